Source: an optimization exercise on an open RTL-to-GDS flow (aim: small area, a short achievable clock period and few clock cycles per item). Production flows keep margins and buffers that such runs may drop. RTL that was checked went through simulation tests only; none was proved equivalent to the original. Order is by start time. A run may have started before the one above it ended, and the first run may already hold edits. The series may have gaps, and a smaller design here may also do less where the tests do not look. The RTL of runs 2, 4 and 5 was laid out without a check of its function.

File: flow/design.v
module lpe_lane (
    input  wire        clk,
    input  wire        rst,
    input  wire        start,
    output reg         done,
    input  wire [2:0]  mode,           
    input  wire        action,         
    input  wire        split,          
    input  wire        first,          
    input  wire        sp_track_cfg,   
    input  wire        sp_track_act,   
    input  wire [2:0]  sp_src,         
    input  wire        sp_stale,       
    input  wire        ff_en,          
    input  wire        trk_en,         
    input  wire        out_loop,       
    input  wire        out2_loop,      
    input  wire [31:0] kpv,  input wire [4:0] s_kpv,
    input  wire [31:0] opv,
    input  wire [31:0] ksp,  input wire [4:0] s_ksp,
    input  wire [31:0] osp,
    input  wire [31:0] kp,   input wire [4:0] s_kp,
    input  wire [31:0] ki,   input wire [4:0] s_ki,
    input  wire [31:0] kd,   input wire [4:0] s_kd,
    input  wire [31:0] kdf,  input wire [4:0] s_kdf,
    input  wire [31:0] kff,  input wire [4:0] s_kff,
    input  wire [31:0] kout, input wire [4:0] s_kout,
    input  wire [31:0] oout,
    input  wire [31:0] kout2, input wire [4:0] s_kout2,
    input  wire [31:0] oout2,
    input  wire [31:0] spmin,
    input  wire [31:0] spmax,
    input  wire [31:0] sprate,
    input  wire [31:0] imin,
    input  wire [31:0] imax,
    input  wire [31:0] omin,
    input  wire [31:0] omax,
    input  wire [31:0] orate,
    input  wire [31:0] dband,
    input  wire [31:0] fixed_sp,
    input  wire [31:0] x_in,
    input  wire [31:0] sp_in,
    input  wire [31:0] ff_in,
    input  wire [31:0] trk_in,
    input  wire [31:0] pv_last,
    input  wire [31:0] sp_last,
    input  wire [31:0] out_last,
    input  wire [31:0] d_last,
    input  wire [47:0] i_last,
    input  wire [31:0] man_out,
    output reg  [31:0] pv_new,
    output reg  [31:0] sp_new,
    output reg  [31:0] out_new,
    output reg  [31:0] d_new,
    output reg  [47:0] i_new,
    output reg  [31:0] err,
    output reg  [31:0] code,
    output reg  [31:0] code2,
    output reg         emit,
    output reg         sat,
    output reg         i_clamp,
    output reg         rate_lim
);
    localparam [2:0] M_OFF = 3'd0, M_TRACK = 3'd1, M_MANUAL = 3'd2, M_HOLD = 3'd3, M_CLOSED = 3'd4;
    localparam [3:0] S_IDLE  = 4'd0,
                     S_PV    = 4'd1,    
                     S_SP    = 4'd2,    
                     S_SPSEL = 4'd3,    
                     S_ERR   = 4'd4,    
                     S_P     = 4'd5,    
                     S_DF    = 4'd6,    
                     S_D     = 4'd7,    
                     S_FF    = 4'd8,    
                     S_KI    = 4'd9,    
                     S_I     = 4'd10,   
                     S_V     = 4'd11,   
                     S_U     = 4'd12,   
                     S_O1    = 4'd13,   
                     S_O2    = 4'd14;   
    function automatic signed [79:0] rconv80(input signed [79:0] v, input [5:0] s);
        reg signed [79:0] q;
        reg        [79:0] r, h;
        reg               up;
        begin
            q  = v >>> s;
            r  = v & ((80'd1 << s) - 80'd1);
            h  = (s == 6'd0) ? 80'd0 : (80'd1 << (s - 6'd1));
            up = (s != 6'd0) && ((r > h) || ((r == h) && q[0]));
            rconv80 = q + {79'd0, up};
        end
    endfunction
    function automatic [32:0] sat32_80(input signed [79:0] v);
        begin
            if (v > 80'sh0_0000_0000_0000_7FFF_FFFF)
                sat32_80 = {1'b1, 32'h7FFF_FFFF};
            else if (v < -80'sh0_0000_0000_0000_8000_0000)
                sat32_80 = {1'b1, 32'h8000_0000};
            else
                sat32_80 = {1'b0, v[31:0]};
        end
    endfunction
    function automatic [48:0] sat48_80(input signed [79:0] v);
        begin
            if (v > 80'sh0_0000_7FFF_FFFF_FFFF)
                sat48_80 = {1'b1, 48'h7FFF_FFFF_FFFF};
            else if (v < -80'sh0_0000_8000_0000_0000)
                sat48_80 = {1'b1, 48'h8000_0000_0000};
            else
                sat48_80 = {1'b0, v[47:0]};
        end
    endfunction
    function automatic [32:0] add_sat(input [31:0] a, input [31:0] b);
        reg signed [33:0] s;
        begin
            s = $signed({{2{a[31]}}, a}) + $signed({{2{b[31]}}, b});
            add_sat = sat32_80({{46{s[33]}}, s});
        end
    endfunction
    function automatic [32:0] sub_sat(input [31:0] a, input [31:0] b);
        reg signed [33:0] s;
        begin
            s = $signed({{2{a[31]}}, a}) - $signed({{2{b[31]}}, b});
            sub_sat = sat32_80({{46{s[33]}}, s});
        end
    endfunction
    function automatic slt(input [31:0] a, input [31:0] b);
        slt = $signed(a) < $signed(b);
    endfunction
    function automatic [31:0] clamp32(input [31:0] a, input [31:0] lo, input [31:0] hi);
        begin
            if (slt(a, lo))      clamp32 = lo;
            else if (slt(hi, a)) clamp32 = hi;
            else                 clamp32 = a;
        end
    endfunction
    function automatic [33:0] rate_limit(input [31:0] val, input [31:0] last, input [31:0] r);
        reg [32:0] dv, lim;
        begin
            dv = sub_sat(val, last);
            if (!slt(32'd0, r)) begin
                rate_limit = {2'b00, val};
            end else if (slt(r, dv[31:0])) begin
                lim = add_sat(last, r);
                rate_limit = {lim[32], 1'b1, lim[31:0]};
            end else if ($signed({dv[31], dv[31:0]}) < -$signed({r[31], r})) begin
                lim = sub_sat(last, r);
                rate_limit = {lim[32], 1'b1, lim[31:0]};
            end else begin
                rate_limit = {2'b00, val};
            end
        end
    endfunction
    function automatic [32:0] i_term(input [47:0] i);
        begin
            i_term = sat32_80(rconv80({{32{i[47]}}, i}, 6'd16));
        end
    endfunction
    reg  [31:0] mk, my;
    reg  [4:0]  ms;
    reg         mfrac;    
    wire signed [63:0] mprod   = $signed(mk) * $signed(my);
    wire signed [79:0] mwide   = mfrac ? {mprod, 16'd0} : {{16{mprod[63]}}, mprod};
    wire signed [79:0] mround  = rconv80(mwide, {1'b0, ms});
    wire        [32:0] mres32  = sat32_80(mround);
    wire        [48:0] mres48  = sat48_80(mround);
    reg  [3:0]  st;
    reg  [31:0] pv, raw, sp, e, dpv, p, dfm, d, fft, v, u, tgt;
    reg  [47:0] iacc, inc;
    reg         ic, rl;
    wire scaled_src  = (sp_src == 3'd1) || (sp_src == 3'd2);
    wire raw_used    = (!sp_track_act && !sp_stale) || (first && !sp_track_cfg);
    wire running     = (mode != M_OFF);
    wire closed      = (mode == M_CLOSED);
    wire backcalc    = (mode == M_TRACK) || (mode == M_MANUAL);
    wire emits       = closed || backcalc;
    wire [31:0] ff   = ff_en ? ff_in : 32'd0;
    wire [31:0] d_prev = first ? 32'd0 : d_last;
    wire [47:0] imin48 = {imin, 16'd0};
    wire [47:0] imax48 = {imax, 16'd0};
    always @(*) begin
        mk = 32'd0; my = 32'd0; ms = 5'd0; mfrac = 1'b0;
        case (st)
            S_PV: begin mk = kpv;   my = x_in;   ms = s_kpv;   end
            S_SP: begin mk = ksp;   my = sp_in;  ms = s_ksp;   end
            S_P:  begin mk = kp;    my = e;      ms = s_kp;    end
            S_DF: begin mk = kdf;   my = d_prev; ms = s_kdf;   end
            S_D:  begin mk = kd;    my = dpv;    ms = s_kd;    end
            S_FF: begin mk = kff;   my = ff;     ms = s_kff;   end
            S_KI: begin mk = ki;    my = e;      ms = s_ki;    mfrac = 1'b1; end
            S_O1: begin mk = kout;  my = u;      ms = s_kout;  end
            S_O2: begin mk = kout2; my = u;      ms = s_kout2; end
            default: ;
        endcase
    end
    reg  [32:0] sp_sum;
    reg  [31:0] sp_last_eff, sp_sel;
    reg  [33:0] sp_lim;
    reg  [32:0] e_raw, dpv_s;
    reg  [32:0] e_abs;
    reg  [31:0] pv_prev;
    reg  [48:0] i_sum;
    reg  [47:0] i_cl;
    reg  [32:0] it, v1, v2, v3;
    reg  [31:0] man_c;
    reg  [33:0] man_lim;
    reg  [47:0] i_wd;
    reg  [32:0] it_w, w1, w2, w3;
    reg  [32:0] b1, b2, b3;
    reg  [47:0] i_bc;
    reg         ki_pos, ki_neg, e_pos, e_neg, withdraw;
    reg  [33:0] out_lim;
    reg  [32:0] code_sum;
    always @(*) begin
        sp_sum = add_sat(mres32[31:0], osp);
        sp_last_eff = first ? (sp_track_cfg ? pv : raw) : sp_last;
        sp_lim      = rate_limit(clamp32(raw, spmin, spmax), sp_last_eff, sprate);
        if (sp_track_act)  sp_sel = pv;
        else if (sp_stale) sp_sel = sp_last_eff;
        else               sp_sel = sp_lim[31:0];
        pv_prev = first ? pv : pv_last;
        e_raw   = action ? sub_sat(pv, sp) : sub_sat(sp, pv);
        dpv_s   = action ? sub_sat(pv, pv_prev) : sub_sat(pv_prev, pv);
        e_abs   = e_raw[31] ? (33'd0 - {e_raw[31], e_raw[31:0]}) : {1'b0, e_raw[31:0]};
        i_sum = sat48_80($signed({{32{iacc[47]}}, iacc}) + $signed({{32{inc[47]}}, inc}));
        if ($signed(i_sum[47:0]) < $signed(imin48))      i_cl = imin48;
        else if ($signed(i_sum[47:0]) > $signed(imax48)) i_cl = imax48;
        else                                             i_cl = i_sum[47:0];
        it = i_term(i_cl);
        v1 = add_sat(p, it[31:0]);
        v2 = add_sat(v1[31:0], d);
        v3 = add_sat(v2[31:0], fft);
        man_c   = clamp32(man_out, omin, omax);
        man_lim = rate_limit(man_c, out_last, orate);
        ki_pos   = !ki[31] && (ki != 32'd0);
        ki_neg   = ki[31];
        e_pos    = !e[31] && (e != 32'd0);
        e_neg    = e[31];
        withdraw = (((ki_pos && e_pos) || (ki_neg && e_neg)) && slt(omax, v)) ||
                   (((ki_pos && e_neg) || (ki_neg && e_pos)) && slt(v, omin));
        if ($signed(i_last) < $signed(imin48))      i_wd = imin48;
        else if ($signed(i_last) > $signed(imax48)) i_wd = imax48;
        else                                        i_wd = i_last;
        it_w = i_term(i_wd);
        w1 = add_sat(p, it_w[31:0]);
        w2 = add_sat(w1[31:0], d);
        w3 = add_sat(w2[31:0], fft);
        b1 = sub_sat(tgt, p);
        b2 = sub_sat(b1[31:0], d);
        b3 = sub_sat(b2[31:0], fft);
        if (slt(b3[31:0], imin))      i_bc = imin48;
        else if (slt(imax, b3[31:0])) i_bc = imax48;
        else                          i_bc = {b3[31:0], 16'd0};
        out_lim = rate_limit(clamp32(v, omin, omax), out_last, orate);
        code_sum = add_sat(mres32[31:0], (st == S_O2) ? oout2 : oout);
    end
    always @(posedge clk) begin
        if (rst) begin
            st   <= S_IDLE;
            done <= 1'b0;
        end else begin
            done <= 1'b0;
            case (st)
                S_IDLE: begin
                    if (start) begin
                        st       <= S_PV;
                        emit     <= emits;
                        sat      <= 1'b0;
                        ic       <= 1'b0;
                        rl       <= 1'b0;
                        e        <= 32'd0;
                        p        <= 32'd0;
                        d        <= d_last;
                        fft      <= 32'd0;
                        iacc     <= i_last;
                        u        <= out_last;
                    end
                end
                S_PV: begin
                    begin : pv_blk
                        reg [32:0] s;
                        s = add_sat(mres32[31:0], opv);
                        pv  <= s[31:0];
                        sat <= sat | mres32[32] | s[32];
                    end
                    st <= S_SP;
                end
                S_SP: begin
                    if (sp_src == 3'd0)  raw <= fixed_sp;
                    else if (scaled_src) raw <= sp_sum[31:0];
                    else                 raw <= sp_in;
                    if (scaled_src && raw_used)
                        sat <= sat | mres32[32] | sp_sum[32];
                    st <= S_SPSEL;
                end
                S_SPSEL: begin
                    sp <= sp_sel;
                    if (!sp_track_act && !sp_stale)
                        sat <= sat | sp_lim[33];
                    st <= S_ERR;
                end
                S_ERR: begin
                    if (running) begin
                        e   <= (e_abs > {1'b0, dband}) ? e_raw[31:0] : 32'd0;
                        dpv <= dpv_s[31:0];
                        sat <= sat | e_raw[32] | dpv_s[32];
                    end
                    st <= S_P;
                end
                S_P: begin
                    if (running) begin
                        p   <= mres32[31:0];
                        sat <= sat | mres32[32];
                    end
                    st <= S_DF;
                end
                S_DF: begin
                    if (running) begin
                        dfm <= mres32[31:0];
                        sat <= sat | mres32[32];
                    end
                    st <= S_D;
                end
                S_D: begin
                    if (running) begin : d_blk
                        reg [32:0] s;
                        s = add_sat(dfm, mres32[31:0]);
                        d   <= s[31:0];
                        sat <= sat | mres32[32] | s[32];
                    end
                    st <= S_FF;
                end
                S_FF: begin
                    if (emits) begin
                        fft <= mres32[31:0];
                        sat <= sat | mres32[32];
                    end
                    st <= S_KI;
                end
                S_KI: begin
                    if (closed) begin
                        inc <= mres48[47:0];
                        sat <= sat | mres48[48];
                    end
                    st <= S_I;
                end
                S_I: begin
                    if (closed) begin
                        iacc <= i_cl;
                        ic   <= (i_cl != i_sum[47:0]);
                        v    <= v3[31:0];
                        sat  <= sat | i_sum[48] | it[32] | v1[32] | v2[32] | v3[32];
                    end else if (mode == M_MANUAL) begin
                        tgt <= man_lim[31:0];
                        u   <= man_lim[31:0];
                        rl  <= man_lim[32];
                        sat <= sat | man_lim[33];
                    end else if (mode == M_TRACK) begin
                        tgt <= trk_en ? trk_in : out_last;
                        u   <= trk_en ? trk_in : out_last;
                    end
                    st <= S_V;
                end
                S_V: begin
                    if (closed) begin
                        if (withdraw) begin
                            iacc <= i_wd;
                            v    <= w3[31:0];
                            sat  <= sat | it_w[32] | w1[32] | w2[32] | w3[32];
                        end
                    end else if (backcalc) begin
                        iacc <= i_bc;
                        ic   <= (i_bc != {b3[31:0], 16'd0});
                        sat  <= sat | b1[32] | b2[32] | b3[32];
                    end
                    st <= S_U;
                end
                S_U: begin
                    if (closed) begin
                        u   <= out_lim[31:0];
                        rl  <= out_lim[32];
                        sat <= sat | out_lim[33];
                    end
                    st <= S_O1;
                end
                S_O1: begin
                    if (emits) begin
                        if (out_loop) begin
                            code <= u;
                        end else begin
                            code <= code_sum[31:0];
                            sat  <= sat | mres32[32] | code_sum[32];
                        end
                    end
                    st <= S_O2;
                end
                S_O2: begin
                    if (emits && split) begin
                        if (out2_loop) begin
                            code2 <= u;
                        end else begin
                            code2 <= code_sum[31:0];
                            sat   <= sat | mres32[32] | code_sum[32];
                        end
                    end
                    st   <= S_IDLE;
                    done <= 1'b1;
                end
                default: st <= S_IDLE;
            endcase
        end
    end
    always @(*) begin
        pv_new   = pv;
        sp_new   = sp;
        out_new  = u;
        d_new    = d;
        i_new    = iacc;
        err      = e;
        i_clamp  = ic;
        rate_lim = rl;
    end
endmodule
File: flow/run.sh
#!/bin/bash
# synth_recipe.tcl (not shown) runs the flow's synth.tcl, then flattens the netlist and writes it again
# the make line also repeats each setting of config.mk as NAME=value (left out here)
make -C /OpenROAD-flow-scripts/flow DESIGN_CONFIG=/design/flow/config.mk WORK_HOME=/design/flow/orfs CLKGATE_MAP_FILE= SYNTH_SCRIPT=/design/flow/synth_recipe.tcl finish
File: flow/config.mk
export PLATFORM = sky130hd
export DESIGN_NAME = lpe_lane
export DESIGN_NICKNAME = lpe_lane
export VERILOG_FILES = /design/flow/design.v
export SDC_FILE = /design/flow/constraint.sdc
export NUM_CORES = 8
export LEC_CHECK = 0
export CAP_MARGIN = 20
export CORE_AREA = 10 10 610 610
export DIE_AREA = 0 0 620 620
export SLEW_MARGIN = 20
File: flow/constraint.sdc
create_clock -name core_clock -period 33.0 [get_ports {clk}]
set_input_delay 6.6000 -clock core_clock [delete_from_list [all_inputs] [get_ports {clk}]]
set_output_delay 6.6000 -clock core_clock [all_outputs]
set_load 0.01 [all_outputs]
==> impl_metrics.env, run 1 <==
export IMPL_hold_path_class="reg -> reg"
export IMPL_hold_viol_final=0
export IMPL_antenna_found_initial=242
export IMPL_maxSlewHeadroom=0.0810
export IMPL_synth_cell_types=109
export IMPL_worstHoldStart="st[2]$_SDFFE_PP0N_"
export IMPL_crit_start="first"
export IMPL_clock_latency_ns=0.90
export IMPL_routed_wl_um=944000
export IMPL_rsz0062_at_grt="false"
export IMPL_cts_buffers=80
export IMPL_ys_warn_count=1
export IMPL_place_congestion=1.13
export IMPL_cts_tree="done"
export IMPL_synth_area_top_cells="fa_1 (15%), ha_1 (14%), edfxtp_1 (11%)"
export IMPL_synth_cells=18800
export IMPL_cts_repair_resized=0
export IMPL_drv_cap=0
export IMPL_die_height_um=620
export IMPL_r2r_start="iacc[0]$_DFFE_PP_"
export IMPL_io_buffers=1412
export IMPL_ios=1413
export IMPL_setup_viol=0
export IMPL_synth_largest_area_cell="fa_1"
export IMPL_root_buffer="clkbuf_16"
export IMPL_crit_slowest_cell="fa_1"
export IMPL_row_count=220
export IMPL_fin_crit_sh=0.945
export IMPL_n_fill_cell=36700
export IMPL_endpoint_kind="flop"
export IMPL_arrival_ns=31.77
export IMPL_dr_total_vias=163000
export IMPL_cts_path_max_buffers=4
export IMPL_crit_top_cell="fa_1"
export IMPL_drive_gt1_frac=0.0501
export IMPL_ant_nets=0
export IMPL_ys_ff_latch=553
export IMPL_yosysSeqAreaShare=0.114
export IMPL_tns_ns=0
export IMPL_clk_pin_slew_ns=0.06
export IMPL_grt_pass1_vias=151000
export IMPL_period_minus_slack_ns=31.18
export IMPL_avgSynthCellArea_um2=7.70
export IMPL_start_kind="input port"
export IMPL_path_max_fanout=25
export IMPL_via_per_inst=6.50
export IMPL_synth_edf_count=548
export IMPL_syn_cell_area_mm2=0.145
export IMPL_start_util=0.404
export IMPL_cts_setup_buffers=0
export IMPL_outcome="timing/DRC/antenna clean"
export IMPL_grt_max_degree=88
export IMPL_grt_overflow_total=0
export IMPL_yosysTopAreaCellShare=0.153
export IMPL_firstDrtPassIters=10
export IMPL_finalMaxSlewViolations=0
export IMPL_synth_ff_type="edfxtp_1"
export IMPL_h_tree_depth=3
export IMPL_dpl_hpwl_um=787000
export IMPL_drt_iter0_drc=24500
export IMPL_worst_slew_pin_slew_ns=1.36
export IMPL_clkSinkCount=553
export IMPL_dieArea_mm2=0.384
export IMPL_max_stage_delay_ns=1.31
export IMPL_postCtsHoldBufs=0
export IMPL_die_w_um=620
export IMPL_core_area_mm2=0.359
export IMPL_async_flop_share=0
export IMPL_grt_use_total=0.468
export IMPL_area_growth_pct=17.1
export IMPL_wire_per_inst_um=37.6
export IMPL_grt_pass1_wl_um=1270000
export IMPL_fin_nets=23800
export IMPL_reg_largest_list="iacc (48), inc (48)"
export IMPL_path_class="in -> reg"
export IMPL_skew_ns=0.146
export IMPL_critical_path_required_ns=33.58
export IMPL_post_route_drc_count=0
export IMPL_max_freq_ghz=0.0321
[Yosys cell counts (259+ instances only)]
library cell and count:
a21o_1 442, a21oi_1 1541, clkbuf_1 830, edfxtp_1 548, fa_1 1107, ha_1 1671
inv_1 1856, nand2_1 2297, nand2b_1 276, nand3_1 407, nor2_1 1194, nor2b_1 259
nor3_1 396, o21ai_0 1255, xnor2_1 666, xor2_1 317
[placed cells by master, fill, tap and decap left out, types with 147 or more instances in the layout]
cell type,netlist,layout
o21a_1,214,213
a21oi_1,1541,1532
nand2_1,2297,2289
a22oi_1,149,147
nand3_1,407,376
clkdlybuf4s50_1,0,1404
a211oi_1,209,209
nor2b_1,259,257
o21ai_0,1255,1220
xnor2_1,666,664
diode_2,0,383
fa_1,1107,1106
xor2_1,317,314
ha_1,1671,1671
nor3_1,396,379
nand4_1,224,224
mux2i_1,241,236
nor2_1,1194,1178
a21o_1,442,442
a31oi_1,165,160
and2_1,157,156
nand2b_1,276,274
edfxtp_1,548,548
inv_1,1856,1856
buf_4,2,491
[routing by layer]
metal | vias up | part of all wire | global-route usage
met4 | 54 | 0.10 | 0.378
met5 | - | 0.00035 | 0.00125
li1 | 69100 | - | -
met2 | 11400 | 0.40 | 0.653
met1 | 80000 | 0.37 | 0.581
met3 | 2501 | 0.13 | 0.164
[through the flow]
stage	hold slack [ns]	cell area [um^2]	instances	setup slack, ns	util
after floorplan	0.631	145000	18900	4.47	-
after global placement	0.719	166000	24600	1.57	0.463
after detailed placement	0.724	166000	24600	1.48	0.463
after CTS	0.674	169000	24700	2.35	0.470
after global routing	0.715	170000	25000	0.612	0.472
final	0.676	170000	25100	1.82	0.473
[critical path, delay by kind of cell]
| family | cells | cell delay (ns) |
|---|---|---|
| fa+ha+maj | 12 | 6.74 |
| buf+inv | 9 | 2.49 |
| compound gates | 23 | 6.38 |
| xor+xnor | 1 | 0.56 |
| simple gates | 26 | 8.79 |
[kinds of logic after synthesis]
kind of cell | count (synthesis) | share of synthesized area
compound gates | 5470 | 0.242
xor+xnor | 983 | 0.0594
fa+ha+maj | 2855 | 0.302
buf+inv | 2838 | 0.0742
flops | 553 | 0.114
mux | 279 | 0.0200
other cells | 2 | 0.0000518
simple gates | 5833 | 0.188
[final cells by class]
cell class	count	area, um^2	share of cell area
Antenna cell	383	958	0.00565
Clock buffer	93	2070	0.0122
Clock inverter	44	509	0.00300
Inverter	1860	6980	0.0411
Multi-Input combinational cell	15500	119000	0.700
Sequential cell	553	16600	0.0976
Tap cell	4773	5970	0.0352
Timing Repair Buffer	1913	17900	0.105
[final timing paths]
| check | to | slack (ns) | depth (start not counted) |
|---|---|---|---|
| max | code[18]$_DFFE_PP_ | 1.82 | 71 |
| min | sat$_DFFE_PP_ | 0.68 | 2 |
| max reg2reg | v[1]$_DFFE_PP_ | 3.56 | 114 |
| min reg2reg | sat$_DFFE_PP_ | 0.68 | 2 |
Testbench counts, summed over its fixed seeds: cycles 120,000, items 8,000.
Power of run 1 is left out: the tool's default activity adds up to more than one toggle a clock period on the data nets, which glitch-free logic cannot reach.
==> run 2: too many edits to list; what changed since run 1 <==
flow/design.v: 422 -> 2103 lines; modules unchanged: 0
  lpe_lane: edited, 422 -> 399 lines
  lpe_lane_mul: new, 1625 lines, shown in part
  lpe_lane_add: new, 67 lines
  lpe_lane_addsat: new, 12 lines
==> module lpe_lane as of run 2 <==
module lpe_lane (
    input  wire        clk,
    input  wire        rst,
    input  wire        start,
    output reg         done,
    input  wire [2:0]  mode,           
    input  wire        action,         
    input  wire        split,          
    input  wire        first,          
    input  wire        sp_track_cfg,   
    input  wire        sp_track_act,   
    input  wire [2:0]  sp_src,         
    input  wire        sp_stale,       
    input  wire        ff_en,          
    input  wire        trk_en,         
    input  wire        out_loop,       
    input  wire        out2_loop,      
    input  wire [31:0] kpv,  input wire [4:0] s_kpv,
    input  wire [31:0] opv,
    input  wire [31:0] ksp,  input wire [4:0] s_ksp,
    input  wire [31:0] osp,
    input  wire [31:0] kp,   input wire [4:0] s_kp,
    input  wire [31:0] ki,   input wire [4:0] s_ki,
    input  wire [31:0] kd,   input wire [4:0] s_kd,
    input  wire [31:0] kdf,  input wire [4:0] s_kdf,
    input  wire [31:0] kff,  input wire [4:0] s_kff,
    input  wire [31:0] kout, input wire [4:0] s_kout,
    input  wire [31:0] oout,
    input  wire [31:0] kout2, input wire [4:0] s_kout2,
    input  wire [31:0] oout2,
    input  wire [31:0] spmin,
    input  wire [31:0] spmax,
    input  wire [31:0] sprate,
    input  wire [31:0] imin,
    input  wire [31:0] imax,
    input  wire [31:0] omin,
    input  wire [31:0] omax,
    input  wire [31:0] orate,
    input  wire [31:0] dband,
    input  wire [31:0] fixed_sp,
    input  wire [31:0] x_in,
    input  wire [31:0] sp_in,
    input  wire [31:0] ff_in,
    input  wire [31:0] trk_in,
    input  wire [31:0] pv_last,
    input  wire [31:0] sp_last,
    input  wire [31:0] out_last,
    input  wire [31:0] d_last,
    input  wire [47:0] i_last,
    input  wire [31:0] man_out,
    output reg  [31:0] pv_new,
    output reg  [31:0] sp_new,
    output reg  [31:0] out_new,
    output reg  [31:0] d_new,
    output reg  [47:0] i_new,
    output reg  [31:0] err,
    output reg  [31:0] code,
    output reg  [31:0] code2,
    output reg         emit,
    output reg         sat,
    output reg         i_clamp,
    output reg         rate_lim
);
    localparam GA = 2;    
    localparam GW = 1;    
    localparam [2:0] M_OFF = 3'd0, M_TRACK = 3'd1, M_MANUAL = 3'd2, M_HOLD = 3'd3, M_CLOSED = 3'd4;
    localparam [3:0] S_IDLE = 4'd0,
                     S_A    = 4'd1,    
                     S_B    = 4'd2,    
                     S_2    = 4'd3,    
                     S_3    = 4'd4,    
                     S_G    = 4'd5,    
                     S_E    = 4'd6,    
                     S_V1   = 4'd7,    
                     S_F    = 4'd8,    
                     S_U    = 4'd9,    
                     S_H    = 4'd10,   
                     S_I    = 4'd11,   
                     S_BC   = 4'd12;   
    function automatic [32:0] sat34(input [33:0] s);
        begin
            if (s[33:31] == 3'b000 || s[33:31] == 3'b111)
                sat34 = {1'b0, s[31:0]};
            else if (s[33])
                sat34 = {1'b1, 32'h8000_0000};
            else
                sat34 = {1'b1, 32'h7FFF_FFFF};
        end
    endfunction
    function automatic [32:0] add_sat(input [31:0] a, input [31:0] b);
        add_sat = sat34({{2{a[31]}}, a} + {{2{b[31]}}, b});
    endfunction
    function automatic [32:0] sub_sat(input [31:0] a, input [31:0] b);
        sub_sat = sat34({{2{a[31]}}, a} - {{2{b[31]}}, b});
    endfunction
    function automatic [32:0] addsub_sat(input [31:0] a, input [31:0] b, input sub);
        addsub_sat = sat34({{2{a[31]}}, a} + ({{2{b[31]}}, b} ^ {34{sub}}) + {33'd0, sub});
    endfunction
    function automatic slt(input [31:0] a, input [31:0] b);
        slt = $signed(a) < $signed(b);
    endfunction
    function automatic [31:0] rnd16(input [47:0] i);
        rnd16 = i[47:16] + {31'd0, i[15] & (i[16] | (i[14:0] != 15'd0))};
    endfunction
    wire scaled_src = (sp_src == 3'd1) || (sp_src == 3'd2);
    wire raw_used   = (!sp_track_act && !sp_stale) || (first && !sp_track_cfg);
    wire need_a     = scaled_src && raw_used;
    reg f_run, f_closed, f_manual, f_bc, f_emits;
    reg f_c, f_d, f_f, f_h, f_i, f_first;
    reg f_stc, f_sta, f_sps;
    reg f_2l;              
    reg f_kpos, f_kneg;    
    reg f_action;
    reg  [3:0]  st;
    reg         is_a, is_b, is_2, is_3, is_h, is_i;    
    reg  [31:0] kr, yr;
    reg  [4:0]  sr;
    wire frac = (st == S_G);    
    reg  [30:0] rin;
    always @(*) begin
        rin = 31'd0;
        if (!frac && sr != 5'd0)   rin = 31'd1 << (sr - 5'd1);
        if (frac && sr > 5'd16)    rin = 31'd1 << (sr - 5'd17);
    end
    wire [63:0] prod;    
    lpe_lane_mul u_mul (.a(kr), .b(yr), .rin(rin), .p(prod));
    wire [79:0] pext  = {prod, 16'd0};
    wire [79:0] zsh   = $signed(pext) >>> sr;
    wire [47:0] z     = zsh[47:0];
    wire [31:0] ge_mask  = 32'hFFFF_FFFF << sr;               
    wire [31:0] lo_mask  = ~ge_mask;                           
    wire [31:0] lo_fmask = (sr > 5'd16) ? ~(32'hFFFF_FFFF << (sr - 5'd16)) : 32'd0;
    wire        fits = ((prod[62:31] ^ {32{prod[63]}}) & ge_mask) == 32'd0;
    wire        tie  = frac ? ((sr > 5'd16) && ((prod[30:0] & lo_fmask[30:0]) == 31'd0))
                            : ((sr != 5'd0) && ((prod[30:0] & lo_mask[30:0]) == 31'd0));
    wire [31:0] q32   = {z[47:17], z[16] & ~tie};
    wire [47:0] q48   = {z[47:1],  z[0]  & ~tie};
    wire [32:0] m32   = fits ? {1'b0, q32} : {1'b1, prod[63] ? 32'h8000_0000 : 32'h7FFF_FFFF};
    wire [48:0] m48   = fits ? {1'b0, q48} : {1'b1, prod[63] ? 48'h8000_0000_0000 : 48'h7FFF_FFFF_FFFF};
    wire [31:0] off = is_a ? osp : is_b ? opv : is_3 ? d_new :    
                      is_h ? oout : is_i ? oout2 : 32'd0;
    wire [32:0] qsum  = add_sat(q32, off);
    wire [31:0] offm1 = off - 32'd1;
    wire [32:0] smax  = (!off[31] && off != 32'd0) ? {1'b1, 32'h7FFF_FFFF} : {1'b0, ~offm1[31], offm1[30:0]};
    wire [32:0] smin  = off[31] ? {1'b1, 32'h8000_0000} : {1'b0, 1'b1, off[30:0]};
    wire [32:0] msum  = fits ? qsum : (prod[63] ? smin : smax);
    wire        mflag = !fits | msum[32];
    reg  [31:0] raw;       
    reg  [31:0] p;         
    reg  [31:0] it;        
    reg  [31:0] itw;       
    reg  [31:0] fft;
    reg  [47:0] inc;       
    reg         l_lo, l_hi;    
    reg         wflag;         
    wire bc_st = f_bc;    
    wire [31:0] raw_in  = (sp_src == 3'd0) ? fixed_sp : sp_in;
    wire [31:0] raw_src = need_a ? raw : raw_in;
    wire [32:0] a1, a2, a3, a4, a5, a6, a7;
    lpe_lane_addsat #(GA) u_a1 (.a(it), .b(p), .sub(bc_st), .y(a1));
    lpe_lane_addsat #(GA) u_a2 (.a(a1[31:0]), .b(d_new), .sub(bc_st), .y(a2));
    lpe_lane_addsat #(GA) u_a5 (.a(p), .b(fft), .sub(1'b0), .y(a5));
    lpe_lane_addsat #(GA) u_a7 (.a(a2[31:0]), .b(fft), .sub(1'b1), .y(a7));
    lpe_lane_addsat #(GW) u_a3 (.a(p), .b(itw), .sub(1'b0), .y(a3));
    lpe_lane_addsat #(GW) u_a4 (.a(a3[31:0]), .b(d_new), .sub(1'b0), .y(a4));
    lpe_lane_addsat #(GA) u_a6 (.a(it), .b(fft), .sub(1'b0), .y(a6));
    wire [31:0] cl_v  = is_b ? raw_src : man_out;
    wire [31:0] cl_lo = is_b ? spmin : omin;
    wire [31:0] cl_hi = is_b ? spmax : omax;
    wire [31:0] cl_out = slt(cl_v, cl_lo) ? cl_lo : (slt(cl_hi, cl_v) ? cl_hi : cl_v);
    wire        cl_below = slt(a5[31:0], code);
    wire        cl_above = slt(code2, a5[31:0]);
    wire [31:0] v_clv    = cl_below ? code : (cl_above ? code2 : a5[31:0]);
    wire ki_pos   = f_kpos;
    wire ki_neg   = f_kneg;
    wire e_pos    = !err[31] && (err != 32'd0);
    wire e_neg    = err[31];
    wire withdraw = (((ki_pos && e_pos) || (ki_neg && e_neg)) && cl_above) ||
                    (((ki_pos && e_neg) || (ki_neg && e_pos)) && cl_below);
    wire        w_below = slt(a6[31:0], code);
    wire        w_above = slt(code2, a6[31:0]);
    wire [31:0] w_cl    = w_below ? code : (w_above ? code2 : a6[31:0]);
    wire [31:0] v_cl    = withdraw ? w_cl : v_clv;
    wire [31:0] sp_prev = f_first ? (f_stc ? pv_new : raw) : sp_last;
    wire [31:0] lm_c    = is_2 ? sp_new : is_3 ? out_new : v_cl;
    wire [31:0] lm_l    = is_2 ? sp_prev : out_last;
    wire [31:0] lm_r    = is_2 ? sprate : orate;
    wire [33:0] lc  = {{2{lm_c[31]}}, lm_c};
    wire [33:0] ll  = {{2{lm_l[31]}}, lm_l};
    wire [33:0] lr  = {2'b00, lm_r};
    wire [33:0] xs  = lc ^ ~ll ^ ~lr;
    wire [33:0] xc  = (lc & ~ll) | (lc & ~lr) | (~ll & ~lr);
    wire [33:0] xsum = xs + {xc[32:0], 1'b1};
    wire [33:0] ys  = lc ^ ~ll ^ lr;
    wire [33:0] yc  = (lc & ~ll) | (lc & lr) | (~ll & lr);
    wire [33:0] ysum = ys + {yc[32:0], 1'b1};
    wire        lm_on   = !lm_r[31] && (lm_r != 32'd0);
    wire        lm_up   = lm_on && !xsum[33] && (lm_r != 32'h7FFF_FFFF);
    wire        lm_down = lm_on && ysum[33];
    wire [31:0] lm_pl, lm_mi;
    wire        lm_c1, lm_c2, lm_c3, lm_c4;
    lpe_lane_add #(.W(32), .ARCH(GA)) u_lpl (.a(lm_l), .b(lm_r), .cin(1'b0), .s(lm_pl), .cm(lm_c1), .co(lm_c2));
    lpe_lane_add #(.W(32), .ARCH(GA)) u_lmi (.a(lm_l), .b(~lm_r), .cin(1'b1), .s(lm_mi), .cm(lm_c3), .co(lm_c4));
    wire [31:0] lm_val  = lm_up ? lm_pl : (lm_down ? lm_mi : lm_c);
    wire        lm_lim  = lm_up | lm_down;
    wire [31:0] sp_sel  = f_sta ? pv_new : (f_sps ? sp_prev : lm_val);
    wire [31:0] ds_o    = is_2 ? raw : sp_new;
    wire [32:0] ds;
    lpe_lane_addsat #(GA) u_ds (.a(f_action ? pv_new : ds_o), .b(f_action ? ds_o : pv_new), .sub(1'b1), .y(ds));
    wire [33:0] e_pd    = {{2{ds[31]}}, ds[31:0]} + {2'b00, dband};    
    wire [33:0] e_md    = {2'b00, dband} - {{2{ds[31]}}, ds[31:0]};    
    wire [31:0] e_db    = (e_pd[33] || e_md[33]) ? ds[31:0] : 32'd0;
    wire [49:0] i_sx   = {{2{i_new[47]}}, i_new} + {{2{inc[47]}}, inc};
    wire        i_ov   = (i_sx[49:47] != 3'b000) && (i_sx[49:47] != 3'b111);
    wire [47:0] i_sum  = i_ov ? (i_sx[49] ? 48'h8000_0000_0000 : 48'h7FFF_FFFF_FFFF) : i_sx[47:0];
    wire [47:0] ib_x   = is_b ? i_last : i_sum;
    wire        ib_lo  = slt(ib_x[47:16], imin);
    wire        ib_hi  = slt(imax, ib_x[47:16]) || (ib_x[47:16] == imax && ib_x[15:0] != 16'd0);
    wire [47:0] imin48 = {imin, 16'd0};
    wire [47:0] imax48 = {imax, 16'd0};
    wire [47:0] ib_cl  = ib_lo ? imin48 : (ib_hi ? imax48 : ib_x);
    wire [31:0] ib_rnd = ib_lo ? imin : (ib_hi ? imax : rnd16(ib_x));
    wire [47:0] i_wd   = l_lo ? imin48 : (l_hi ? imax48 : i_last);
    wire        bc_lo  = slt(a7[31:0], imin);
    wire        bc_hi  = slt(imax, a7[31:0]);
    wire [47:0] i_bc   = bc_lo ? imin48 : (bc_hi ? imax48 : {a7[31:0], 16'd0});
    function automatic [3:0] succ(input [3:0] s);
        case (s)
            S_A:     succ = S_B;
            S_B:     succ = S_2;
            S_2:     succ = f_run ? S_3 : S_IDLE;
            S_3:     succ = f_closed ? S_G : S_E;
            S_G:     succ = S_E;
            S_E:     succ = f_closed ? S_V1 : !f_emits ? S_IDLE :
                            f_f ? S_F : f_h ? S_H : f_i ? S_I : S_BC;
            S_V1:    succ = S_U;
            S_F:     succ = f_h ? S_H : f_i ? S_I : S_BC;
            S_U:     succ = f_h ? S_H : f_i ? S_I : S_IDLE;
            S_H:     succ = f_i ? S_I : S_IDLE;
            default: succ = S_IDLE;
        endcase
    endfunction
    wire [3:0] s1 = succ(st);
    wire [3:0] nx = rst ? S_IDLE :
                    (st == S_IDLE) ? (start ? (need_a ? S_A : S_B) : S_IDLE) : s1;
    wire [3:0] nx2 = (st == S_IDLE) ? ((start && !need_a) ? S_2 : S_IDLE) : succ(s1);
    reg fs_2, fs_3, fs_g, fs_e, fs_f, fs_h, fs_i;
    wire [31:0] u_fin = (st == S_U) ? lm_val : out_new;
    always @(posedge clk) begin
        if (st == S_IDLE) begin
            kr <= need_a ? ksp : kpv;
            yr <= need_a ? sp_in : x_in;
            sr <= need_a ? s_ksp : s_kpv;
        end else if (is_a) begin
            kr <= kpv; yr <= x_in; sr <= s_kpv;
        end else begin
            kr <= fs_2 ? kdf : fs_3 ? kd : fs_g ? ki : fs_e ? kp : fs_f ? kff : fs_h ? kout : kout2;
            sr <= fs_2 ? s_kdf : fs_3 ? s_kd : fs_g ? s_ki : fs_e ? s_kp : fs_f ? s_kff : fs_h ? s_kout : s_kout2;
            if (fs_2)                      yr <= d_last;
            else if (fs_3)                 yr <= ds[31:0];
            else if (fs_g || (fs_e && is_3)) yr <= e_db;
            else if (fs_f)                 yr <= ff_in;
            else if (fs_h || fs_i)         yr <= u_fin;
        end
        fs_2 <= (nx2 == S_2);
        fs_3 <= (nx2 == S_3);
        fs_g <= (nx2 == S_G);
        fs_e <= (nx2 == S_E);
        fs_f <= (nx2 == S_V1) || (nx2 == S_F);
        fs_h <= (nx2 == S_H);
        fs_i <= (nx2 == S_I);
        if (rst) begin
            st   <= S_IDLE;
            done <= 1'b0;
            is_a <= 1'b0; is_b <= 1'b0; is_2 <= 1'b0; is_3 <= 1'b0; is_h <= 1'b0; is_i <= 1'b0;
            fs_2 <= 1'b0; fs_3 <= 1'b0; fs_g <= 1'b0; fs_e <= 1'b0; fs_f <= 1'b0; fs_h <= 1'b0; fs_i <= 1'b0;
        end else begin
            st   <= nx;
            is_a <= (nx == S_A);
            is_b <= (nx == S_B);
            is_2 <= (nx == S_2);
            is_3 <= (nx == S_3);
            is_h <= (nx == S_H);
            is_i <= (nx == S_I);
            done <= (st != S_IDLE) && (nx == S_IDLE);
            if (st != S_IDLE && nx == S_IDLE && f_emits) begin
                if (!f_h) code  <= u_fin;    
                if (f_2l) code2 <= u_fin;
            end
            case (st)
                S_IDLE: if (start) begin
                    f_run    <= (mode != M_OFF);
                    f_closed <= (mode == M_CLOSED);
                    f_manual <= (mode == M_MANUAL);
                    f_bc     <= (mode == M_TRACK) || (mode == M_MANUAL);
                    f_emits  <= (mode == M_CLOSED) || (mode == M_TRACK) || (mode == M_MANUAL);
                    f_first  <= first;
                    f_stc    <= sp_track_cfg;
                    f_sta    <= sp_track_act;
                    f_sps    <= sp_stale;
                    f_action <= action;
                    f_kpos   <= !ki[31] && (ki != 32'd0);
                    f_kneg   <= ki[31];
                    f_c      <= !first && (kdf != 32'd0) && (d_last != 32'd0);
                    f_d      <= !first && (kd != 32'd0);
                    f_f      <= ff_en && (kff != 32'd0) && (ff_in != 32'd0);
                    f_h      <= !out_loop;
                    f_i      <= split && !out2_loop;
                    f_2l     <= split && out2_loop;
                    emit     <= (mode == M_CLOSED) || (mode == M_TRACK) || (mode == M_MANUAL);
                    sat      <= 1'b0;
                    i_clamp  <= 1'b0;
                    rate_lim <= 1'b0;
                    err      <= 32'd0;
                    d_new    <= d_last;
                    i_new    <= i_last;
                    fft      <= 32'd0;
                    out_new  <= (mode == M_TRACK && trk_en) ? trk_in : out_last;
                    it       <= (mode == M_TRACK && trk_en) ? trk_in : out_last;
                    code     <= omin;
                    code2    <= omax;
                end
                S_A: begin
                    raw <= msum[31:0];
                    sat <= sat | mflag;
                end
                S_B: begin
                    pv_new <= msum[31:0];
                    sat    <= sat | mflag;
                    if (!first)       raw <= pv_last;
                    else if (!need_a) raw <= raw_in;
                    sp_new <= cl_out;
                    itw    <= ib_rnd;
                    l_lo   <= ib_lo;
                    l_hi   <= ib_hi;
                end
                S_2: begin
                    sp_new <= sp_sel;
                    sat    <= sat | 
                              (f_run && ((!f_first && ds[32]) || (f_c && m32[32])));
                    if (f_run) d_new <= f_c ? m32[31:0] : 32'd0;
                    if (f_manual) out_new <= cl_out;
                end
                S_3: begin
                    err <= e_db;
                    if (f_d) d_new <= msum[31:0];
                    sat <= sat | ds[32] | (f_d & mflag);
                    if (f_manual) begin
                        out_new  <= lm_val;
                        it       <= lm_val;
                        rate_lim <= lm_lim;
                    end
                end
                S_G: begin
                    inc <= m48[47:0];
                    sat <= sat | m48[48];
                end
                S_E: begin
                    p <= m32[31:0];
                    if (f_closed) begin
                        inc     <= ib_cl;
                        it      <= ib_rnd;
                        i_clamp <= ib_lo | ib_hi;
                        sat     <= sat | m32[32] | i_ov;
                    end else begin
                        sat     <= sat | m32[32];
                    end
                end
                S_V1: begin
                    p     <= a2[31:0];
                    it    <= a4[31:0];
                    wflag <= a3[32] | a4[32];
                    if (f_f) fft <= m32[31:0];
                    sat   <= sat | a1[32] | a2[32] | (f_f & m32[32]);
                end
                S_F: begin
                    fft <= m32[31:0];
                    sat <= sat | m32[32];
                end
                S_U: begin
                    i_new    <= withdraw ? i_wd : inc;
                    out_new  <= lm_val;
                    rate_lim <= lm_lim;
                    sat      <= sat | a5[32] | (withdraw & (wflag | a6[32]));
                end
                S_H, S_I, S_BC: begin
                    if (st == S_H) code  <= msum[31:0];
                    if (st == S_I) code2 <= msum[31:0];
                    sat <= sat | ((st != S_BC) & mflag) | (f_bc & (a1[32] | a2[32] | a7[32]));
                    if (f_bc) begin
                        i_new   <= i_bc;
                        i_clamp <= bc_lo | bc_hi;
                    end
                end
                default: ;
            endcase
        end
    end
endmodule
==> module lpe_lane_mul as of run 2, first 35 of 1625 lines <==
module lpe_lane_mul (
    input  wire [31:0] a,
    input  wire [31:0] b,
    input  wire [30:0] rin,
    output wire [63:0] p
);
    wire [32:0] bx = {b, 1'b0};
    wire one0 = bx[1] ^ bx[0];
    wire two0 = (bx[2] & ~bx[1] & ~bx[0]) | (~bx[2] & bx[1] & bx[0]);
    wire neg0 = bx[2];
    wire [32:0] pp0;
    assign pp0[0] = ((one0 & a[0]) | (two0 & 1'b0)) ^ neg0;
    assign pp0[1] = ((one0 & a[1]) | (two0 & a[0])) ^ neg0;
    assign pp0[2] = ((one0 & a[2]) | (two0 & a[1])) ^ neg0;
    assign pp0[3] = ((one0 & a[3]) | (two0 & a[2])) ^ neg0;
    assign pp0[4] = ((one0 & a[4]) | (two0 & a[3])) ^ neg0;
    assign pp0[5] = ((one0 & a[5]) | (two0 & a[4])) ^ neg0;
    assign pp0[6] = ((one0 & a[6]) | (two0 & a[5])) ^ neg0;
    assign pp0[7] = ((one0 & a[7]) | (two0 & a[6])) ^ neg0;
    assign pp0[8] = ((one0 & a[8]) | (two0 & a[7])) ^ neg0;
    assign pp0[9] = ((one0 & a[9]) | (two0 & a[8])) ^ neg0;
    assign pp0[10] = ((one0 & a[10]) | (two0 & a[9])) ^ neg0;
    assign pp0[11] = ((one0 & a[11]) | (two0 & a[10])) ^ neg0;
    assign pp0[12] = ((one0 & a[12]) | (two0 & a[11])) ^ neg0;
    assign pp0[13] = ((one0 & a[13]) | (two0 & a[12])) ^ neg0;
    assign pp0[14] = ((one0 & a[14]) | (two0 & a[13])) ^ neg0;
    assign pp0[15] = ((one0 & a[15]) | (two0 & a[14])) ^ neg0;
    assign pp0[16] = ((one0 & a[16]) | (two0 & a[15])) ^ neg0;
    assign pp0[17] = ((one0 & a[17]) | (two0 & a[16])) ^ neg0;
    assign pp0[18] = ((one0 & a[18]) | (two0 & a[17])) ^ neg0;
    assign pp0[19] = ((one0 & a[19]) | (two0 & a[18])) ^ neg0;
    assign pp0[20] = ((one0 & a[20]) | (two0 & a[19])) ^ neg0;
    assign pp0[21] = ((one0 & a[21]) | (two0 & a[20])) ^ neg0;
    assign pp0[22] = ((one0 & a[22]) | (two0 & a[21])) ^ neg0;
    assign pp0[23] = ((one0 & a[23]) | (two0 & a[22])) ^ neg0;
==> module lpe_lane_add as of run 2 <==
module lpe_lane_add #(parameter W = 32, parameter ARCH = 2) (
    input  wire [W-1:0] a,
    input  wire [W-1:0] b,
    input  wire         cin,
    output wire [W-1:0] s,
    output wire         cm,
    output wire         co
);
    localparam L = $clog2(W);
    wire [W-1:0] g0 = a & b;
    wire [W-1:0] p0 = a ^ b;
    wire [W-1:0] gi = {g0[W-1:1], g0[0] | (p0[0] & cin)};
    wire [W-1:0] gg;    
    genvar i, l;
    generate
        if (ARCH == 2) begin : skl
            wire [W-1:0] G [0:L];
            wire [W-1:0] P [0:L];
            assign G[0] = gi;
            assign P[0] = p0;
            for (l = 0; l < L; l = l + 1) begin : lv
                for (i = 0; i < W; i = i + 1) begin : b
                    if ((i >> l) & 1) begin : m
                        localparam integer J = ((i >> l) << l) - 1;
                        assign G[l+1][i] = G[l][i] | (P[l][i] & G[l][J]);
                        assign P[l+1][i] = P[l][i] & P[l][J];
                    end else begin : k
                        assign G[l+1][i] = G[l][i];
                        assign P[l+1][i] = P[l][i];
                    end
                end
            end
            assign gg = G[L];
        end else begin : bk
            wire [W-1:0] G [0:2*L];
            wire [W-1:0] P [0:2*L];
            assign G[0] = gi;
            assign P[0] = p0;
            for (l = 0; l < L; l = l + 1) begin : up
                for (i = 0; i < W; i = i + 1) begin : b
                    if (((i + 1) % (2 << l)) == 0) begin : m
                        assign G[l+1][i] = G[l][i] | (P[l][i] & G[l][i - (1 << l)]);
                        assign P[l+1][i] = P[l][i] & P[l][i - (1 << l)];
                    end else begin : k
                        assign G[l+1][i] = G[l][i];
                        assign P[l+1][i] = P[l][i];
                    end
                end
            end
            for (l = L - 2; l >= 0; l = l - 1) begin : dn
                for (i = 0; i < W; i = i + 1) begin : b
                    if (((i + 1) % (2 << l)) == (1 << l) && i >= (2 << l)) begin : m
                        assign G[2*L-1-l][i] = G[2*L-2-l][i] | (P[2*L-2-l][i] & G[2*L-2-l][i - (1 << l)]);
                        assign P[2*L-1-l][i] = P[2*L-2-l][i] & P[2*L-2-l][i - (1 << l)];
                    end else begin : k
                        assign G[2*L-1-l][i] = G[2*L-2-l][i];
                        assign P[2*L-1-l][i] = P[2*L-2-l][i];
                    end
                end
            end
            assign gg = G[2*L-1];
        end
    endgenerate
    assign s  = p0 ^ {gg[W-2:0], cin};
    assign cm = gg[W-2];
    assign co = gg[W-1];
endmodule
==> module lpe_lane_addsat as of run 2 <==
module lpe_lane_addsat #(parameter ARCH = 2) (
    input  wire [31:0] a,
    input  wire [31:0] b,
    input  wire        sub,
    output wire [32:0] y
);
    wire [31:0] s;
    wire        cm, co;
    lpe_lane_add #(.W(32), .ARCH(ARCH)) u_add (.a(a), .b(b ^ {32{sub}}), .cin(sub), .s(s), .cm(cm), .co(co));
    wire ov = cm ^ co;
    assign y = ov ? {1'b1, a[31] ? 32'h8000_0000 : 32'h7FFF_FFFF} : {1'b0, s};
endmodule
removed: flow/run.sh
==> flow/flow/run.sh (new file) <==
#!/bin/bash
set -euo pipefail
bash standard.sh SETUP_SLACK_MARGIN=22 "BUFFER_PORTS_ARGS=-buffer_cell sky130_fd_sc_hd__buf_1" finish > make.log 2>&1
==> flow/standard.sh (new file) <==
#!/bin/bash
# synth_recipe.tcl (not shown) runs the flow's synth.tcl, then flattens the netlist and writes it again
# the make line also repeats each setting of config.mk as NAME=value (left out here)
make -C /OpenROAD-flow-scripts/flow DESIGN_CONFIG=/design/flow/config.mk WORK_HOME=/design/flow/orfs CLKGATE_MAP_FILE= SYNTH_SCRIPT=/design/flow/synth_recipe.tcl "${@:-finish}"
--- a/flow/config.mk
+++ b/flow/config.mk
@@ -7,5 +7,6 @@
 export LEC_CHECK = 0
+export ABC_AREA = 1
 export CAP_MARGIN = 20
-export CORE_AREA = 10 10 610 610
-export DIE_AREA = 0 0 620 620
+export CORE_MARGIN = 2
+export CORE_UTILIZATION = 35
 export SLEW_MARGIN = 20
==> run 2 against run 1 <==
  * Still clean
  * Register-to-register slack improved by 18 ns
  * Clock skew is 0.070 ns lower
  * Critical path depth is 40 lower
  * Count of clock-buffer cells in the layout increased by 19
  * Hold slack got worse by 0.033 ns
  * Routed wire length shrank 15%
  * Critical path type unchanged
  * Critical endpoint is now yr[7]$_DFFE_PP_
  * Largest cell class unchanged
==> impl_metrics.env, run 2 <==
export IMPL_maxSlewHeadroom=0.104
export IMPL_period_minus_slack_ns=11.15
export IMPL_async_flop_share=0
export IMPL_cts_buffers=91
export IMPL_synth_cell_types=94
export IMPL_endpoint_kind="flop"
export IMPL_clkSinkCount=591
export IMPL_start_util=0.351
export IMPL_dpl_hpwl_um=640000
export IMPL_ff2ff_path_depth=57
export IMPL_layout_commonest_cell="nand2_1"
export IMPL_clk_pin_slew_ns=0.06
export IMPL_grt_use_total=0.470
export IMPL_grt_pass1_wl_um=1040000
export IMPL_critical_path_required_ns=33.60
export IMPL_path_max_fanout=7
export IMPL_die_height_um=568
export IMPL_finalMaxSlewViolations=0
export IMPL_ant_nets=0
export IMPL_grtUsageMet3=0.200
export IMPL_busiest_layer="met2"
export IMPL_grt_pass1_vias=120000
export IMPL_cts_tree="done"
export IMPL_r2r_start="yr[5]$_DFFE_PP_"
export IMPL_grt_util_met1=0.587
export IMPL_cts_path_max_buffers=4
export IMPL_ios=1413
export IMPL_path_class="in -> reg"
export IMPL_grt_max_degree=120
export IMPL_synth_cells=16500
export IMPL_drv_cap=0
export IMPL_postCtsHoldBufs=0
export IMPL_placed_area_mm2=0.121
export IMPL_synth_edf_count=536
export IMPL_ys_ff_latch=591
export IMPL_syn_cell_area_mm2=0.111
export IMPL_yosysTopAreaCellShare=0.144
export IMPL_synthTopCellsByCount="nand2_1 (3,682), inv_1 (2,257), o21ai_0 (1,286)"
export IMPL_dieArea_mm2=0.323
export IMPL_crit_slowest_cell="buf_1"
export IMPL_holdWs_ns=0.643
export IMPL_routed_wl_um=804000
export IMPL_dr_total_vias=137000
export IMPL_hold_viol_final=0
export IMPL_rsz0062_at_grt="true"
export IMPL_post_route_drc_count=0
export IMPL_n_fill_cell=34000
export IMPL_row_count=207
export IMPL_fin_crit_sh=0.338
export IMPL_drive_gt1_frac=0.132
export IMPL_fin_nets=20600
export IMPL_antenna_found_initial=153
export IMPL_setup_viol=0
export IMPL_io_buffers=1412
export IMPL_grt_overflow_total=0
export IMPL_yosysSeqAreaShare=0.154
export IMPL_firstDrtPassIters=11
export IMPL_via_per_inst=6.14
export IMPL_crit_top_cell="nand2_1"
export IMPL_h_tree_depth=3
export IMPL_outcome="timing/DRC/antenna clean"
export IMPL_ys_warn_count=3
export IMPL_globalRouteMet2Util=0.616
export IMPL_place_congestion=1.11
export IMPL_skew_ns=0.0756
export IMPL_fin_ws_ns=21.85
export IMPL_arrival_ns=11.75
export IMPL_rrSetupSlack_ns=21.92
export IMPL_layout_common_cells="nand2_1 (3,444), inv_1 (2,147), buf_1 (1,387)"
export IMPL_synth_area_top_cells="edfxtp_1 (14%), nand2_1 (12%), ha_1 (11%)"
export IMPL_max_stage_delay_ns=0.52
export IMPL_cp_endpoint="yr[7]$_DFFE_PP_"
export IMPL_finalInstanceArea_mm2=0.136
export IMPL_clock_latency_ns=0.90
export IMPL_tns_ns=0
export IMPL_die_w_um=568
export IMPL_crit_start="out_last[2]"
export IMPL_dp_slack_ns=18.66
export IMPL_area_growth_pct=22.1
export IMPL_core_area_mm2=0.318
export IMPL_synth_ff_type="edfxtp_1"
export IMPL_yosys_cell_count_top_type="nand2_1"
export IMPL_worst_slew_pin_slew_ns=1.34
export IMPL_wire_per_inst_um=36.1
export IMPL_start_kind="input port"
export IMPL_synth_largest_area_cell="edfxtp_1"
export IMPL_reg_largest_list="i_new (48), inc (48)"
export IMPL_hold_path_class="reg -> reg"
export IMPL_timing_rr_end="raw[0]$_DFFE_PP_"
export IMPL_max_freq_ghz=0.0897
export IMPL_avgSynthCellArea_um2=6.75
export IMPL_root_buffer="clkbuf_16"
export IMPL_drt_iter0_drc=21800
run 2: final cells by class:
type,count,area (um^2),share of cell area
multi-input cells,12700,87500,0.643
flip-flops and latches,591,17200,0.126
repair buffers,2201,13800,0.101
inverters,2354,9050,0.0665
diodes,150,375,0.00276
clock buffers,112,2410,0.0177
well taps,4180,5230,0.0384
repair inverters,4,27.5,0.000202
clock inverters,51,547,0.00401
run 2: repair_timing:
| item | CTS | global route |
|---|---|---|
| setup endpoints to repair | 408 | 371 |
| setup buffers | 179 | 237 |
| gates resized for setup | 908 | 824 |
| gates cloned | 47 | 25 |
| pin swaps | 161 | 336 |
run 2: cell families after synthesis:
family / synth area share
compound gates: 0.211
xor+xnor: 0.0720
fa+ha+maj: 0.214
buf+inv: 0.114
flops: 0.154
mux: 0.00745
simple gates: 0.228
run 2: how the worst min path moves through the flow:
stage | depth (start not counted) | to | slack (ns) | from
floorplan | 2 | fs_3$_SDFF_PP0_ | 0.53 | f_run$_DFFE_PP_
global placement | 2 | i_new[9]$_DFFE_PP_ | 0.62 | inc[9]$_DFFE_PP_
detailed placement | 2 | i_new[7]$_DFFE_PP_ | 0.63 | inc[7]$_DFFE_PP_
CTS | 2 | i_new[7]$_DFFE_PP_ | 0.64 | inc[7]$_DFFE_PP_
global route | 2 | i_new[10]$_DFFE_PP_ | 0.67 | inc[10]$_DFFE_PP_
finish | 2 | i_new[10]$_DFFE_PP_ | 0.64 | inc[10]$_DFFE_PP_
run 2: per-stage QoR:
stage / util / instances
4_1_cts: 0.409 / 21900
6_report: 0.429 / 22300
3_3_place_gp: 0.381 / 21500
3_5_place_dp: 0.381 / 21500
5_1_grt: 0.428 / 22200
2_1_floorplan: - / 16500
run 2: worst max-delay path: cells and delay by family:
kind | cells | cell delay (ns)
simple gates | 16 | 2.01
fa+ha+maj | 2 | 0.80
compound gates | 6 | 1.05
buf+inv | 7 | 1.24
run 2: layer usage:
metal,part of all wire,vias up
li1,-,58100
met1,0.37,65700
met2,0.38,10900
met3,0.15,2166
met4,0.10,56
met5,0.00058,-
Power of run 2 is left out for the same reason.
==> run 3: changes to the inputs <==
--- a/flow/design.v
+++ b/flow/design.v
@@ -2032,3 +2032,3 @@
 );
-    localparam L = $clog2(W);
+    localparam L = (W > 32) ? 6 : 5;    
     wire [W-1:0] g0 = a & b;
==> run 3 against run 2 <==
  * Setup slack stayed put
  * Core utilization is the same
  * Routed wire length unchanged
==> impl_metrics.env, run 3 <==
export IMPL_outcome="timing/DRC/antenna clean"
export IMPL_yosysTopAreaCellShare=0.144
export IMPL_drv_cap=0
export IMPL_max_freq_ghz=0.0897
export IMPL_timing_rr_end="raw[0]$_DFFE_PP_"
export IMPL_finalMaxSlewViolations=0
export IMPL_postCtsHoldBufs=0
export IMPL_synth_largest_area_cell="edfxtp_1"
export IMPL_yosysSeqAreaShare=0.154
export IMPL_place_congestion=1.11
export IMPL_synthTopCellsByCount="nand2_1 (3,682), inv_1 (2,257), o21ai_0 (1,286)"
export IMPL_dieArea_mm2=0.323
export IMPL_row_count=207
export IMPL_route_layer_met1_wl_um=299000
export IMPL_cts_path_max_buffers=4
export IMPL_ios=1413
export IMPL_maxSlewHeadroom=0.104
export IMPL_avgSynthCellArea_um2=6.75
export IMPL_wire_per_inst_um=36.1
export IMPL_skew_ns=0.0756
export IMPL_h_tree_depth=3
export IMPL_antenna_found_initial=153
export IMPL_clk_pin_slew_ns=0.06
export IMPL_firstDrtPassIters=11
export IMPL_routed_wl_met3_um=120000
export IMPL_area_growth_pct=22.1
export IMPL_routed_wl_um=804000
export IMPL_reg_largest_list="i_new (48), inc (48)"
export IMPL_worst_slew_pin_slew_ns=1.34
export IMPL_grt_overflow_total=0
export IMPL_ys_warn_count=3
export IMPL_drt_iter0_drc=21800
export IMPL_root_buffer="clkbuf_16"
export IMPL_synth_ff_type="edfxtp_1"
export IMPL_period_minus_slack_ns=11.15
export IMPL_synth_cell_types=94
export IMPL_path_max_fanout=7
export IMPL_path_class="in -> reg"
export IMPL_crit_top_cell="nand2_1"
export IMPL_synth_cells=16500
export IMPL_fin_nets=20600
export IMPL_post_route_drc_count=0
export IMPL_ant_nets=0
export IMPL_setup_viol=0
export IMPL_die_w_um=568
export IMPL_hold_end="i_new[10]$_DFFE_PP_"
export IMPL_endpoint_kind="flop"
export IMPL_yosys_cell_count_top_type="nand2_1"
export IMPL_ff2ff_path_depth=57
export IMPL_grt_pass1_wl_um=1040000
export IMPL_rsz0062_at_grt="true"
export IMPL_critical_path_required_ns=33.60
export IMPL_hold_viol_final=0
export IMPL_start_kind="input port"
export IMPL_layout_common_cells="nand2_1 (3,444), inv_1 (2,147), buf_1 (1,387)"
export IMPL_cts_buffers=91
export IMPL_cts_tree="done"
export IMPL_clkSinkCount=591
export IMPL_crit_start="out_last[2]"
export IMPL_n_fill_cell=34000
export IMPL_met2WireLength_um=304000
export IMPL_synth_area_top_cells="edfxtp_1 (14%), nand2_1 (12%), ha_1 (11%)"
export IMPL_worstHoldStart="inc[10]$_DFFE_PP_"
export IMPL_arrival_ns=11.75
export IMPL_max_stage_delay_ns=0.52
export IMPL_highest_layer="met5"
export IMPL_io_buffers=1412
export IMPL_tns_ns=0
export IMPL_grt_max_degree=120
export IMPL_core_area_mm2=0.318
export IMPL_start_util=0.351
export IMPL_dpl_hpwl_um=640000
export IMPL_r2r_start="yr[5]$_DFFE_PP_"
export IMPL_fin_crit_sh=0.338
export IMPL_synth_edf_count=536
export IMPL_die_height_um=568
export IMPL_async_flop_share=0
export IMPL_syn_cell_area_mm2=0.111
export IMPL_clock_latency_ns=0.90
export IMPL_hold_path_class="reg -> reg"
export IMPL_hold_depth=2
export IMPL_grt_use_total=0.470
export IMPL_via_per_inst=6.14
export IMPL_crit_slowest_cell="buf_1"
export IMPL_drive_gt1_frac=0.132
export IMPL_dr_total_vias=137000
export IMPL_rrSetupSlack_ns=21.92
export IMPL_ys_ff_latch=591
export IMPL_grt_pass1_vias=120000
export IMPL_layout_commonest_cell="nand2_1"
[run 3: cell counts in the layout (fill, tap and decap cells not counted)]
No cell type changed its count.
[run 3: how the worst max path moves through the flow]
stage                                      to  slack, ns  cells after the start
after detailed placement   code[27]$_DFFE_PN_      18.66                     59
after global routing       code[16]$_DFFE_PN_      21.60                     60
after CTS                   code[2]$_DFFE_PN_      22.00                     58
final                         yr[7]$_DFFE_PP_      21.85                     31
after global placement     code[27]$_DFFE_PN_      18.63                     55
after floorplan           code2[17]$_DFFE_PN_      22.02                     30
[run 3: what timing repair did]
action,CTS,global route
gates cloned,47,25
setup endpoints to repair,408,371
setup buffers,179,237
gates resized for setup,908,824
pin swaps,161,336
[run 3: worst max-delay path, delay by kind of cell]
family / cells / cell delay [ns]
compound gates: 6 / 1.05
fa+ha+maj: 2 / 0.80
buf+inv: 7 / 1.24
simple gates: 16 / 2.01
[run 3: cell families after synthesis]
logic type | count (synthesis) | synth area share
AOI/OAI and AO/OA | 4020 | 0.211
xor gates and xnor gates | 913 | 0.0720
adders and majority gates | 1559 | 0.214
buffers and inverters | 3281 | 0.114
DFF | 591 | 0.154
muxes | 79 | 0.00745
and+or+nand+nor | 6078 | 0.228
[run 3: final cells by class]
type | count | area [um^2] | area share
multi-input cells | 12700 | 87500 | 0.643
inverters | 2354 | 9050 | 0.0665
repair buffers | 2201 | 13800 | 0.101
clock inverters | 51 | 547 | 0.00401
diodes | 150 | 375 | 0.00276
well taps | 4180 | 5230 | 0.0384
flip-flops and latches | 591 | 17200 | 0.126
clock buffers | 112 | 2410 | 0.0177
repair inverters | 4 | 27.5 | 0.000202
[run 3: layer usage]
metal	GRT usage	vias up
met1	0.587	65700
met5	0.0132	-
met2	0.616	10900
met4	0.389	56
li1	-	58100
met3	0.200	2166
[run 3: stage by stage]
stage | instances | hold WS (ns) | util | instance area [um^2] | setup slack (ns)
2_1_floorplan | 16500 | 0.526 | - | 112000 | 22.02
3_3_place_gp | 21500 | 0.616 | 0.381 | 121000 | 18.63
3_5_place_dp | 21500 | 0.628 | 0.381 | 121000 | 18.66
4_1_cts | 21900 | 0.642 | 0.409 | 130000 | 22.00
5_1_grt | 22200 | 0.672 | 0.428 | 136000 | 21.60
6_report | 22300 | 0.643 | 0.429 | 136000 | 21.85
Testbench counts for the RTL of run 3, summed over its fixed seeds: cycles 65,081, items 8,000.
Power of run 3 is left out for the same reason.
## Run 4: large edit since run 3, in outline
flow/design.v: 2103 -> 2160 lines; modules unchanged: 2
  lpe_lane: edited, 399 -> 438 lines
  lpe_lane_mul: edited, 1625 -> 1643 lines, shown in part
==> module lpe_lane, changes in run 4 <==
@@ -78,3 +78,4 @@
                      S_I    = 4'd11,   
-                     S_BC   = 4'd12;   
+                     S_BC1  = 4'd12,   
+                     S_BC2  = 4'd13;   
     function automatic [32:0] sat34(input [33:0] s);
@@ -110,2 +111,3 @@
     reg f_stc, f_sta, f_sps;
+    reg f_a;               
     reg f_2l;              
@@ -115,3 +117,4 @@
     reg         is_a, is_b, is_2, is_3, is_h, is_i;    
-    reg  [31:0] kr, yr;
+    reg  [31:0] kr;
+    reg  [15:0] y_one, y_two, y_neg;    
     reg  [4:0]  sr;
@@ -119,9 +122,23 @@
     reg  [30:0] rin;
-    always @(*) begin
-        rin = 31'd0;
-        if (!frac && sr != 5'd0)   rin = 31'd1 << (sr - 5'd1);
-        if (frac && sr > 5'd16)    rin = 31'd1 << (sr - 5'd17);
-    end
+    function automatic [30:0] rnd_const(input [4:0] s, input fr);
+        begin
+            rnd_const = 31'd0;
+            if (!fr && s != 5'd0) rnd_const = 31'd1 << (s - 5'd1);
+            if (fr && s > 5'd16)  rnd_const = 31'd1 << (s - 5'd17);
+        end
+    endfunction
+    function automatic [47:0] booth(input [31:0] y);
+        reg [32:0] yx;
+        integer i;
+        begin
+            yx = {y, 1'b0};
+            for (i = 0; i < 16; i = i + 1) begin
+                booth[i]      = yx[2*i+1] ^ yx[2*i];
+                booth[16 + i] = (yx[2*i+2] & ~yx[2*i+1] & ~yx[2*i]) | (~yx[2*i+2] & yx[2*i+1] & yx[2*i]);
+                booth[32 + i] = yx[2*i+2];
+            end
+        end
+    endfunction
     wire [63:0] prod;    
-    lpe_lane_mul u_mul (.a(kr), .b(yr), .rin(rin), .p(prod));
+    lpe_lane_mul u_mul (.a(kr), .one(y_one), .two(y_two), .neg(y_neg), .rin(rin), .p(prod));
     wire [79:0] pext  = {prod, 16'd0};
@@ -139,4 +156,3 @@
     wire [48:0] m48   = fits ? {1'b0, q48} : {1'b1, prod[63] ? 48'h8000_0000_0000 : 48'h7FFF_FFFF_FFFF};
-    wire [31:0] off = is_a ? osp : is_b ? opv : is_3 ? d_new :    
-                      is_h ? oout : is_i ? oout2 : 32'd0;
+    reg  [31:0] off;
     wire [32:0] qsum  = add_sat(q32, off);
@@ -156,9 +172,10 @@
     wire bc_st = f_bc;    
+    wire bc1 = f_bc && ((st == S_BC1) || (st == S_H && !f_f));    
+    wire bc2 = f_bc && ((st == S_BC2) || (st == S_H && f_f) || (st == S_I && !(f_f && f_h)));
     wire [31:0] raw_in  = (sp_src == 3'd0) ? fixed_sp : sp_in;
-    wire [31:0] raw_src = need_a ? raw : raw_in;
-    wire [32:0] a1, a2, a3, a4, a5, a6, a7;
+    wire [31:0] raw_src = raw;    
+    wire [32:0] a1, a2, a3, a4, a5, a6;
     lpe_lane_addsat #(GA) u_a1 (.a(it), .b(p), .sub(bc_st), .y(a1));
     lpe_lane_addsat #(GA) u_a2 (.a(a1[31:0]), .b(d_new), .sub(bc_st), .y(a2));
-    lpe_lane_addsat #(GA) u_a5 (.a(p), .b(fft), .sub(1'b0), .y(a5));
-    lpe_lane_addsat #(GA) u_a7 (.a(a2[31:0]), .b(fft), .sub(1'b1), .y(a7));
+    lpe_lane_addsat #(GA) u_a5 (.a(p), .b(fft), .sub(bc_st), .y(a5));
     lpe_lane_addsat #(GW) u_a3 (.a(p), .b(itw), .sub(1'b0), .y(a3));
@@ -170,5 +187,5 @@
     wire [31:0] cl_out = slt(cl_v, cl_lo) ? cl_lo : (slt(cl_hi, cl_v) ? cl_hi : cl_v);
-    wire        cl_below = slt(a5[31:0], code);
+    wire        cl_below = slt(a5[31:0], raw);
     wire        cl_above = slt(code2, a5[31:0]);
-    wire [31:0] v_clv    = cl_below ? code : (cl_above ? code2 : a5[31:0]);
+    wire [31:0] v_clv    = cl_below ? raw : (cl_above ? code2 : a5[31:0]);
     wire ki_pos   = f_kpos;
@@ -179,10 +196,10 @@
                     (((ki_pos && e_neg) || (ki_neg && e_pos)) && cl_below);
-    wire        w_below = slt(a6[31:0], code);
+    wire        w_below = slt(a6[31:0], raw);
     wire        w_above = slt(code2, a6[31:0]);
-    wire [31:0] w_cl    = w_below ? code : (w_above ? code2 : a6[31:0]);
+    wire [31:0] w_cl    = w_below ? raw : (w_above ? code2 : a6[31:0]);
     wire [31:0] v_cl    = withdraw ? w_cl : v_clv;
-    wire [31:0] sp_prev = f_first ? (f_stc ? pv_new : raw) : sp_last;
+    wire [31:0] sp_prev = code;
     wire [31:0] lm_c    = is_2 ? sp_new : is_3 ? out_new : v_cl;
-    wire [31:0] lm_l    = is_2 ? sp_prev : out_last;
-    wire [31:0] lm_r    = is_2 ? sprate : orate;
+    wire [31:0] lm_l    = code;
+    wire [31:0] lm_r    = is_2 ? inc[31:0] : itw;
     wire [33:0] lc  = {{2{lm_c[31]}}, lm_c};
@@ -209,5 +226,4 @@
     lpe_lane_addsat #(GA) u_ds (.a(f_action ? pv_new : ds_o), .b(f_action ? ds_o : pv_new), .sub(1'b1), .y(ds));
-    wire [33:0] e_pd    = {{2{ds[31]}}, ds[31:0]} + {2'b00, dband};    
-    wire [33:0] e_md    = {2'b00, dband} - {{2{ds[31]}}, ds[31:0]};    
-    wire [31:0] e_db    = (e_pd[33] || e_md[33]) ? ds[31:0] : 32'd0;
+    wire [33:0] e_dd    = {{2{ds[31]}}, ds[31:0]} + (ds[31] ? {2'b00, dband} : {2'b11, ~dband});
+    wire [31:0] e_db    = (ds[31] ? e_dd[33] : !e_dd[33]) ? ds[31:0] : 32'd0;
     wire [49:0] i_sx   = {{2{i_new[47]}}, i_new} + {{2{inc[47]}}, inc};
@@ -223,5 +239,3 @@
     wire [47:0] i_wd   = l_lo ? imin48 : (l_hi ? imax48 : i_last);
-    wire        bc_lo  = slt(a7[31:0], imin);
-    wire        bc_hi  = slt(imax, a7[31:0]);
-    wire [47:0] i_bc   = bc_lo ? imin48 : (bc_hi ? imax48 : {a7[31:0], 16'd0});
+    wire [47:0] i_bc   = {v_clv, 16'd0};    
     function automatic [3:0] succ(input [3:0] s);
@@ -234,7 +248,8 @@
             S_E:     succ = f_closed ? S_V1 : !f_emits ? S_IDLE :
-                            f_f ? S_F : f_h ? S_H : f_i ? S_I : S_BC;
+                            f_f ? S_F : f_h ? S_H : S_BC1;
             S_V1:    succ = S_U;
-            S_F:     succ = f_h ? S_H : f_i ? S_I : S_BC;
+            S_F:     succ = f_h ? S_H : f_i ? S_I : S_BC2;
             S_U:     succ = f_h ? S_H : f_i ? S_I : S_IDLE;
-            S_H:     succ = f_i ? S_I : S_IDLE;
+            S_H:     succ = f_i ? S_I : (f_bc && !f_f) ? S_BC2 : S_IDLE;
+            S_BC1:   succ = f_i ? S_I : S_BC2;
             default: succ = S_IDLE;
@@ -248,18 +263,31 @@
     wire [31:0] u_fin = (st == S_U) ? lm_val : out_new;
+    wire [4:0]  s_nx = (st == S_IDLE) ? (need_a ? s_ksp : s_kpv) : is_a ? s_kpv :
+                       fs_2 ? s_kdf : fs_3 ? s_kd : fs_g ? s_ki : fs_e ? s_kp : fs_f ? s_kff : fs_h ? s_kout : s_kout2;
+    reg  [31:0] y_nx;
+    reg         y_ld;
+    always @(*) begin
+        y_ld = 1'b1;
+        y_nx = ff_in;
+        if (st == S_IDLE)               y_nx = need_a ? sp_in : x_in;
+        else if (is_a)                  y_nx = x_in;
+        else if (fs_2)                  y_nx = d_last;
+        else if (fs_3)                  y_nx = ds[31:0];
+        else if (fs_g || (fs_e && is_3)) y_nx = e_db;
+        else if (fs_f)                  y_nx = ff_in;
+        else if (fs_h || fs_i)          y_nx = u_fin;
+        else                            y_ld = 1'b0;
+    end
     always @(posedge clk) begin
         if (st == S_IDLE) begin
+            off <= need_a ? osp : opv;
             kr <= need_a ? ksp : kpv;
-            yr <= need_a ? sp_in : x_in;
-            sr <= need_a ? s_ksp : s_kpv;
         end else if (is_a) begin
-            kr <= kpv; yr <= x_in; sr <= s_kpv;
+            kr <= kpv; off <= opv;
         end else begin
+            off <= fs_3 ? (f_c ? m32[31:0] : 32'd0) : fs_h ? oout : fs_i ? oout2 : 32'd0;
             kr <= fs_2 ? kdf : fs_3 ? kd : fs_g ? ki : fs_e ? kp : fs_f ? kff : fs_h ? kout : kout2;
-            sr <= fs_2 ? s_kdf : fs_3 ? s_kd : fs_g ? s_ki : fs_e ? s_kp : fs_f ? s_kff : fs_h ? s_kout : s_kout2;
-            if (fs_2)                      yr <= d_last;
-            else if (fs_3)                 yr <= ds[31:0];
-            else if (fs_g || (fs_e && is_3)) yr <= e_db;
-            else if (fs_f)                 yr <= ff_in;
-            else if (fs_h || fs_i)         yr <= u_fin;
         end
+        sr  <= s_nx;
+        rin <= rnd_const(s_nx, (st != S_IDLE) && !is_a && fs_g);
+        if (y_ld) {y_neg, y_two, y_one} <= booth(y_nx);
         fs_2 <= (nx2 == S_2);
@@ -297,2 +325,7 @@
                     f_first  <= first;
+                    f_a      <= need_a;
+                    raw      <= raw_in;
+                    code     <= first ? raw_in : sp_last;    
+                    inc[31:0] <= sprate;
+                    itw      <= orate;
                     f_stc    <= sp_track_cfg;
@@ -319,4 +352,3 @@
                     it       <= (mode == M_TRACK && trk_en) ? trk_in : out_last;
-                    code     <= omin;
-                    code2    <= omax;
+                    code2    <= (mode == M_CLOSED) ? omax : imax;
                 end
@@ -324,2 +356,3 @@
                     raw <= msum[31:0];
+                    if (f_first && !f_stc) code <= msum[31:0];
                     sat <= sat | mflag;
@@ -329,6 +362,6 @@
                     sat    <= sat | mflag;
-                    if (!first)       raw <= pv_last;
-                    else if (!need_a) raw <= raw_in;
+                    if (!f_first) raw <= pv_last;
+                    if (f_first && f_stc) code <= msum[31:0];
                     sp_new <= cl_out;
-                    itw    <= ib_rnd;
+                    if (f_closed) itw <= ib_rnd;
                     l_lo   <= ib_lo;
@@ -342,2 +375,4 @@
                     if (f_manual) out_new <= cl_out;
+                    raw <= f_closed ? omin : imin;
+                    code <= out_last;
                 end
@@ -371,2 +406,3 @@
                     it    <= a4[31:0];
+                    itw   <= orate;
                     wflag <= a3[32] | a4[32];
@@ -375,6 +411,2 @@
                 end
-                S_F: begin
-                    fft <= m32[31:0];
-                    sat <= sat | m32[32];
-                end
                 S_U: begin
@@ -385,11 +417,18 @@
                 end
-                S_H, S_I, S_BC: begin
+                S_H, S_I, S_BC1, S_BC2: begin
                     if (st == S_H) code  <= msum[31:0];
                     if (st == S_I) code2 <= msum[31:0];
-                    sat <= sat | ((st != S_BC) & mflag) | (f_bc & (a1[32] | a2[32] | a7[32]));
-                    if (f_bc) begin
+                    sat <= sat | (((st == S_H) || (st == S_I)) & mflag) |
+                           (bc1 & (a1[32] | a2[32])) | (bc2 & a5[32]);
+                    if (bc1) p <= a2[31:0];
+                    if (bc2) begin
                         i_new   <= i_bc;
-                        i_clamp <= bc_lo | bc_hi;
+                        i_clamp <= cl_below | cl_above;
                     end
                 end
+                S_F: begin
+                    fft <= m32[31:0];
+                    sat <= sat | m32[32] | (a1[32] | a2[32]);
+                    p   <= a2[31:0];
+                end
                 default: ;
==> module lpe_lane_mul as of run 4, first 35 of 1643 lines <==
module lpe_lane_mul (
    input  wire [31:0] a,
    input  wire [15:0] one,    
    input  wire [15:0] two,    
    input  wire [15:0] neg,    
    input  wire [30:0] rin,
    output wire [63:0] p
);
    wire one0 = one[0];
    wire two0 = two[0];
    wire neg0 = neg[0];
    wire [32:0] npp0;    
    assign npp0[0] = ~((one0 & a[0]) | (two0 & 1'b0)) ^ neg0;
    assign npp0[1] = ~((one0 & a[1]) | (two0 & a[0])) ^ neg0;
    assign npp0[2] = ~((one0 & a[2]) | (two0 & a[1])) ^ neg0;
    assign npp0[3] = ~((one0 & a[3]) | (two0 & a[2])) ^ neg0;
    assign npp0[4] = ~((one0 & a[4]) | (two0 & a[3])) ^ neg0;
    assign npp0[5] = ~((one0 & a[5]) | (two0 & a[4])) ^ neg0;
    assign npp0[6] = ~((one0 & a[6]) | (two0 & a[5])) ^ neg0;
    assign npp0[7] = ~((one0 & a[7]) | (two0 & a[6])) ^ neg0;
    assign npp0[8] = ~((one0 & a[8]) | (two0 & a[7])) ^ neg0;
    assign npp0[9] = ~((one0 & a[9]) | (two0 & a[8])) ^ neg0;
    assign npp0[10] = ~((one0 & a[10]) | (two0 & a[9])) ^ neg0;
    assign npp0[11] = ~((one0 & a[11]) | (two0 & a[10])) ^ neg0;
    assign npp0[12] = ~((one0 & a[12]) | (two0 & a[11])) ^ neg0;
    assign npp0[13] = ~((one0 & a[13]) | (two0 & a[12])) ^ neg0;
    assign npp0[14] = ~((one0 & a[14]) | (two0 & a[13])) ^ neg0;
    assign npp0[15] = ~((one0 & a[15]) | (two0 & a[14])) ^ neg0;
    assign npp0[16] = ~((one0 & a[16]) | (two0 & a[15])) ^ neg0;
    assign npp0[17] = ~((one0 & a[17]) | (two0 & a[16])) ^ neg0;
    assign npp0[18] = ~((one0 & a[18]) | (two0 & a[17])) ^ neg0;
    assign npp0[19] = ~((one0 & a[19]) | (two0 & a[18])) ^ neg0;
    assign npp0[20] = ~((one0 & a[20]) | (two0 & a[19])) ^ neg0;
    assign npp0[21] = ~((one0 & a[21]) | (two0 & a[20])) ^ neg0;
    assign npp0[22] = ~((one0 & a[22]) | (two0 & a[21])) ^ neg0;
==> run 4 against run 3 <==
  * Clock skew grew 0.023 ns
  * Setup slack gained 0.013 ns
  * Non-clock buffer count shrank 227
  * First-iteration DRC count grew 12%
  * Critical endpoint is now sp_new[4]$_DFFE_PP_
  * Now fails the layout checks on capacitance limit, slew limit
  * Sequential share of layout area grew 2.5 points
  * Global-route usage grew 5.0 points
  * Routed wire length grew 4.8%
==> impl_metrics.env, run 4 <==
export IMPL_root_buffer="clkbuf_16"
export IMPL_skew_ns=0.0986
export IMPL_drive_gt1_frac=0.102
export IMPL_max_freq_ghz=0.0898
export IMPL_path_max_fanout=18
export IMPL_antenna_found_initial=181
export IMPL_arrival_ns=11.76
export IMPL_grtUsageMet3=0.265
export IMPL_drt_iter0_drc=24300
export IMPL_area_growth_pct=17.9
export IMPL_synthTopCellsByCount="nand2_1 (3,462), inv_1 (1,593), o21ai_0 (1,016)"
export IMPL_drv_cap=2
export IMPL_dr_total_vias=133000
export IMPL_die_height_um=554
export IMPL_hold_viol_final=0
export IMPL_setup_viol=0
export IMPL_clk_pin_slew_ns=0.07
export IMPL_n_fill_cell=32400
export IMPL_syn_cell_area_mm2=0.106
export IMPL_die_w_um=554
export IMPL_critical_path_required_ns=33.62
export IMPL_post_route_drc_count=0
export IMPL_core_area_mm2=0.302
export IMPL_globalRouteMet2Util=0.675
export IMPL_dpl_hpwl_um=675000
export IMPL_synth_ff_type="edfxtp_1"
export IMPL_cts_path_max_buffers=4
export IMPL_violatedChecks="capacitance limit, slew limit"
export IMPL_synth_edf_count=552
export IMPL_rsz0062_at_grt="true"
export IMPL_routed_wl_um=843000
export IMPL_yosysSeqAreaShare=0.178
export IMPL_grt_max_degree=92
export IMPL_async_flop_share=0
export IMPL_worst_slew_pin_slew_ns=1.50
export IMPL_grt_pass1_vias=118000
export IMPL_row_count=202
export IMPL_synth_cells=15000
export IMPL_period_minus_slack_ns=11.14
export IMPL_tns_ns=0
export IMPL_ys_ff_latch=668
export IMPL_place_congestion=1.17
export IMPL_fin_nets=18700
export IMPL_utilization=0.414
export IMPL_path_class="reg -> reg"
export IMPL_hold_path_class="reg -> reg"
export IMPL_multi_input_area_mm2=0.0803
export IMPL_synth_largest_area_cell="edfxtp_1"
export IMPL_io_buffers=1412
export IMPL_ios=1413
export IMPL_maxSlewHeadroom=-0.00200
export IMPL_synth_cell_types=94
export IMPL_seq_area_mm2=0.0189
export IMPL_synth_area_top_cells="edfxtp_1 (16%), nand2_1 (12%), fa_1 (11%)"
export IMPL_holdWs_ns=0.673
export IMPL_firstDrtPassIters=11
export IMPL_ys_warn_count=3
export IMPL_fin_crit_sh=0.338
export IMPL_clkSinkCount=668
export IMPL_crit_top_cell="nand2_1"
export IMPL_grt_use_total=0.520
export IMPL_layout_commonest_cell="nand2_1"
export IMPL_ant_nets=0
export IMPL_cts_tree="done"
export IMPL_yosys_cell_count_top_type="nand2_1"
export IMPL_outcome="finished with violations"
export IMPL_wire_per_inst_um=41.4
export IMPL_endpoint_kind="flop"
export IMPL_start_util=0.351
export IMPL_max_stage_delay_ns=0.76
export IMPL_layout_common_cells="nand2_1 (3,323), inv_1 (1,513), buf_1 (1,411)"
export IMPL_grt_pass1_wl_um=1080000
export IMPL_cts_buffers=97
export IMPL_reg_largest_list="i_new (48), inc (48)"
export IMPL_avgSynthCellArea_um2=7.07
export IMPL_grt_util_met1=0.616
export IMPL_start_kind="flop"
export IMPL_fin_ws_ns=21.86
export IMPL_via_per_inst=6.55
export IMPL_crit_slowest_cell="o21ai_0"
export IMPL_h_tree_depth=3
export IMPL_finalMaxSlewViolations=2
export IMPL_dieArea_mm2=0.307
export IMPL_busiest_layer="met2"
export IMPL_grt_overflow_total=0
export IMPL_clock_latency_ns=0.93
export IMPL_yosysTopAreaCellShare=0.156
export IMPL_dp_slack_ns=18.76
## run 4: path summary, 6_finish.rpt
path	startpoint	to	slack [ns]	depth (start not counted)
worst max-delay path	it[20]$_DFFE_PP_	sp_new[4]$_DFFE_PP_	21.86	63
worst min-delay path	inc[16]$_DFFE_PP_	i_new[16]$_DFFE_PP_	0.67	2
worst max register to register	it[20]$_DFFE_PP_	sp_new[4]$_DFFE_PP_	21.86	63
worst min register to register	inc[16]$_DFFE_PP_	i_new[16]$_DFFE_PP_	0.67	2
## run 4: repair_timing
action,in CTS,in global routing
hold buffers,0,0
gates cloned,10,18
setup buffers,46,150
endpoints found under the hold margin,0,0
pin swaps,29,151
endpoints found under the setup margin,331,295
gates resized for setup,334,582
## run 4: layout make-up
cell class	instances	share of cell area
flip-flops and latches	668	0.151
diodes	141	0.00282
repair buffers	1974	0.0852
repair inverters	5	0.000330
clock buffers	111	0.0203
well taps	3978	0.0398
inverters	1671	0.0526
multi-input cells	11800	0.642
clock inverters	61	0.00508
## run 4: critical path: cells and delay by family, from the launching register on
family / cells / cell delay [ns]
flip-flops: 1 / 0.65
AND/OR/NAND/NOR: 33 / 4.25
buffers and inverters: 13 / 1.60
adder cells (fa/ha/maj): 4 / 1.48
AO/OA/AOI/OAI: 13 / 2.79
## run 4: routing by layer
layer	part of all wire	wire, um
met1	0.35	294000
met2	0.37	310000
met3	0.17	142000
met4	0.11	94900
met5	0.0022	1880
## run 4: logic make-up after synthesis
| logic type | Yosys count | synth area share |
|---|---|---|
| xor gates and xnor gates | 996 | 0.0825 |
| DFF | 668 | 0.178 |
| buffers and inverters | 2563 | 0.0939 |
| and+or+nand+nor | 5573 | 0.219 |
| muxes | 97 | 0.00956 |
| AOI/OAI and AO/OA | 3669 | 0.208 |
| adders and majority gates | 1426 | 0.209 |
## run 4: stage by stage
step | instances | cell area [um^2]
final | 20400 | 125000
after global routing | 20300 | 125000
after CTS | 20100 | 121000
after detailed placement | 19800 | 116000
after global placement | 19800 | 116000
after floorplan | 15000 | 106000
Power of run 4 is left out for the same reason.
==> run 5: changes to the inputs <==
--- a/flow/config.mk
+++ b/flow/config.mk
@@ -8,5 +8,5 @@
 export ABC_AREA = 1
-export CAP_MARGIN = 20
+export CAP_MARGIN = 30
 export CORE_MARGIN = 2
 export CORE_UTILIZATION = 35
-export SLEW_MARGIN = 20
+export SLEW_MARGIN = 30
==> run 5 against run 4 <==
  * Now clean on timing, DRC and antenna
  * Core utilization rose by 0.13 points
  * Global-route usage rose by 0.13 points
  * Cell area rose by 0.31%
  * Critical path depth fell by 49
  * Sequential share of layout area barely moved
  * Sequential cell count did not move
  * First-iteration DRC count rose by 2.3%
  * Maximum frequency fell by 1.2%
  * Synthesized area did not move
  * Via count rose by 0.49%
  * Synthesized cell count did not move
  * Critical path type is now in -> reg
==> impl_metrics.env, run 5 <==
export IMPL_clock_latency_ns=0.93
export IMPL_via_per_inst=6.58
export IMPL_yosysSeqAreaShare=0.178
export IMPL_avgSynthCellArea_um2=7.07
export IMPL_clkSinkCount=668
export IMPL_core_area_mm2=0.302
export IMPL_critical_path_required_ns=33.70
export IMPL_cts_buffers=96
export IMPL_fin_ws_ns=21.72
export IMPL_dr_total_vias=134000
export IMPL_area_growth_pct=18.3
export IMPL_skew_ns=0.0786
export IMPL_layout_common_cells="nand2_1 (3,313), inv_1 (1,511), buf_1 (1,411)"
export IMPL_die_w_um=554
export IMPL_path_max_fanout=14
export IMPL_drv_cap=0
export IMPL_row_count=202
export IMPL_dieArea_mm2=0.307
export IMPL_reg_largest_list="i_new (48), inc (48)"
export IMPL_grt_use_total=0.521
export IMPL_async_flop_share=0
export IMPL_worst_slew_pin_slew_ns=1.31
export IMPL_drive_gt1_frac=0.106
export IMPL_antenna_found_initial=173
export IMPL_synth_cell_types=94
export IMPL_synth_cells=15000
export IMPL_ant_nets=0
export IMPL_multi_input_area_mm2=0.0804
export IMPL_yosys_cell_count_top_type="nand2_1"
export IMPL_grt_max_degree=92
export IMPL_max_freq_ghz=0.0886
export IMPL_io_buffers=1412
export IMPL_ff2ff_path_depth=58
export IMPL_root_buffer="clkbuf_16"
export IMPL_clk_pin_slew_ns=0.07
export IMPL_synth_ff_type="edfxtp_1"
export IMPL_hold_path_class="reg -> reg"
export IMPL_fin_crit_sh=0.342
export IMPL_ys_ff_latch=668
export IMPL_synth_area_top_cells="edfxtp_1 (16%), nand2_1 (12%), fa_1 (11%)"
export IMPL_start_util=0.351
export IMPL_synth_largest_area_cell="edfxtp_1"
export IMPL_path_class="in -> reg"
export IMPL_fin_nets=18800
export IMPL_routed_wl_um=845000
export IMPL_n_fill_cell=32300
export IMPL_firstDrtPassIters=10
export IMPL_yosysTopAreaCellShare=0.156
export IMPL_ys_warn_count=3
export IMPL_arrival_ns=11.98
export IMPL_grt_pass1_vias=118000
export IMPL_dpl_hpwl_um=675000
export IMPL_wire_per_inst_um=41.4
export IMPL_setup_viol=0
export IMPL_hold_depth=2
export IMPL_rsz0062_at_grt="true"
export IMPL_maxSlewHeadroom=0.125
export IMPL_cts_path_max_buffers=4
export IMPL_hold_viol_final=0
export IMPL_ios=1413
export IMPL_outcome="timing/DRC/antenna clean"
export IMPL_grt_overflow_total=0
export IMPL_grt_pass1_wl_um=1080000
export IMPL_dp_slack_ns=18.78
export IMPL_die_height_um=554
export IMPL_place_congestion=1.17
export IMPL_h_tree_depth=3
export IMPL_post_route_drc_count=0
export IMPL_period_minus_slack_ns=11.28
export IMPL_start_kind="input port"
export IMPL_seq_area_mm2=0.0189
export IMPL_endpoint_kind="flop"
export IMPL_drt_iter0_drc=24900
export IMPL_syn_cell_area_mm2=0.106
export IMPL_finalMaxSlewViolations=0
export IMPL_synthTopCellsByCount="nand2_1 (3,462), inv_1 (1,593), o21ai_0 (1,016)"
export IMPL_tns_ns=0
export IMPL_cts_tree="done"
export IMPL_layout_commonest_cell="nand2_1"
export IMPL_holdWs_ns=0.688
export IMPL_synth_edf_count=552
run 5: final cells by class:
| cell class | count | area share |
|---|---|---|
| Clock buffer | 110 | 0.0199 |
| Clock inverter | 58 | 0.00574 |
| Multi-Input combinational cell | 11800 | 0.642 |
| Inverter | 1671 | 0.0520 |
| Timing Repair inverter | 5 | 0.000319 |
| Tap cell | 3978 | 0.0397 |
| Sequential cell | 668 | 0.151 |
| Timing Repair Buffer | 1997 | 0.0870 |
| Antenna cell | 134 | 0.00267 |
run 5: metal layers:
layer / part of all wire / GRT usage / wire length [um] / up-vias
met5: 0.0023 / 0.0183 / 1950 / -
met3: 0.17 / 0.269 / 141000 / 3529
met2: 0.37 / 0.675 / 311000 / 12900
li1: - / - / - / 53400
met1: 0.35 / 0.615 / 296000 / 64200
met4: 0.11 / 0.464 / 94900 / 84
run 5: logic make-up (layout without fill, tap and decap cells):
group	count (synthesis)	after routing	synth area share
buffers and inverters	2563	3841	0.0939
muxes	97	97	0.00956
other	0	134	0
DFF	668	668	0.178
adders and majority gates	1426	1426	0.209
and+or+nand+nor	5573	5579	0.219
xor gates and xnor gates	996	996	0.0825
AOI/OAI and AO/OA	3669	3669	0.208
run 5: repair_timing:
| action | in CTS | in global routing |
|---|---|---|
| gates resized for setup | 341 | 566 |
| setup endpoints to repair | 331 | 302 |
| gates cloned | 11 | 18 |
| pin swaps | 38 | 182 |
| setup buffers | 60 | 146 |
| hold endpoints to repair | 0 | 0 |
| hold buffers | 0 | 0 |
run 5: worst max-delay path, cell delays in order:
cell      delay [ns]
clkbuf_2        0.33
inv_1           0.12
o22ai_1         0.28
buf_4           0.38
nand2_2         0.27
buf_4           0.35
inv_1           0.63
buf_4           0.49
o21ai_0         0.14
o22ai_1         0.66
nand2_1         0.59
nand3_1         0.24
nand2_1         0.24
nor2_1          0.52
run 5: final timing paths:
check | slack (ns) | startpoint | endpoint
min | 0.69 | inc[40]$_DFFE_PP_ | i_new[40]$_DFFE_PP_
max reg2reg | 21.90 | f_bc$_DFFE_PP_ | it[14]$_DFFE_PP_
max | 21.72 | first | rin[6]$_DFF_P_
min reg2reg | 0.69 | inc[40]$_DFFE_PP_ | i_new[40]$_DFFE_PP_
run 5: stage by stage:
stage               instances   util  instance area [um^2]
floorplan               15000      -                106000
global placement        19800  0.383                116000
detailed placement      19800  0.383                116000
CTS                     20100  0.400                121000
global route            20300  0.414                125000
finish                  20400  0.415                125000
Power of run 5 is left out for the same reason.
==> run 6: changes to the inputs <==
--- a/flow/design.v
+++ b/flow/design.v
@@ -93,8 +93,2 @@
     endfunction
-    function automatic [32:0] sub_sat(input [31:0] a, input [31:0] b);
-        sub_sat = sat34({{2{a[31]}}, a} - {{2{b[31]}}, b});
-    endfunction
-    function automatic [32:0] addsub_sat(input [31:0] a, input [31:0] b, input sub);
-        addsub_sat = sat34({{2{a[31]}}, a} + ({{2{b[31]}}, b} ^ {34{sub}}) + {33'd0, sub});
-    endfunction
     function automatic slt(input [31:0] a, input [31:0] b);
@@ -116,3 +110,3 @@
     reg  [3:0]  st;
-    reg         is_a, is_b, is_2, is_3, is_h, is_i;    
+    reg         is_a, is_b, is_2, is_3;    
     reg  [31:0] kr;
@@ -171,3 +165,2 @@
     reg         wflag;         
-    wire bc_st = f_bc;    
     wire bc1 = f_bc && ((st == S_BC1) || (st == S_H && !f_f));    
@@ -175,7 +168,6 @@
     wire [31:0] raw_in  = (sp_src == 3'd0) ? fixed_sp : sp_in;
-    wire [31:0] raw_src = raw;    
     wire [32:0] a1, a2, a3, a4, a5, a6;
-    lpe_lane_addsat #(GA) u_a1 (.a(it), .b(p), .sub(bc_st), .y(a1));
-    lpe_lane_addsat #(GA) u_a2 (.a(a1[31:0]), .b(d_new), .sub(bc_st), .y(a2));
-    lpe_lane_addsat #(GA) u_a5 (.a(p), .b(fft), .sub(bc_st), .y(a5));
+    lpe_lane_addsat #(GA) u_a1 (.a(it), .b(p), .sub(f_bc), .y(a1));
+    lpe_lane_addsat #(GA) u_a2 (.a(a1[31:0]), .b(d_new), .sub(f_bc), .y(a2));
+    lpe_lane_addsat #(GA) u_a5 (.a(p), .b(fft), .sub(f_bc), .y(a5));
     lpe_lane_addsat #(GW) u_a3 (.a(p), .b(itw), .sub(1'b0), .y(a3));
@@ -183,3 +175,3 @@
     lpe_lane_addsat #(GA) u_a6 (.a(it), .b(fft), .sub(1'b0), .y(a6));
-    wire [31:0] cl_v  = is_b ? raw_src : man_out;
+    wire [31:0] cl_v  = is_b ? raw : man_out;
     wire [31:0] cl_lo = is_b ? spmin : omin;
@@ -302,3 +294,3 @@
             done <= 1'b0;
-            is_a <= 1'b0; is_b <= 1'b0; is_2 <= 1'b0; is_3 <= 1'b0; is_h <= 1'b0; is_i <= 1'b0;
+            is_a <= 1'b0; is_b <= 1'b0; is_2 <= 1'b0; is_3 <= 1'b0;
             fs_2 <= 1'b0; fs_3 <= 1'b0; fs_g <= 1'b0; fs_e <= 1'b0; fs_f <= 1'b0; fs_h <= 1'b0; fs_i <= 1'b0;
@@ -310,4 +302,2 @@
             is_3 <= (nx == S_3);
-            is_h <= (nx == S_H);
-            is_i <= (nx == S_I);
             done <= (st != S_IDLE) && (nx == S_IDLE);
==> run 6 against run 5 <==
  * Cell count grew 0.38%
  * Critical path depth grew 5
  * Sequential share of layout area shrank 0.11 points
  * Routed wire length grew 2.1%
  * Synthesized area is essentially flat
  * Critical path type unchanged
==> impl_metrics.env, run 6 <==
export IMPL_endpoint_kind="flop"
export IMPL_cts_buffers=100
export IMPL_ant_nets=0
export IMPL_die_w_um=554
export IMPL_crit_slowest_cell="inv_1"
export IMPL_area_growth_pct=19.2
export IMPL_die_height_um=554
export IMPL_synth_compound_area_frac=0.208
export IMPL_critical_path_required_ns=33.61
export IMPL_h_tree_depth=3
export IMPL_skew_ns=0.0666
export IMPL_place_congestion=1.16
export IMPL_holdWs_ns=0.694
export IMPL_drv_cap=0
export IMPL_n_fill_cell=32400
export IMPL_start_util=0.351
export IMPL_grt_use_total=0.531
export IMPL_async_flop_share=0
export IMPL_yosys_cell_count_top_type="nand2_1"
export IMPL_critPathTopFamily="buffers and inverters"
export IMPL_synth_area_top_cells="edfxtp_1 (16%), nand2_1 (12%), fa_1 (11%)"
export IMPL_grt_pass1_vias=117000
export IMPL_grt_max_degree=101
export IMPL_synth_cells=15000
export IMPL_clk_pin_slew_ns=0.07
export IMPL_post_route_drc_count=0
export IMPL_synth_area_mux_share=0.00967
export IMPL_period_minus_slack_ns=11.08
export IMPL_path_max_fanout=35
export IMPL_setup_viol=0
export IMPL_hold_path_class="reg -> reg"
export IMPL_syn_cell_area_mm2=0.106
export IMPL_synth_ff_type="edfxtp_1"
export IMPL_tns_ns=0
export IMPL_root_buffer="clkbuf_16"
export IMPL_start_kind="input port"
export IMPL_ios=1413
export IMPL_layout_common_cells="nand2_1 (3,351), inv_1 (1,526), buf_1 (1,406)"
export IMPL_ys_warn_count=3
export IMPL_avgSynthCellArea_um2=7.07
export IMPL_routed_wl_um=863000
export IMPL_antenna_found_initial=220
export IMPL_synthTopCellsByCount="nand2_1 (3,479), inv_1 (1,609), o21ai_0 (1,040)"
export IMPL_utilization=0.418
export IMPL_grt_pass1_wl_um=1090000
export IMPL_rsz0062_at_grt="true"
export IMPL_cts_tree="done"
export IMPL_yosysSeqAreaShare=0.178
export IMPL_worst_slew_pin_slew_ns=1.21
export IMPL_path_class="in -> reg"
export IMPL_synth_comb_area_leader="simple AND/OR/NAND/NOR gates"
export IMPL_reg_largest_list="i_new (48), inc (48)"
export IMPL_fin_crit_sh=0.336
export IMPL_worstPathCellList="clkbuf_2 -> buf_4 -> inv_1 -> buf_4 -> o22ai_1 -> nand2_2 -> nor2_4 -> inv_4 -> nand3_1 -> nand2_1 -> nor2_1 -> nand3_1 -> inv_1 -> nand2_1 -> buf_4 -> inv_1 -> nand2_1 -> o211ai_1 -> o211ai_1"
export IMPL_clkSinkCount=668
export IMPL_finalMaxSlewViolations=0
export IMPL_drive_gt1_frac=0.108
export IMPL_max_freq_ghz=0.0902
export IMPL_layout_commonest_cell="nand2_1"
export IMPL_synth_cell_types=90
export IMPL_synthXorXnorAreaFrac=0.0826
export IMPL_synth_edf_count=552
export IMPL_row_count=202
export IMPL_crit_buf_inv=8
export IMPL_outcome="timing/DRC/antenna clean"
export IMPL_grt_overflow_total=0
export IMPL_dpl_hpwl_um=693000
export IMPL_arrival_ns=11.69
export IMPL_io_buffers=1412
export IMPL_wire_per_inst_um=42.2
export IMPL_drt_iter0_drc=25700
export IMPL_fin_nets=18800
export IMPL_via_per_inst=6.58
export IMPL_synth_simple_area_share=0.218
export IMPL_core_area_mm2=0.302
export IMPL_hold_viol_final=0
export IMPL_clock_latency_ns=0.93
export IMPL_synthAdderAreaFrac=0.209
export IMPL_maxSlewHeadroom=0.169
export IMPL_dr_total_vias=135000
export IMPL_firstDrtPassIters=10
export IMPL_cts_path_max_buffers=4
export IMPL_ys_ff_latch=668
export IMPL_postCtsHoldBufs=0
export IMPL_yosysTopAreaCellShare=0.156
export IMPL_dieArea_mm2=0.307
export IMPL_synth_largest_area_cell="edfxtp_1"
export IMPL_max_stage_delay_ns=0.83
run 6: cell count changes in the layout (fill, tap and decap cells not counted), sizes merged, moves of 9 or more:
cell / change
clkinv: +9
nor2: -9
clkbuf: +14
nand2: +10
diode: +65
run 6: worst paths after layout:
kind | from | endpoint | slack, ns | depth (start not counted)
worst max-delay path | first | code2[31]$_DFFE_PN_ | 21.92 | 19
worst max register to register | it[15]$_DFFE_PP_ | it[24]$_DFFE_PP_ | 21.98 | 52
worst min register to register | inc[44]$_DFFE_PP_ | i_new[44]$_DFFE_PP_ | 0.69 | 2
worst min-delay path | inc[44]$_DFFE_PP_ | i_new[44]$_DFFE_PP_ | 0.69 | 2
run 6: final cells by class:
type / instances / area [um^2] / share of cell area
Tap cell: 3978 / 4980 / 0.0394
Sequential cell: 668 / 18900 / 0.150
Timing Repair Buffer: 2003 / 11300 / 0.0898
Inverter: 1668 / 6490 / 0.0514
Clock buffer: 118 / 2610 / 0.0207
Multi-Input combinational cell: 11800 / 80700 / 0.639
Antenna cell: 199 / 498 / 0.00394
Clock inverter: 63 / 708 / 0.00561
Timing Repair inverter: 2 / 16.3 / 0.000129
run 6: worst register-to-register path: cells and delay by family (launching register included):
kind | cells | cell delay (ns)
AOI/OAI and AO/OA | 16 | 3.71
adders and majority gates | 4 | 1.57
buffers and inverters | 9 | 1.24
DFF | 1 | 0.61
and+or+nand+nor | 23 | 3.57
run 6: repair_timing:
action / CTS / global route
setup endpoints to repair: 306 / 327
resized for setup: 398 / 595
setup buffers: 87 / 122
pin swaps: 65 / 181
gates cloned: 18 / 18
run 6: cells by family after synthesis:
| kind of cell | Yosys count |
|---|---|
| AND/OR/NAND/NOR | 5569 |
| adder cells (fa/ha/maj) | 1426 |
| flip-flops | 668 |
| AO/OA/AOI/OAI | 3669 |
| multiplexers | 98 |
| XOR/XNOR | 998 |
| buffers and inverters | 2560 |
run 6: through the flow:
| stage | cells | area (um^2) | setup slack, ns |
|---|---|---|---|
| 2_1_floorplan | 15000 | 106000 | 22.77 |
| 3_3_place_gp | 19800 | 116000 | 18.96 |
| 3_5_place_dp | 19800 | 116000 | 18.95 |
| 4_1_cts | 20100 | 122000 | 21.96 |
| 5_1_grt | 20300 | 126000 | 21.78 |
| 6_report | 20500 | 126000 | 21.92 |
run 6: layer usage:
metal	wire length, um	part of all wire	up-vias	global-route usage
li1	-	-	53500	-
met1	318000	0.37	65300	0.661
met2	315000	0.36	12700	0.677
met3	148000	0.17	2982	0.284
met4	80200	0.093	120	0.388
met5	2190	0.0025	-	0.0156
Testbench counts for the RTL of run 6, summed over its fixed seeds: cycles 65,577, items 8,000.
Power of run 6 is left out for the same reason.
==> run 7: changes to the inputs <==
--- a/flow/config.mk
+++ b/flow/config.mk
@@ -12 +12,2 @@
 export SLEW_MARGIN = 30
+export TNS_END_PERCENT = 30
==> run 7 against run 6 <==
  * Die area did not move
  * Clock skew barely moved
  * Sequential share of layout area barely moved
  * Cell count barely moved
  * Synthesized cell count did not move
  * Core utilization fell by 0.11 points
  * Hold slack got worse by 0.014 ns
  * Via count fell by 0.23%
  * Synthesized area did not move
  * Cell area fell by 0.25%
  * Critical endpoint is now off[16]$_DFF_P_
==> impl_metrics.env, run 7 <==
export IMPL_crit_top_cell="nand2_1"
export IMPL_grt_pass1_wl_um=1100000
export IMPL_start_kind="flop"
export IMPL_skew_ns=0.0669
export IMPL_worst_slew_pin_slew_ns=1.23
export IMPL_max_stage_delay_ns=0.96
export IMPL_endpoint_kind="flop"
export IMPL_postCtsHoldBufs=0
export IMPL_arrival_ns=12.00
export IMPL_syn_cell_area_mm2=0.106
export IMPL_tns_ns=0
export IMPL_ios=1413
export IMPL_dieArea_mm2=0.307
export IMPL_synth_ff_type="edfxtp_1"
export IMPL_outcome="timing/DRC/antenna clean"
export IMPL_cts_buffers=100
export IMPL_ys_warn_count=3
export IMPL_die_w_um=554
export IMPL_timing_rr_end="off[16]$_DFF_P_"
export IMPL_critical_path_required_ns=33.78
export IMPL_path_class="reg -> reg"
export IMPL_synth_area_top_cells="edfxtp_1 (16%), nand2_1 (12%), fa_1 (11%)"
export IMPL_drive_gt1_frac=0.106
export IMPL_die_height_um=554
export IMPL_place_congestion=1.16
export IMPL_dpl_hpwl_um=693000
export IMPL_worstHoldStart="inc[44]$_DFFE_PP_"
export IMPL_clock_latency_ns=0.93
export IMPL_row_count=202
export IMPL_core_area_mm2=0.302
export IMPL_ys_ff_latch=668
export IMPL_grt_overflow_total=0
export IMPL_firstDrtPassIters=8
export IMPL_synth_cells=15000
export IMPL_post_route_drc_count=0
export IMPL_rrSetupSlack_ns=21.78
export IMPL_cts_tree="done"
export IMPL_start_util=0.351
export IMPL_maxSlewHeadroom=0.179
export IMPL_hold_viol_final=0
export IMPL_area_growth_pct=18.9
export IMPL_synthTopCellsByCount="nand2_1 (3,479), inv_1 (1,609), o21ai_0 (1,040)"
export IMPL_grt_pass1_vias=117000
export IMPL_ff2ff_path_depth=35
export IMPL_io_buffers=1412
export IMPL_synth_edf_count=552
export IMPL_drt_iter0_drc=25600
export IMPL_hold_end="i_new[44]$_DFFE_PP_"
export IMPL_h_tree_depth=3
export IMPL_routed_wl_um=861000
export IMPL_period_minus_slack_ns=11.22
export IMPL_rsz0062_at_grt="true"
export IMPL_layout_common_cells="nand2_1 (3,357), inv_1 (1,527), buf_1 (1,408)"
export IMPL_hold_depth=2
export IMPL_yosys_cell_count_top_type="nand2_1"
export IMPL_layout_commonest_cell="nand2_1"
export IMPL_hold_path_class="reg -> reg"
export IMPL_grt_max_degree=101
export IMPL_fin_crit_sh=0.340
export IMPL_clk_pin_slew_ns=0.07
export IMPL_wire_per_inst_um=42.1
export IMPL_yosysTopAreaCellShare=0.156
export IMPL_setup_viol=0
export IMPL_antenna_found_initial=214
export IMPL_r2r_start="y_one[5]$_DFFE_PP_"
export IMPL_ant_nets=0
export IMPL_yosysSeqAreaShare=0.178
export IMPL_max_freq_ghz=0.0891
export IMPL_synth_cell_types=90
export IMPL_grt_use_total=0.531
export IMPL_synth_largest_area_cell="edfxtp_1"
export IMPL_drv_cap=0
export IMPL_async_flop_share=0
export IMPL_fin_nets=18800
export IMPL_finalMaxSlewViolations=0
export IMPL_clkSinkCount=668
export IMPL_reg_largest_list="i_new (48), inc (48)"
export IMPL_via_per_inst=6.56
export IMPL_dr_total_vias=134000
export IMPL_cts_path_max_buffers=4
export IMPL_crit_slowest_cell="nand2_1"
export IMPL_path_max_fanout=58
export IMPL_avgSynthCellArea_um2=7.07
export IMPL_root_buffer="clkbuf_16"
==> run 7: cell count changes in the layout (fill, tap and decap cells not counted), moves of 4 or more <==
cell,previous run,this run
ha_4,30,25
ha_2,10,16
diode_2,199,203
nand2_4,42,38
buf_8,15,10
inv_2,59,55
o21ai_2,78,70
o21ai_1,118,125
fa_2,39,35
fa_1,536,540
nand2_1,3351,3357
==> run 7: timing repair <==
item | 4_1_cts | 5_1_grt
cloned | 18 | 15
gates resized for setup | 389 | 565
pin swaps | 64 | 203
endpoints found under the setup margin | 306 | 324
setup buffers | 85 | 122
==> run 7: worst max-delay path: cells and delay by family, from the launching register on <==
family | cells | cell delay [ns]
DFF | 1 | 0.48
buffers and inverters | 6 | 1.30
and+or+nand+nor | 16 | 4.14
AOI/OAI and AO/OA | 6 | 1.53
adders and majority gates | 6 | 2.93
xor gates and xnor gates | 1 | 0.65
==> run 7: final cells by class <==
| type | count | area, um^2 |
|---|---|---|
| clock buffer | 118 | 2610 |
| timing repair buffer | 1998 | 11200 |
| multi-input combinational | 11800 | 80500 |
| antenna | 203 | 508 |
| sequential | 668 | 18900 |
| inverter | 1668 | 6490 |
| tap | 3978 | 4980 |
| fill | 32500 | 176000 |
| timing repair inverter | 2 | 16.3 |
| clock inverter | 63 | 708 |
==> run 7: worst max-delay path by stage <==
stage | start | end | depth (start not counted)
CTS | y_one[4]$_DFFE_PP_ | d_new[15]$_DFFE_PP_ | 53
global placement | f_bc$_DFFE_PP_ | y_one[10]$_DFFE_PP_ | 58
floorplan | rst | p[0]$_DFFE_PP_ | 3
global route | y_one[8]$_DFFE_PP_ | code[5]$_DFFE_PN_ | 56
detailed placement | f_bc$_DFFE_PP_ | y_one[10]$_DFFE_PP_ | 58
finish | y_one[5]$_DFFE_PP_ | off[16]$_DFF_P_ | 35
==> run 7: logic make-up (layout without fill, tap and decap cells) <==
logic type,count (synthesis),after routing,share of synthesized area
buffers and inverters,2560,3849,0.0939
adder cells (fa/ha/maj),1426,1426,0.209
multiplexers,98,98,0.00967
other,0,203,0
AO/OA/AOI/OAI,3669,3669,0.208
flip-flops,668,668,0.178
AND/OR/NAND/NOR,5569,5575,0.218
XOR/XNOR,998,998,0.0826
==> run 7: through the flow <==
stage | setup WS [ns] | utilization | hold WS (ns) | area (um^2) | std cells
after floorplan | 22.77 | - | 0.572 | 106000 | 15000
after global routing | 21.73 | 0.416 | 0.704 | 126000 | 20300
after global placement | 18.96 | 0.383 | 0.676 | 116000 | 19800
after CTS | 21.96 | 0.403 | 0.687 | 122000 | 20100
after detailed placement | 18.95 | 0.383 | 0.684 | 116000 | 19800
final | 21.78 | 0.417 | 0.680 | 126000 | 20500
==> run 7: metal layers <==
metal	wire length, um	GRT usage	vias up
met5	1880	0.0173	-
met4	78600	0.388	104
met3	146000	0.283	2883
met2	315000	0.676	12800
met1	320000	0.662	65000
li1	-	-	53500
Power of run 7 is left out for the same reason.

-- what the ideal ports hide --
How much do the figures lean on ideal ports? The routed layouts below were timed once more, with nothing changed but the port constraints. Step 1: set_driving_cell puts a clkbuf_16 on clk and a buf_2 on each other input, an assumption about the parent block. Step 2 moves the port delays by t, midway between the first and last clock arrival at a register: inputs arrive t later, outputs are due t later. That takes back most of the time a late clock gives input paths. Slacks: no drivers / after step 1 / after step 2; pairs: no drivers / after step 1.
run	t, ns	slack for setup (ns)	worst hold slack (ns)	worst data-port slew with drivers (ns)	pins driven straight from the clock port
run 1	0.933	1.818 / 1.893 / 0.960	0.676 / 0.676 / 0.676	0.71	1
run 2	0.990	21.847 / 21.923 / 20.956	0.643 / 0.643 / 0.643	0.52	1
run 3	0.990	21.847 / 21.923 / 20.956	0.643 / 0.643 / 0.643	0.52	1
run 4	0.999	21.859 / 21.859 / 21.047	0.673 / 0.673 / 0.673	0.41	1
run 5	1.015	21.719 / 21.824 / 20.809	0.688 / 0.688 / 0.688	0.34	1
run 6	1.012	21.916 / 21.968 / 20.956	0.694 / 0.694 / 0.694	0.48	1
run 7	1.028	21.782 / 21.782 / 20.943	0.680 / 0.680 / 0.680	0.49	1
The setup slack of run 6, which loses most, moves by +0.052 ns with the drivers and by -0.960 ns with both steps.
